Background: an optimization exercise with open tools, aiming at small area, a short achievable clock period and few clock cycles per item. Do not read the settings as production practice. Function was checked by simulation only, so behaviour that the tests miss may differ from the original. Order is by start time. A run may have started before the one above it ended, and the first run may already hold edits. The series may have gaps, and a smaller design here may also do less where the tests do not look. Power and IR drop assume default switching activity.

<file path="design/flow/config.mk">
export PLATFORM = sky130hd
export DESIGN_NAME = bn_sha384
export DESIGN_NICKNAME = bn_sha384
export VERILOG_FILES = /design/flow/design.v
export SDC_FILE = /design/flow/constraint.sdc
export NUM_CORES = 4
export LEC_CHECK = 0
export CAP_MARGIN = 20
export CORE_MARGIN = 2
export CORE_UTILIZATION = 40
export PLACE_DENSITY = 0.6
export SLEW_MARGIN = 20
export SYNTH_MEMORY_MAX_BITS = 16384
</file>
<file path="design/flow/constraint.sdc">
create_clock -name core_clock -period 15.0 [get_ports {clk}]
set_input_delay 3.0000 -clock core_clock [delete_from_list [all_inputs] [get_ports {clk}]]
set_output_delay 3.0000 -clock core_clock [all_outputs]
set_load 0.01 [all_outputs]
</file>
<file path="design/flow/design.v">
module sha384_k (
    input  wire [6:0]  idx,
    output reg  [63:0] k
);
    always @(*) begin
        case (idx)
            7'd0: k = 64'h428a2f98d728ae22;
            7'd1: k = 64'h7137449123ef65cd;
            7'd2: k = 64'hb5c0fbcfec4d3b2f;
            7'd3: k = 64'he9b5dba58189dbbc;
            7'd4: k = 64'h3956c25bf348b538;
            7'd5: k = 64'h59f111f1b605d019;
            7'd6: k = 64'h923f82a4af194f9b;
            7'd7: k = 64'hab1c5ed5da6d8118;
            7'd8: k = 64'hd807aa98a3030242;
            7'd9: k = 64'h12835b0145706fbe;
            7'd10: k = 64'h243185be4ee4b28c;
            7'd11: k = 64'h550c7dc3d5ffb4e2;
            7'd12: k = 64'h72be5d74f27b896f;
            7'd13: k = 64'h80deb1fe3b1696b1;
            7'd14: k = 64'h9bdc06a725c71235;
            7'd15: k = 64'hc19bf174cf692694;
            7'd16: k = 64'he49b69c19ef14ad2;
            7'd17: k = 64'hefbe4786384f25e3;
            7'd18: k = 64'h0fc19dc68b8cd5b5;
            7'd19: k = 64'h240ca1cc77ac9c65;
            7'd20: k = 64'h2de92c6f592b0275;
            7'd21: k = 64'h4a7484aa6ea6e483;
            7'd22: k = 64'h5cb0a9dcbd41fbd4;
            7'd23: k = 64'h76f988da831153b5;
            7'd24: k = 64'h983e5152ee66dfab;
            7'd25: k = 64'ha831c66d2db43210;
            7'd26: k = 64'hb00327c898fb213f;
            7'd27: k = 64'hbf597fc7beef0ee4;
            7'd28: k = 64'hc6e00bf33da88fc2;
            7'd29: k = 64'hd5a79147930aa725;
            7'd30: k = 64'h06ca6351e003826f;
            7'd31: k = 64'h142929670a0e6e70;
            7'd32: k = 64'h27b70a8546d22ffc;
            7'd33: k = 64'h2e1b21385c26c926;
            7'd34: k = 64'h4d2c6dfc5ac42aed;
            7'd35: k = 64'h53380d139d95b3df;
            7'd36: k = 64'h650a73548baf63de;
            7'd37: k = 64'h766a0abb3c77b2a8;
            7'd38: k = 64'h81c2c92e47edaee6;
            7'd39: k = 64'h92722c851482353b;
            7'd40: k = 64'ha2bfe8a14cf10364;
            7'd41: k = 64'ha81a664bbc423001;
            7'd42: k = 64'hc24b8b70d0f89791;
            7'd43: k = 64'hc76c51a30654be30;
            7'd44: k = 64'hd192e819d6ef5218;
            7'd45: k = 64'hd69906245565a910;
            7'd46: k = 64'hf40e35855771202a;
            7'd47: k = 64'h106aa07032bbd1b8;
            7'd48: k = 64'h19a4c116b8d2d0c8;
            7'd49: k = 64'h1e376c085141ab53;
            7'd50: k = 64'h2748774cdf8eeb99;
            7'd51: k = 64'h34b0bcb5e19b48a8;
            7'd52: k = 64'h391c0cb3c5c95a63;
            7'd53: k = 64'h4ed8aa4ae3418acb;
            7'd54: k = 64'h5b9cca4f7763e373;
            7'd55: k = 64'h682e6ff3d6b2b8a3;
            7'd56: k = 64'h748f82ee5defb2fc;
            7'd57: k = 64'h78a5636f43172f60;
            7'd58: k = 64'h84c87814a1f0ab72;
            7'd59: k = 64'h8cc702081a6439ec;
            7'd60: k = 64'h90befffa23631e28;
            7'd61: k = 64'ha4506cebde82bde9;
            7'd62: k = 64'hbef9a3f7b2c67915;
            7'd63: k = 64'hc67178f2e372532b;
            7'd64: k = 64'hca273eceea26619c;
            7'd65: k = 64'hd186b8c721c0c207;
            7'd66: k = 64'heada7dd6cde0eb1e;
            7'd67: k = 64'hf57d4f7fee6ed178;
            7'd68: k = 64'h06f067aa72176fba;
            7'd69: k = 64'h0a637dc5a2c898a6;
            7'd70: k = 64'h113f9804bef90dae;
            7'd71: k = 64'h1b710b35131c471b;
            7'd72: k = 64'h28db77f523047d84;
            7'd73: k = 64'h32caab7b40c72493;
            7'd74: k = 64'h3c9ebe0a15c9bebc;
            7'd75: k = 64'h431d67c49c100d4c;
            7'd76: k = 64'h4cc5d4becb3e42b6;
            7'd77: k = 64'h597f299cfc657e2a;
            7'd78: k = 64'h5fcb6fab3ad6faec;
            7'd79: k = 64'h6c44198c4a475817;
            default: k = 64'h0;
        endcase
    end
endmodule
module bn_sha384 (
    input  wire         clk,
    input  wire         rst,
    input  wire         in_valid,
    output wire         in_ready,
    input  wire [63:0]  in_data,
    input  wire         in_first,
    output reg          out_valid,
    output wire [383:0] out_digest
);
    localparam [1:0] S_LOAD = 2'd0, S_ROUND = 2'd1, S_FINISH = 2'd2;
    localparam [63:0] IV0 = 64'hcbbb9d5dc1059ed8, IV1 = 64'h629a292a367cd507,
                      IV2 = 64'h9159015a3070dd17, IV3 = 64'h152fecd8f70e5939,
                      IV4 = 64'h67332667ffc00b31, IV5 = 64'h8eb44a8768581511,
                      IV6 = 64'hdb0c2e0d64f98fa7, IV7 = 64'h47b5481dbefa4fa4;
    reg [1:0]  state;
    reg [6:0]  cnt;            
    reg [63:0] h0, h1, h2, h3, h4, h5, h6, h7;
    reg [63:0] a, b, c, d, e, f, g, h;
    reg [1023:0] wv;
    wire [63:0] w0  = wv[63:0];
    wire [63:0] w1  = wv[127:64];
    wire [63:0] w9  = wv[639:576];
    wire [63:0] w14 = wv[959:896];
    assign in_ready   = (state == S_LOAD);
    assign out_digest = {h0, h1, h2, h3, h4, h5};
    function [63:0] rotr(input [63:0] x, input integer n);
        rotr = (x >> n) | (x << (64 - n));
    endfunction
    wire [63:0] k_t;
    sha384_k u_k (.idx(cnt), .k(k_t));
    wire [63:0] big_s1 = rotr(e, 14) ^ rotr(e, 18) ^ rotr(e, 41);
    wire [63:0] ch     = (e & f) ^ (~e & g);
    wire [63:0] t1     = h + big_s1 + ch + k_t + w0;
    wire [63:0] big_s0 = rotr(a, 28) ^ rotr(a, 34) ^ rotr(a, 39);
    wire [63:0] maj    = (a & b) ^ (a & c) ^ (b & c);
    wire [63:0] t2     = big_s0 + maj;
    wire [63:0] sm0    = rotr(w1, 1) ^ rotr(w1, 8) ^ (w1 >> 7);
    wire [63:0] sm1    = rotr(w14, 19) ^ rotr(w14, 61) ^ (w14 >> 6);
    wire [63:0] w_next = sm1 + w9 + sm0 + w0;
    wire accept = in_valid && in_ready;
    always @(posedge clk) begin
        if (rst) begin
            state     <= S_LOAD;
            cnt       <= 7'd0;
            out_valid <= 1'b0;
        end else begin
            out_valid <= 1'b0;
            case (state)
                S_LOAD: begin
                    if (accept) begin
                        wv <= {in_data, wv[1023:64]};
                        if (cnt == 7'd0 && in_first) begin
                            h0 <= IV0; h1 <= IV1; h2 <= IV2; h3 <= IV3;
                            h4 <= IV4; h5 <= IV5; h6 <= IV6; h7 <= IV7;
                        end
                        if (cnt == 7'd15) begin
                            a <= h0; b <= h1; c <= h2; d <= h3;
                            e <= h4; f <= h5; g <= h6; h <= h7;
                            cnt   <= 7'd0;
                            state <= S_ROUND;
                        end else begin
                            cnt <= cnt + 7'd1;
                        end
                    end
                end
                S_ROUND: begin
                    h <= g;
                    g <= f;
                    f <= e;
                    e <= d + t1;
                    d <= c;
                    c <= b;
                    b <= a;
                    a <= t1 + t2;
                    wv <= {w_next, wv[1023:64]};
                    if (cnt == 7'd79) begin
                        cnt   <= 7'd0;
                        state <= S_FINISH;
                    end else begin
                        cnt <= cnt + 7'd1;
                    end
                end
                S_FINISH: begin
                    h0 <= h0 + a; h1 <= h1 + b; h2 <= h2 + c; h3 <= h3 + d;
                    h4 <= h4 + e; h5 <= h5 + f; h6 <= h6 + g; h7 <= h7 + h;
                    out_valid <= 1'b1;
                    state     <= S_LOAD;
                end
                default: state <= S_LOAD;
            endcase
        end
    end
endmodule
</file>
<file path="design/flow/run.sh">
#!/bin/bash
# synth_recipe.tcl (not shown) runs the flow's synth.tcl, then flattens the netlist and writes it again
# the make line also repeats each setting of config.mk as NAME=value (left out here)
make -C /OpenROAD-flow-scripts/flow DESIGN_CONFIG=/design/flow/config.mk WORK_HOME=/design/flow/orfs CLKGATE_MAP_FILE= SYNTH_SCRIPT=/design/flow/synth_recipe.tcl finish
</file>
==> impl_metrics.json, run 1 <==
{
  "synth_fa_ha_area_share_pct": 12.9,
  "synth_xor_area_share_pct": 7.74,
  "min_period_ns": 10.53,
  "cp_top_family": "compound AO/OA/AOI/OAI gates",
  "synthTopCellsByCount": "nand2_1 (2195), edfxtp_1 (2048), inv_1 (1006), a21oi_1 (915), ha_1 (777)",
  "drv_slew": 0,
  "grt_util_all_layers_pct": 31.6,
  "htree_num_levels": 4,
  "cts_sinks": 2122,
  "critPathSlowestCell": "xnor2_1",
  "synth_edf_count": 2048,
  "clk_pin_slew_ns": 0.07,
  "n_fill_cell": 32393,
  "antenna_found_initial": 57,
  "ys_async_sr_fraction_pct": 0,
  "synth_area_leaders": "edfxtp_1 (45%), ha_1 (7.1%), nand2_1 (6.1%), fa_1 (5.8%), xnor2_1 (4.5%)",
  "synth_top_area_share_pct": 45.2,
  "drive_above_1_share_pct": 4.64,
  "rsz0062_at_grt": "no",
  "cp-start-kind": "register",
  "fin_skew_ns": 0.0951,
  "cts_resized": 0,
  "max-slew-margin-rel_pct": 13.5,
  "required_ns": 15.67,
  "die_w_um": 587,
  "clock_path_buffers": 4,
  "worst_pin_slew_ns": 1.29,
  "reg2reg_slack_ns": 4.47,
  "place_congestion": 1.05,
  "grt_max_degree": 209,
  "clk_latency_ns": 1.00,
  "synthToLayoutAreaGrowth_pct": 12.5,
  "ctsHoldBuffers": 0,
  "min_from": "wv[689]",
  "crit_path_frequent_cell": "fa_1",
  "synthDistinctLibCells": 99,
  "ir_drop_mv": 0.134,
  "yosysSeqAreaShare_pct": 46.3,
  "synth_compound_area_share_pct": 15.4,
  "multi_input_area_mm2": 0.0669,
  "timing.fmax_ghz": 0.0950,
  "min_path_cells": 0,
  "routed_wl_mm": 565,
  "synthMuxAreaShare_pct": 0.574,
  "r2r_cells": 37,
  "cts_tree": "built",
  "setup_viol": 0,
  "post-cts-setup-buffer-count": 0,
  "port_buffers": 453,
  "grt_overflow_total": 0,
  "status": "complete, no violations",
  "r2r-start": "e[19]",
  "worstSetupEndpointType": "register",
  "hp-class": "reg -> reg",
  "core_area_mm2": 0.339,
  "ios": 454,
  "period_share_pct": 70.2,
  "first_pass_iters": 9,
  "p_per_area_mw_per_mm2": 136,
  "synth_largest_area_cell": "edfxtp_1",
  "p_total_mw": 20.9,
  "reg2reg_to": "a[63]",
  "ant_nets": 0,
  "drtIter0Drc": 15570,
  "cts_root_buf": "clkbuf_16",
  "viasPerCell": 5.94,
  "p_leak_nw": 59.1,
  "die_area_mm2": 0.345,
  "whs_endpoint": "wv[625]",
  "finalHoldViolations": 0,
  "final_nets": 14901,
  "drc_errors": 0,
  "detail_route.wl_per_cell_um": 30.7,
  "synthFlopType": "edfxtp_1",
  "timing.setup.tns_ns": 0,
  "avgSynthCellArea_um2": 10.1,
  "synth.most_common_cell": "nand2_1",
  "synth-seq-cells": 2122,
  "grt_pass1_wl_mm": 778,
  "yosysWarningCount": 2,
  "syn_area_mm2": 0.136,
  "grt_pass1_vias": 100494,
  "initial_core_util_pct": 40.1,
  "place_hpwl_mm": 437,
  "cpPeakStageDelay_ns": 0.80,
  "regArea_mm2": 0.0630,
  "cts_buffers": 238,
  "synthCells": 13448,
  "synth_comb_area_leader": "compound AO/OA/AOI/OAI gates",
  "rows": 214,
  "num_vias": 109477,
  "die_y_um": 587,
  "cp_num_buf_inv": 3,
  "synthSimpleGateAreaFrac_pct": 12.4,
  "arrival_ns": 11.20,
  "path_class": "reg -> reg",
  "max_cap_violations": 0,
  "crit_fanout": 6,
  "syn_nets": 14684
}
-- per-layer routing --
metal  up-vias  wire [um]  GRT usage, %
li1      47912          -             -
met1     53902     238000          45.6
met2      6500     232000          44.9
met3      1133      62100          6.71
met4        30      32100          14.9
met5         -        385             0
-- final cells by class --
| type | count | area share (%) |
|---|---|---|
| diodes | 22 | 0.0360 |
| clock buffers | 281 | 4.00 |
| clock inverters | 159 | 0.981 |
| inverters | 1011 | 2.48 |
| multi-input cells | 9659 | 43.7 |
| flip-flops and latches | 2122 | 41.1 |
| well taps | 4536 | 3.71 |
| repair buffers | 633 | 3.94 |
-- through the flow --
step	instances	cell area [um^2]	setup WS, ns	util [%]	hold WS (ns)
2_1_floorplan	13448	136000	-51.81	-	0.400
3_3_place_gp	17960	145000	4.79	42.9	0.400
3_5_place_dp	17960	145000	4.72	42.9	0.405
4_1_cts	18400	153000	4.62	45.1	0.355
5_1_grt	18402	153000	3.93	45.1	0.370
6_report	18423	153000	4.47	45.1	0.365
-- state kept, by name (all words and copies together) (netlist names) --
signal and count:
b 64, h0 64, a 64, h1 64, h7 64, cnt 7, h4 64, g 64
out_valid 1, d 64, f 64, k_t 64, h5 64, c 64, wv 1024, state 2
h3 64, h2 64, h 64, h6 64, e 64
-- worst reg2reg max path, delay by kind of cell (launching register included) --
family                     cells  cell delay (ns)
adders and majority gates      6             2.20
DFF                            1             0.54
and+or+nand+nor                3             0.37
AOI/OAI and AO/OA             20             5.30
buffers and inverters          3             0.19
xor gates and xnor gates       5             1.65
-- placed cells by master, fill, tap and decap left out, types with 49 or more instances in the layout --
master / instances
dfxtp_1: 74
inv_1: 1004
ha_1: 774
clkinv_2: 49
clkinv_1: 57
o21bai_1: 144
a21oi_1: 915
and2_1: 61
o21a_1: 77
a21o_1: 610
o31ai_1: 58
xnor2_1: 700
nand2b_1: 115
nor2b_1: 103
edfxtp_1: 2048
xor2_1: 502
nand3_1: 185
a31oi_1: 129
nand2_1: 2195
nand4_1: 149
and3_1: 90
clkdlybuf4s50_1: 453
a211oi_1: 92
fa_1: 391
o211ai_1: 60
mux2i_1: 50
o21ai_1: 73
nor2_1: 674
o21ai_0: 741
nor3_1: 145
buf_4: 168
clkbuf_16: 238
-- how the worst max path moves through the flow --
stage	startpoint	cells past startpoint	to
2_1_floorplan	rst	3	a[0]
3_3_place_gp	e[19]	37	a[63]
3_5_place_dp	e[19]	37	a[63]
4_1_cts	e[19]	37	a[63]
5_1_grt	e[19]	36	a[61]
6_report	e[19]	37	a[63]
-- report_power, final --
group	total, mW	internal [mW]	switching, mW	leakage, nW
clock network	5.86	3.25	2.60	3.71
registers	6.77	6.64	0.138	18.0
logic	8.26	2.82	5.44	37.4
-- logic make-up (layout without fill, tap and decap cells) --
group | after synthesis | count (layout)
compound gates | 3320 | 3320
xor+xnor | 1202 | 1202
fa+ha+maj | 1171 | 1171
buf+inv | 1667 | 2084
flops | 2122 | 2122
mux | 74 | 74
other cells | 0 | 22
simple gates | 3892 | 3892
Testbench counts, summed over its fixed seeds: cycles 37,248, blocks 384.
==> inputs of run 2 (changes only) <==
--- a/design/flow/design.v
+++ b/design/flow/design.v
@@ -100,3 +100,2 @@
 );
-    localparam [1:0] S_LOAD = 2'd0, S_ROUND = 2'd1, S_FINISH = 2'd2;
     localparam [63:0] IV0 = 64'hcbbb9d5dc1059ed8, IV1 = 64'h629a292a367cd507,
@@ -105,13 +104,2 @@
                       IV6 = 64'hdb0c2e0d64f98fa7, IV7 = 64'h47b5481dbefa4fa4;
-    reg [1:0]  state;
-    reg [6:0]  cnt;            
-    reg [63:0] h0, h1, h2, h3, h4, h5, h6, h7;
-    reg [63:0] a, b, c, d, e, f, g, h;
-    reg [1023:0] wv;
-    wire [63:0] w0  = wv[63:0];
-    wire [63:0] w1  = wv[127:64];
-    wire [63:0] w9  = wv[639:576];
-    wire [63:0] w14 = wv[959:896];
-    assign in_ready   = (state == S_LOAD);
-    assign out_digest = {h0, h1, h2, h3, h4, h5};
     function [63:0] rotr(input [63:0] x, input integer n);
@@ -119,66 +107,117 @@
     endfunction
-    wire [63:0] k_t;
-    sha384_k u_k (.idx(cnt), .k(k_t));
-    wire [63:0] big_s1 = rotr(e, 14) ^ rotr(e, 18) ^ rotr(e, 41);
-    wire [63:0] ch     = (e & f) ^ (~e & g);
-    wire [63:0] t1     = h + big_s1 + ch + k_t + w0;
-    wire [63:0] big_s0 = rotr(a, 28) ^ rotr(a, 34) ^ rotr(a, 39);
-    wire [63:0] maj    = (a & b) ^ (a & c) ^ (b & c);
-    wire [63:0] t2     = big_s0 + maj;
-    wire [63:0] sm0    = rotr(w1, 1) ^ rotr(w1, 8) ^ (w1 >> 7);
-    wire [63:0] sm1    = rotr(w14, 19) ^ rotr(w14, 61) ^ (w14 >> 6);
-    wire [63:0] w_next = sm1 + w9 + sm0 + w0;
-    wire accept = in_valid && in_ready;
+    reg        rdy;          
+    reg [3:0]  s9;           
+    reg [2:0]  s5;           
+    reg [4:0]  wcnt;         
+    reg        idle;         
+    reg        nv;           
+    reg [6:0]  widx;
+    reg        first_r;      
+    reg        pv;           
+    reg [6:0]  pidx;
+    reg        pfirst;       
+    reg        fin;          
+    assign in_ready = rdy;
+    wire accept = in_valid & rdy;
+    wire sched  = nv && (widx >= 7'd15) && (widx < 7'd79);
+    wire r78    = pv && (pidx == 7'd78);
+    wire ivload = nv && (widx == 7'd0) && first_r;
+    wire ff     = (pv && (pidx >= 7'd77)) || fin;
+    wire [4:0] wcnt_n = accept ? wcnt + 5'd1 : (r78 ? 5'd0 : wcnt);
+    wire [3:0] s9_n   = (accept || r78 || s9 == 4'd8) ? 4'd0 : s9 + 4'd1;
+    wire [2:0] s5_n   = (accept || r78 || s5 == 3'd4) ? 3'd0 : s5 + 3'd1;
+    wire       idle_n = idle && !accept;
+    wire       rdy_n  = !wcnt_n[4] &&
+                        ((wcnt_n == 5'd0) ? (idle_n || s9_n == 4'd0)
+                                          : (s9_n == 4'd0 && s5_n == 3'd0));
     always @(posedge clk) begin
         if (rst) begin
-            state     <= S_LOAD;
-            cnt       <= 7'd0;
+            rdy       <= 1'b1;
+            s9        <= 4'd0;
+            s5        <= 3'd0;
+            wcnt      <= 5'd0;
+            idle      <= 1'b1;
+            nv        <= 1'b0;
+            pv        <= 1'b0;
+            pfirst    <= 1'b0;
+            fin       <= 1'b0;
             out_valid <= 1'b0;
         end else begin
-            out_valid <= 1'b0;
-            case (state)
-                S_LOAD: begin
-                    if (accept) begin
-                        wv <= {in_data, wv[1023:64]};
-                        if (cnt == 7'd0 && in_first) begin
-                            h0 <= IV0; h1 <= IV1; h2 <= IV2; h3 <= IV3;
-                            h4 <= IV4; h5 <= IV5; h6 <= IV6; h7 <= IV7;
-                        end
-                        if (cnt == 7'd15) begin
-                            a <= h0; b <= h1; c <= h2; d <= h3;
-                            e <= h4; f <= h5; g <= h6; h <= h7;
-                            cnt   <= 7'd0;
-                            state <= S_ROUND;
-                        end else begin
-                            cnt <= cnt + 7'd1;
-                        end
-                    end
-                end
-                S_ROUND: begin
-                    h <= g;
-                    g <= f;
-                    f <= e;
-                    e <= d + t1;
-                    d <= c;
-                    c <= b;
-                    b <= a;
-                    a <= t1 + t2;
-                    wv <= {w_next, wv[1023:64]};
-                    if (cnt == 7'd79) begin
-                        cnt   <= 7'd0;
-                        state <= S_FINISH;
-                    end else begin
-                        cnt <= cnt + 7'd1;
-                    end
-                end
-                S_FINISH: begin
-                    h0 <= h0 + a; h1 <= h1 + b; h2 <= h2 + c; h3 <= h3 + d;
-                    h4 <= h4 + e; h5 <= h5 + f; h6 <= h6 + g; h7 <= h7 + h;
-                    out_valid <= 1'b1;
-                    state     <= S_LOAD;
-                end
-                default: state <= S_LOAD;
-            endcase
+            rdy       <= rdy_n;
+            s9        <= s9_n;
+            s5        <= s5_n;
+            wcnt      <= wcnt_n;
+            idle      <= idle_n;
+            nv        <= sched | accept;
+            pv        <= nv;
+            pfirst    <= ivload;
+            fin       <= pv && (pidx == 7'd79);
+            out_valid <= fin;
         end
-    end
+        widx    <= sched ? widx + 7'd1 : {3'd0, wcnt[3:0]};
+        pidx    <= widx;
+        first_r <= in_first;
+    end
+    reg [63:0] nw;
+    reg [63:0] ring [0:14];      
+    wire [63:0] r14 = ring[14], r9 = ring[9], r1 = ring[1], r0 = ring[0];
+    wire [63:0] sm0 = rotr(r1, 1) ^ rotr(r1, 8) ^ (r1 >> 7);
+    wire [63:0] sm1 = rotr(r14, 19) ^ rotr(r14, 61) ^ (r14 >> 6);
+    wire [63:0] w_sched = sm1 + r9 + sm0 + r0;
+    integer i;
+    always @(posedge clk) begin
+        nw <= sched ? w_sched : in_data;
+        for (i = 0; i < 14; i = i + 1) ring[i] <= ring[i + 1];
+        ring[14] <= nv ? nw : ring[0];
+    end
+    reg [63:0] a, b, c, d, e, f, g, h, x;
+    reg [63:0] p;
+    reg [63:0] hr [0:8];
+    wire [63:0] k_w;
+    sha384_k u_k (.idx(widx), .k(k_w));
+    wire [63:0] hsrc = (widx == 7'd0) ? (first_r ? IV7 : hr[1]) : g;
+    always @(posedge clk) p <= hsrc + k_w + nw;
+    wire [63:0] S1 = rotr(e, 14) ^ rotr(e, 18) ^ rotr(e, 41);
+    wire [63:0] CH = (e & f) ^ (~e & g);
+    wire [63:0] S0 = rotr(a, 28) ^ rotr(a, 34) ^ rotr(a, 39);
+    wire [63:0] MJ = (a & b) | (c & (a | b));
+    wire [63:0] es1 = p ^ CH ^ d;
+    wire [63:0] ec1 = ((p & CH) | (p & d) | (CH & d)) << 1;
+    wire [63:0] es2 = es1 ^ ec1 ^ S1;
+    wire [63:0] ec2 = ((es1 & ec1) | (es1 & S1) | (ec1 & S1)) << 1;
+    wire [63:0] e_new = es2 + ec2;
+    wire [63:0] as1 = p ^ CH ^ MJ;
+    wire [63:0] ac1 = ((p & CH) | (p & MJ) | (CH & MJ)) << 1;
+    wire [63:0] as2 = as1 ^ ac1 ^ S1;
+    wire [63:0] ac2 = ((as1 & ac1) | (as1 & S1) | (ac1 & S1)) << 1;
+    wire [63:0] as3 = as2 ^ ac2 ^ S0;
+    wire [63:0] ac3 = ((as2 & ac2) | (as2 & S0) | (ac2 & S0)) << 1;
+    wire [63:0] a_new = as3 + ac3;
+    wire [63:0] addA = hr[0] + (ff ? a : 64'd0);
+    wire [63:0] addE = hr[4] + (ff ? e : 64'd0);
+    always @(posedge clk) begin
+        if (ivload) begin
+            a <= IV0; b <= IV1; c <= IV2; d <= IV3;
+            e <= IV4; f <= IV5; g <= IV6; h <= IV7;
+        end else if (fin) begin
+            a <= addA; b <= hr[8]; c <= hr[7]; d <= hr[6];
+            e <= addE; f <= hr[3]; g <= hr[2]; h <= hr[1];
+        end else begin
+            a <= pv ? a_new : x;
+            b <= a; c <= b; d <= c;
+            e <= pv ? e_new : d;
+            f <= e; g <= f; h <= g;
+        end
+        x <= h;
+        hr[3] <= addE;
+        if (pfirst) begin
+            hr[0] <= IV6; hr[1] <= IV5; hr[2] <= IV4;
+            hr[4] <= IV3; hr[5] <= IV2; hr[6] <= IV1; hr[7] <= IV0; hr[8] <= IV7;
+        end else begin
+            hr[0] <= hr[1]; hr[1] <= hr[2]; hr[2] <= hr[3];
+            hr[4] <= hr[5]; hr[5] <= hr[6]; hr[6] <= hr[7]; hr[7] <= hr[8];
+            hr[8] <= addA;
+        end
+    end
+    assign out_digest = {hr[8], hr[7], hr[6], hr[5], hr[3], hr[2]};
 endmodule
==> impl_metrics.json, run 2 <==
{
  "place_congestion": 1.01,
  "ctsHoldBuffers": 0,
  "yosysSeqAreaShare_pct": 42.5,
  "cp-start-kind": "register",
  "cts_buffers": 240,
  "min_from": "ring[6][58]",
  "required_ns": 15.73,
  "synthCells": 11016,
  "worst_pin_slew_ns": 1.22,
  "htree_num_levels": 4,
  "clock_path_buffers": 4,
  "synth_largest_area_cell": "dfxtp_1",
  "grt_overflow_total": 0,
  "place_hpwl_mm": 391,
  "drive_above_1_share_pct": 9.08,
  "fin_skew_ns": 0.133,
  "grt_pass1_wl_mm": 664,
  "timing.setup.tns_ns": 0,
  "cts_resized": 0,
  "antenna_found_initial": 29,
  "reg.largest.list": "ring: 960 flops, hr: 576 flops",
  "routed_wl_mm": 485,
  "clk_latency_ns": 0.97,
  "synthFlopType": "dfxtp_1",
  "synth_top_area_share_pct": 42.5,
  "timing.fmax_ghz": 0.127,
  "synthDistinctLibCells": 96,
  "syn_nets": 11994,
  "r2r-start": "widx[3]",
  "die_w_um": 522,
  "grt_max_degree": 115,
  "cts_tree": "built",
  "grt_util_all_layers_pct": 34.9,
  "period_share_pct": 52.7,
  "crit_fanout": 60,
  "largest_reg_flops": 960,
  "synth-seq-cells": 2274,
  "max_cap_violations": 0,
  "top_register": "ring",
  "worstSetupEndpointType": "register",
  "num_vias": 82981,
  "r2r_cells": 22,
  "multi_input_area_mm2": 0.0564,
  "synth_area_leaders": "dfxtp_1 (42%), fa_1 (9.4%), xnor2_1 (5.2%), ha_1 (4.7%), mux2i_1 (4.2%)",
  "rows": 190,
  "hp-class": "reg -> reg",
  "cts_sinks": 2274,
  "grt_pass1_vias": 81877,
  "detail_route.wl_per_cell_um": 32.3,
  "n_fill_cell": 25257,
  "yosysWarningCount": 4,
  "status": "complete, no violations",
  "post-cts-setup-buffer-count": 0,
  "cts_root_buf": "clkbuf_16",
  "fin_util_pct": 46.3,
  "mostFrequentLayoutCells": "dfxtp_1 (2264), inv_1 (783), nand2_1 (770)",
  "synth.most_common_cell": "dfxtp_1",
  "regArea_mm2": 0.0456,
  "reg2reg_to": "p[62]",
  "ys_async_sr_fraction_pct": 0,
  "rsz0062_at_grt": "no",
  "drv_slew": 0,
  "layout_commonest_cell": "dfxtp_1",
  "whs_endpoint": "ring[5][58]",
  "syn_area_mm2": 0.107,
  "synth_edf_count": 0,
  "final_nets": 12214,
  "drtIter0Drc": 8995,
  "synthToLayoutAreaGrowth_pct": 15.5,
  "finalHoldViolations": 0,
  "die_y_um": 522,
  "reg2reg_slack_ns": 7.10,
  "core_area_mm2": 0.267,
  "max-slew-margin-rel_pct": 18.0,
  "drc_errors": 0,
  "path_class": "reg -> reg",
  "port_buffers": 453,
  "viasPerCell": 5.53,
  "ios": 454,
  "min_period_ns": 7.90,
  "arrival_ns": 8.63,
  "setup_viol": 0,
  "first_pass_iters": 6,
  "min_path_cells": 0,
  "synthTopCellsByCount": "dfxtp_1 (2274), inv_1 (783), nand2_1 (772), nor2_1 (675), a21oi_1 (669)",
  "initial_core_util_pct": 40.1,
  "die_area_mm2": 0.272,
  "clk_pin_slew_ns": 0.07,
  "ant_nets": 0,
  "avgSynthCellArea_um2": 9.73
}
[run 2: cells by family (layout without fill, tap and decap cells)]
| group | after synthesis | count (layout) | synth area share [%] |
|---|---|---|---|
| adder cells (fa/ha/maj) | 972 | 972 | 14.7 |
| other | 0 | 19 | 0 |
| AO/OA/AOI/OAI | 2145 | 2145 | 12.6 |
| multiplexers | 583 | 583 | 5.63 |
| flip-flops | 2274 | 2274 | 42.5 |
| XOR/XNOR | 865 | 865 | 7.07 |
| AND/OR/NAND/NOR | 2746 | 2746 | 12.5 |
| buffers and inverters | 1431 | 1852 | 5.02 |
[run 2: worst max-delay path, cell delays in order (launching register included)]
cell and delay, ns:
dfxtp_4 0.74, buf_4 0.62, buf_4 0.67, buf_4 0.67, nor2_1 0.34, a221oi_1 0.33
a211oi_1 0.08, a211oi_1 0.27, a41oi_1 0.14, fa_1 0.58, inv_1 0.04, ha_1 0.34
a21o_1 0.18, a21o_1 0.17, a21o_1 0.20, nor4_1 0.40, o311ai_0 0.38, nand2_1 0.26
o221ai_1 0.18, a21o_1 0.26, a221oi_1 0.52, o31ai_1 0.17, xor2_1 0.16
[run 2: cell type report]
cell class,instances,area share [%]
tap,3552,3.59
sequential,2274,36.8
antenna,19,0.0384
clock inverter,127,1.48
clock buffer,316,5.45
inverter,789,2.39
timing repair buffer,620,4.69
multi-input combinational,7311,45.6
[run 2: per-layer routing]
metal | GRT usage [%] | up-vias | wire length, um
met1 | 47.7 | 41183 | 210000
met3 | 5.69 | 755 | 37000
met5 | 0 | - | 13
li1 | - | 37308 | -
met4 | 17.0 | 2 | 28200
met2 | 53.4 | 3733 | 211000
[run 2: worst max-delay path by stage]
| stage | cells after the start | end | start |
|---|---|---|---|
| 3_3_place_gp | 22 | p[62] | widx[3] |
| 4_1_cts | 20 | p[61] | widx[3] |
| 5_1_grt | 22 | p[62] | widx[3] |
| 3_5_place_dp | 20 | p[61] | widx[3] |
| 2_1_floorplan | 24 | p[45] | widx[0] |
| 6_report | 22 | p[62] | widx[3] |
[run 2: metrics by stage]
step	setup WS, ns	area [um^2]	hold slack [ns]	instances
global placement	7.20	115000	0.310	14546
global route	6.83	124000	0.217	14989
finish	7.10	124000	0.207	15008
floorplan	9.03	107000	0.310	11016
CTS	7.25	124000	0.206	14989
detailed placement	7.29	115000	0.312	14546
Testbench counts for the RTL of run 2, summed over its fixed seeds: cycles 31,120, blocks 384.
Power of run 2 is not shown: default switching activity piles up to over one toggle a cycle in this logic, so the estimate is an artifact.
==> inputs of run 3 (changes only) <==
--- a/design/flow/design.v
+++ b/design/flow/design.v
@@ -107,2 +107,21 @@
     endfunction
+    function [63:0] add_bk(input [63:0] x, input [63:0] y);
+        reg [63:0] gg, pp;
+        integer l, j;
+        begin
+            gg = x & y;
+            pp = x ^ y;
+            for (l = 0; l < 6; l = l + 1)
+                for (j = 0; j < 64; j = j + 1)
+                    if (((j + 1) % (2 << l)) == 0) begin
+                        gg[j] = gg[j] | (pp[j] & gg[j - (1 << l)]);
+                        pp[j] = pp[j] & pp[j - (1 << l)];
+                    end
+            for (l = 4; l >= 0; l = l - 1)
+                for (j = 0; j < 64; j = j + 1)
+                    if (((j + 1) % (2 << l)) == (1 << l) && j > (1 << l))
+                        gg[j] = gg[j] | (pp[j] & gg[j - (1 << l)]);
+            add_bk = (x ^ y) ^ {gg[62:0], 1'b0};
+        end
+    endfunction
     reg        rdy;          
@@ -114,2 +133,3 @@
     reg [6:0]  widx;
+    reg [6:0]  kc;           
     reg        first_r;      
@@ -129,2 +149,4 @@
     wire       idle_n = idle && !accept;
+    wire [6:0] widx_n = sched ? widx + 7'd1 : {3'd0, wcnt[3:0]};
+    wire [6:0] kc_n   = wcnt_n[4] ? widx_n + 7'd1 : {3'd0, wcnt_n[3:0]};
     wire       rdy_n  = !wcnt_n[4] &&
@@ -156,3 +178,4 @@
         end
-        widx    <= sched ? widx + 7'd1 : {3'd0, wcnt[3:0]};
+        widx    <= widx_n;
+        kc      <= rst ? 7'd0 : kc_n;
         pidx    <= widx;
@@ -165,3 +188,7 @@
     wire [63:0] sm1 = rotr(r14, 19) ^ rotr(r14, 61) ^ (r14 >> 6);
-    wire [63:0] w_sched = sm1 + r9 + sm0 + r0;
+    wire [63:0] ws1 = sm1 ^ r9 ^ r0;
+    wire [63:0] wc1 = ((sm1 & r9) | (sm1 & r0) | (r9 & r0)) << 1;
+    wire [63:0] ws2 = ws1 ^ wc1 ^ sm0;
+    wire [63:0] wc2 = ((ws1 & wc1) | (ws1 & sm0) | (wc1 & sm0)) << 1;
+    wire [63:0] w_sched = add_bk(ws2, wc2);
     integer i;
@@ -175,6 +202,10 @@
     reg [63:0] hr [0:8];
-    wire [63:0] k_w;
-    sha384_k u_k (.idx(widx), .k(k_w));
+    wire [63:0] k_n;
+    reg  [63:0] k_w;
+    sha384_k u_k (.idx(kc), .k(k_n));
+    always @(posedge clk) k_w <= k_n;
     wire [63:0] hsrc = (widx == 7'd0) ? (first_r ? IV7 : hr[1]) : g;
-    always @(posedge clk) p <= hsrc + k_w + nw;
+    wire [63:0] ps1 = hsrc ^ k_w ^ nw;
+    wire [63:0] pc1 = ((hsrc & k_w) | (hsrc & nw) | (k_w & nw)) << 1;
+    always @(posedge clk) p <= add_bk(ps1, pc1);
     wire [63:0] S1 = rotr(e, 14) ^ rotr(e, 18) ^ rotr(e, 41);
@@ -195,4 +226,4 @@
     wire [63:0] a_new = as3 + ac3;
-    wire [63:0] addA = hr[0] + (ff ? a : 64'd0);
-    wire [63:0] addE = hr[4] + (ff ? e : 64'd0);
+    wire [63:0] addA = add_bk(hr[0], ff ? a : 64'd0);
+    wire [63:0] addE = add_bk(hr[4], ff ? e : 64'd0);
     always @(posedge clk) begin
--- a/design/flow/config.mk
+++ b/design/flow/config.mk
@@ -7,6 +7,7 @@
 export LEC_CHECK = 0
+export ABC_AREA = 1
 export CAP_MARGIN = 20
 export CORE_MARGIN = 2
-export CORE_UTILIZATION = 40
-export PLACE_DENSITY = 0.6
+export CORE_UTILIZATION = 60
+export PLACE_DENSITY = 0.7
 export SLEW_MARGIN = 20
==> impl_metrics.json, run 3 <==
{
  "status": "did not finish",
  "lastStage": "global routing (5_1_grt)",
  "error": "[ERROR GRT-0232] Routing congestion too high. Check the congestion heatmap in the GUI.",
  "place_hpwl_mm": 399,
  "synthTopCellsByCount": "nand2_1 (2446), dfxtp_1 (2345), inv_1 (2153), nor2_1 (1075), a21oi_1 (664)",
  "ctsHoldBuffers": 0,
  "pre_cts_ws_ns": 8.55,
  "die_y_um": 429,
  "avgSynthCellArea_um2": 8.48,
  "post-cts-setup-buffer-count": 0,
  "synthFlopType": "dfxtp_1",
  "synth.most_common_cell": "nand2_1",
  "cts_resized": 0,
  "rows": 156,
  "ys_async_sr_fraction_pct": 0,
  "cts_sinks": 2345,
  "ios": 454,
  "yosysSeqAreaShare_pct": 43.3,
  "grt_max_degree": 170,
  "synthCells": 12781,
  "cts_root_buf": "clkbuf_16",
  "synth-seq-cells": 2345,
  "synthDistinctLibCells": 51,
  "clock_path_buffers": 3,
  "syn_nets": 13880,
  "syn_area_mm2": 0.108,
  "htree_num_levels": 4,
  "place_congestion": 1.12,
  "grt_overflow_total": 83,
  "synth_largest_area_cell": "dfxtp_1",
  "synth_top_area_share_pct": 43.3,
  "die_w_um": 429,
  "cts_buffers": 216,
  "yosysWarningCount": 4,
  "synth_area_leaders": "dfxtp_1 (43%), fa_1 (12%), nand2_1 (8.5%), inv_1 (7.5%), ha_1 (4.6%)",
  "port_buffers": 453,
  "synth_edf_count": 0,
  "grt_util_all_layers_pct": 67.4,
  "initial_core_util_pct": 60.2
}
[run 3: cell count changes after synthesis, sizes merged, moves of 295 or more]
cell   previous run  this run
nand3           134       429
xnor2           639       324
nor2b           412         0
inv             785      2163
nor2            675      1075
mux2i           446         0
nand2           772      2446
[run 3: worst max-delay path by stage]
stage,startpoint,to,slack (ns),depth (start not counted)
4_1_cts,ring[14][24],nw[63],8.38,27
3_5_place_dp,fin,a[63],8.55,28
3_3_place_gp,fin,a[63],8.65,28
2_1_floorplan,widx[0],p[63],10.32,30
[run 3: cells by family after synthesis]
group,Yosys count,synth area share (%)
AO/OA/AOI/OAI,1660,8.67
XOR/XNOR,690,5.57
adder cells (fa/ha/maj),1092,16.8
buffers and inverters,2671,9.31
flip-flops,2345,43.3
AND/OR/NAND/NOR,4323,16.3
[run 3: through the flow]
| stage | instances | area, um^2 | hold slack [ns] |
|---|---|---|---|
| detailed placement | 15175 | 115000 | 0.312 |
| floorplan | 12781 | 108000 | 0.310 |
| global placement | 15174 | 115000 | 0.309 |
| CTS | 15577 | 123000 | 0.273 |
[run 3: layer usage]
| layer | overflow | global-route usage, % |
|---|---|---|
| met3 | 1 | 49.6 |
| met4 | 34 | 62.2 |
| met5 | 0 | 24.8 |
| met2 | 43 | 85.1 |
| met1 | 5 | 69.6 |
Testbench counts for the RTL of run 3, summed over its fixed seeds: cycles 31,120, blocks 384.
==> inputs of run 4 (changes only) <==
--- a/design/flow/design.v
+++ b/design/flow/design.v
@@ -143,13 +143,20 @@
     wire r78    = pv && (pidx == 7'd78);
-    wire ivload = nv && (widx == 7'd0) && first_r;
-    wire ff     = (pv && (pidx >= 7'd77)) || fin;
-    wire [4:0] wcnt_n = accept ? wcnt + 5'd1 : (r78 ? 5'd0 : wcnt);
-    wire [3:0] s9_n   = (accept || r78 || s9 == 4'd8) ? 4'd0 : s9 + 4'd1;
-    wire [2:0] s5_n   = (accept || r78 || s5 == 3'd4) ? 3'd0 : s5 + 3'd1;
+    reg  ivload;             
+    reg  ff;                 
+    reg  w0;                 
+    wire [4:0] wcnt_q = r78 ? 5'd0 : wcnt;
+    wire [3:0] s9_q   = (r78 || s9 == 4'd8) ? 4'd0 : s9 + 4'd1;
+    wire [2:0] s5_q   = (r78 || s5 == 3'd4) ? 3'd0 : s5 + 3'd1;
+    wire       rdy_q  = !wcnt_q[4] &&
+                        ((wcnt_q == 5'd0) ? (idle || s9_q == 4'd0)
+                                          : (s9_q == 4'd0 && s5_q == 3'd0));
+    wire [6:0] widx_n = sched ? widx + 7'd1 : {3'd0, wcnt[3:0]};
+    wire [6:0] kc_q   = wcnt_q[4] ? widx_n + 7'd1 : {3'd0, wcnt_q[3:0]};
+    wire [6:0] kc_a   = (wcnt[3:0] == 4'd15) ? 7'd16 : {3'd0, wcnt[3:0] + 4'd1};
+    wire [4:0] wcnt_n = accept ? wcnt + 5'd1 : wcnt_q;
+    wire [3:0] s9_n   = accept ? 4'd0 : s9_q;
+    wire [2:0] s5_n   = accept ? 3'd0 : s5_q;
+    wire       rdy_n  = accept ? (wcnt[3:0] != 4'd15) : rdy_q;
     wire       idle_n = idle && !accept;
-    wire [6:0] widx_n = sched ? widx + 7'd1 : {3'd0, wcnt[3:0]};
-    wire [6:0] kc_n   = wcnt_n[4] ? widx_n + 7'd1 : {3'd0, wcnt_n[3:0]};
-    wire       rdy_n  = !wcnt_n[4] &&
-                        ((wcnt_n == 5'd0) ? (idle_n || s9_n == 4'd0)
-                                          : (s9_n == 4'd0 && s5_n == 3'd0));
+    wire [6:0] kc_n   = accept ? kc_a : kc_q;
     always @(posedge clk) begin
@@ -166,3 +173,7 @@
             out_valid <= 1'b0;
+            ivload    <= 1'b0;
+            ff        <= 1'b0;
         end else begin
+            ivload    <= accept && (wcnt == 5'd0) && in_first;
+            ff        <= (nv && (widx >= 7'd77)) || (pv && (pidx == 7'd79));
             rdy       <= rdy_n;
@@ -180,2 +191,3 @@
         kc      <= rst ? 7'd0 : kc_n;
+        w0      <= (widx_n == 7'd0);
         pidx    <= widx;
@@ -192,3 +204,3 @@
     wire [63:0] wc2 = ((ws1 & wc1) | (ws1 & sm0) | (wc1 & sm0)) << 1;
-    wire [63:0] w_sched = add_bk(ws2, wc2);
+    wire [63:0] w_sched = ws2 + wc2;
     integer i;
@@ -206,19 +218,16 @@
     always @(posedge clk) k_w <= k_n;
-    wire [63:0] hsrc = (widx == 7'd0) ? (first_r ? IV7 : hr[1]) : g;
+    wire [63:0] hsrc = w0 ? (first_r ? IV7 : hr[1]) : g;
     wire [63:0] ps1 = hsrc ^ k_w ^ nw;
     wire [63:0] pc1 = ((hsrc & k_w) | (hsrc & nw) | (k_w & nw)) << 1;
-    always @(posedge clk) p <= add_bk(ps1, pc1);
-    wire [63:0] S1 = rotr(e, 14) ^ rotr(e, 18) ^ rotr(e, 41);
-    wire [63:0] CH = (e & f) ^ (~e & g);
+    always @(posedge clk) p <= ps1 + pc1;
+    reg  [63:0] s1e, che;
     wire [63:0] S0 = rotr(a, 28) ^ rotr(a, 34) ^ rotr(a, 39);
     wire [63:0] MJ = (a & b) | (c & (a | b));
-    wire [63:0] es1 = p ^ CH ^ d;
-    wire [63:0] ec1 = ((p & CH) | (p & d) | (CH & d)) << 1;
-    wire [63:0] es2 = es1 ^ ec1 ^ S1;
-    wire [63:0] ec2 = ((es1 & ec1) | (es1 & S1) | (ec1 & S1)) << 1;
+    wire [63:0] ts1 = p ^ s1e ^ che;
+    wire [63:0] tc1 = ((p & s1e) | (p & che) | (s1e & che)) << 1;
+    wire [63:0] es2 = ts1 ^ tc1 ^ d;
+    wire [63:0] ec2 = ((ts1 & tc1) | (ts1 & d) | (tc1 & d)) << 1;
     wire [63:0] e_new = es2 + ec2;
-    wire [63:0] as1 = p ^ CH ^ MJ;
-    wire [63:0] ac1 = ((p & CH) | (p & MJ) | (CH & MJ)) << 1;
-    wire [63:0] as2 = as1 ^ ac1 ^ S1;
-    wire [63:0] ac2 = ((as1 & ac1) | (as1 & S1) | (ac1 & S1)) << 1;
+    wire [63:0] as2 = ts1 ^ tc1 ^ MJ;
+    wire [63:0] ac2 = ((ts1 & tc1) | (ts1 & MJ) | (tc1 & MJ)) << 1;
     wire [63:0] as3 = as2 ^ ac2 ^ S0;
@@ -228,2 +237,10 @@
     wire [63:0] addE = add_bk(hr[4], ff ? e : 64'd0);
+    function [63:0] bs1(input [63:0] v);
+        bs1 = rotr(v, 14) ^ rotr(v, 18) ^ rotr(v, 41);
+    endfunction
+    wire        rnd = pv && !ivload && !fin;
+    wire [63:0] e_o = ivload ? IV4 : fin ? addE : d;
+    wire [63:0] e_n = rnd ? e_new : e_o;
+    wire [63:0] f_n = ivload ? IV5 : fin ? hr[3] : e;
+    wire [63:0] g_n = ivload ? IV6 : fin ? hr[2] : f;
     always @(posedge clk) begin
@@ -231,6 +248,4 @@
             a <= IV0; b <= IV1; c <= IV2; d <= IV3;
-            e <= IV4; f <= IV5; g <= IV6; h <= IV7;
         end else if (fin) begin
             a <= addA; b <= hr[8]; c <= hr[7]; d <= hr[6];
-            e <= addE; f <= hr[3]; g <= hr[2]; h <= hr[1];
         end else begin
@@ -238,5 +253,7 @@
             b <= a; c <= b; d <= c;
-            e <= pv ? e_new : d;
-            f <= e; g <= f; h <= g;
-        end
+        end
+        e <= e_n; f <= f_n; g <= g_n;
+        h <= ivload ? IV7 : fin ? hr[1] : g;
+        s1e <= rnd ? bs1(e_new) : bs1(e_o);
+        che <= rnd ? ((e_new & e) ^ (~e_new & f)) : ((e_o & f_n) ^ (~e_o & g_n));
         x <= h;
==> design/flow/flow/run.sh (new file) <==
#!/bin/bash
# Layout: the standard flow (standard synthesis, floorplan, placement, CTS,
# routing), with the timing repair steps asked to leave 10 ns of setup slack
# at the 15 ns clock, so that they size and buffer the design for speed.
# make's full output goes to make_finish.log in this folder; the ORFS step
# logs are under orfs/logs.
set -euo pipefail
bash standard.sh SETUP_SLACK_MARGIN=10 finish > make_finish.log 2>&1
==> design/flow/standard.sh (new file) <==
#!/bin/bash
# synth_recipe.tcl (not shown) runs the flow's synth.tcl, then flattens the netlist and writes it again
# the make line also repeats each setting of config.mk as NAME=value (left out here)
make -C /OpenROAD-flow-scripts/flow DESIGN_CONFIG=/design/flow/config.mk WORK_HOME=/design/flow/orfs CLKGATE_MAP_FILE= SYNTH_SCRIPT=/design/flow/synth_recipe.tcl "${@:-finish}"
removed: design/flow/run.sh
==> impl_metrics.json, run 4 <==
{
  "place_hpwl_mm": 464,
  "rows": 160,
  "synth_largest_area_cell": "dfxtp_1",
  "syn_nets": 15058,
  "synthTopCellsByCount": "nand2_1 (2654), dfxtp_1 (2476), inv_1 (2170), nor2_1 (1282), o21ai_0 (939)",
  "avgSynthCellArea_um2": 8.19,
  "synthMuxAreaShare_pct": 0.0174,
  "cts_buffers": 226,
  "die_w_um": 442,
  "synth_area_leaders": "dfxtp_1 (43%), fa_1 (8.8%), nand2_1 (8.6%), inv_1 (7.1%), ha_1 (4.4%)",
  "ios": 454,
  "grt_util_all_layers_pct": 72.0,
  "cts_sinks": 2476,
  "clock_path_buffers": 3,
  "synthCells": 14078,
  "synthFlopType": "dfxtp_1",
  "grt_pass1_wl_mm": 1000,
  "syn_area_mm2": 0.115,
  "synthDistinctLibCells": 65,
  "synth_edf_count": 0,
  "ys_async_sr_fraction_pct": 0,
  "die_y_um": 442,
  "place_congestion": 1.30,
  "synthSimpleGateAreaFrac_pct": 17.5,
  "synth_compound_area_share_pct": 11.5,
  "yosysSeqAreaShare_pct": 43.0,
  "synth-seq-cells": 2476,
  "cts_root_buf": "clkbuf_16",
  "lastStage": "global routing (5_1_grt)",
  "grt_pass1_vias": 120652,
  "htree_num_levels": 4,
  "initial_core_util_pct": 60.5,
  "status": "did not finish",
  "synth_xor_area_share_pct": 5.53,
  "error": "[ERROR GRT-0116] Global routing finished with congestion. Check the congestion regions in the DRC Viewer.",
  "yosysWarningCount": 4,
  "synth_fa_ha_area_share_pct": 13.7,
  "grt_overflow_total": 1067,
  "port_buffers": 453,
  "synth_top_area_share_pct": 43.0,
  "synth.most_common_cell": "nand2_1",
  "synth_comb_area_leader": "simple AND/OR/NAND/NOR gates",
  "grt_max_degree": 197
}
-- run 4: changes by cell type after synthesis, moves of 36 or more --
cell      change
o22ai_1      +55
buf_1        +37
nand3_1     +107
o21ai_0     +356
fa_1        -123
nand2_1     +208
clkbuf_1     -92
a21oi_1      +97
nor3_1       +36
dfxtp_1     +131
nor2_1      +207
xor2_1       +56
-- run 4: cell families after synthesis --
kind of cell / after synthesis
AO/OA/AOI/OAI: 2335
XOR/XNOR: 723
adder cells (fa/ha/maj): 973
buffers and inverters: 2653
flip-flops: 2476
multiplexers: 2
AND/OR/NAND/NOR: 4916
-- run 4: metrics by stage --
stage / instances / hold WS [ns] / worst slack (ns) / utilization [%] / area [um^2]
detailed placement: 16664 / 0.312 / 9.04 / 64.0 / 122000
floorplan: 14078 / 0.310 / 10.53 / - / 115000
global placement: 16663 / 0.309 / 8.52 / 64.0 / 122000
CTS: 17096 / 0.283 / 9.99 / 68.6 / 131000
-- run 4: worst max-delay path by stage --
stage / from / to / slack [ns] / cells after the start
after floorplan: ff / s1e[37] / 10.53 / 30
after global placement: w0 / p[18] / 8.52 / 15
after detailed placement: w0 / p[24] / 9.04 / 15
after CTS: ring[14][35] / nw[50] / 9.99 / 18
-- run 4: repair_timing --
item | 4_1_cts
gates resized for setup | 138
gates cloned | 1
pin swaps | 1
hold buffers | 0
setup buffers | 6
endpoints found under the setup margin | 236
-- run 4: metal layers --
metal / GRT usage [%] / overflow
met1: 73.5 / 40
met2: 89.8 / 650
met3: 53.2 / 37
met4: 72.3 / 334
met5: 20.0 / 6
Testbench counts for the RTL of run 4, summed over its fixed seeds: cycles 31,120, blocks 384.
==> inputs of run 5 (changes only) <==
==> design/flow/flow/run.sh (replaced) <==
#!/bin/bash
# Layout: the standard flow (standard synthesis, floorplan, placement, CTS,
# routing), with the timing repair steps asked to leave 11 ns of setup slack
# at the 15 ns clock, so that they size and buffer the design for speed, free to pick any
# buffer or gate size (MATCH_CELL_FOOTPRINT=0).
# make's full output goes to make_finish.log in this folder; the ORFS step
# logs are under orfs/logs.
set -euo pipefail
bash standard.sh SETUP_SLACK_MARGIN=11 MATCH_CELL_FOOTPRINT=0 finish > make_finish.log 2>&1
--- a/design/flow/config.mk
+++ b/design/flow/config.mk
@@ -10,4 +10,4 @@
 export CORE_MARGIN = 2
-export CORE_UTILIZATION = 60
-export PLACE_DENSITY = 0.7
+export CORE_UTILIZATION = 45
+export PLACE_DENSITY = 0.6
 export SLEW_MARGIN = 20
==> impl_metrics.json, run 5 <==
{
  "ant_nets": 0,
  "drc_errors": 0,
  "syn_nets": 15058,
  "grt_use_met1_pct": 54.8,
  "drv_slew": 5,
  "cp_top_family": "flip-flops",
  "cp-start-kind": "register",
  "initial_core_util_pct": 45.3,
  "grt_pass1_wl_mm": 884,
  "timing.setup.tns_ns": 0,
  "worstSetupEndpointType": "primary output",
  "grt_busiest_layer": "met2",
  "drive_above_1_share_pct": 26.7,
  "violations": "max-capacitance violations, max-slew violations",
  "clk_latency_ns": 0.91,
  "synth_fa_ha_area_share_pct": 13.7,
  "hp-class": "reg -> reg",
  "die_w_um": 510,
  "drtIter0Drc": 14854,
  "crit_fanout": 2,
  "clk_pin_slew_ns": 0.06,
  "largest_reg_flops": 960,
  "routed_wl_mm": 675,
  "required_ns": 12.00,
  "detail_route.wl_per_cell_um": 36.1,
  "top_register": "ring",
  "htree_num_levels": 5,
  "worst_pin_slew_ns": 1.68,
  "synth_comb_area_leader": "simple AND/OR/NAND/NOR gates",
  "ctsHoldBuffers": 0,
  "viasPerCell": 5.92,
  "synth_largest_area_cell": "dfxtp_1",
  "place_congestion": 1.14,
  "port_buffers": 453,
  "period_share_pct": 31.3,
  "reg.largest.list": "ring: 960 flops, hr: 576 flops",
  "cts_root_buf": "clkbuf_16",
  "synth.most_common_cell": "nand2_1",
  "ys_async_sr_fraction_pct": 0,
  "die_y_um": 510,
  "synthTopCellsByCount": "nand2_1 (2654), dfxtp_1 (2476), inv_1 (2170), nor2_1 (1282), o21ai_0 (939)",
  "mostFrequentLayoutCells": "nand2_1 (2293), inv_1 (2050), dfxtp_1 (1895)",
  "met3_usage_pct": 17.5,
  "synth_edf_count": 0,
  "synthToLayoutAreaGrowth_pct": 30.2,
  "num_vias": 110594,
  "synthSimpleGateAreaFrac_pct": 17.5,
  "first_pass_iters": 10,
  "final_nets": 16024,
  "clock_path_buffers": 4,
  "path_class": "reg -> out",
  "max-slew-margin-rel_pct": -12.6,
  "gr-usage-met2_pct": 73.5,
  "hold_slack_ns": 0.299,
  "syn_area_mm2": 0.115,
  "synth_top_area_share_pct": 43.0,
  "fin_skew_ns": 0.0789,
  "grt_overflow_total": 0,
  "antenna_found_initial": 98,
  "synthCells": 14078,
  "synthFlopType": "dfxtp_1",
  "layout_commonest_cell": "nand2_1",
  "yosysWarningCount": 4,
  "status": "complete, but fails checks",
  "synth_xor_area_share_pct": 5.53,
  "timing.fmax_ghz": 0.213,
  "synthMuxAreaShare_pct": 0.0174,
  "die_area_mm2": 0.260,
  "grt_max_degree": 181,
  "grt_util_all_layers_pct": 50.4,
  "arrival_ns": 1.69,
  "dp_cells": 17536,
  "cpPeakStageDelay_ns": 0.58,
  "place_hpwl_mm": 524,
  "avgSynthCellArea_um2": 8.19,
  "synth_area_leaders": "dfxtp_1 (43%), fa_1 (8.8%), nand2_1 (8.6%), inv_1 (7.1%), ha_1 (4.4%)",
  "worstPathCellList": "buf_6",
  "finalHoldViolations": 0,
  "core_area_mm2": 0.254,
  "ios": 454,
  "cts_sinks": 2476,
  "synthDistinctLibCells": 65,
  "cp_num_buf_inv": 1,
  "grt_pass1_vias": 102470,
  "setup_viol": 0,
  "synth-seq-cells": 2476,
  "cts_tree": "built",
  "yosysSeqAreaShare_pct": 43.0,
  "rows": 185,
  "rsz0062_at_grt": "yes",
  "cts_buffers": 267,
  "final_cells": 18696,
  "fin_util_pct": 59.0,
  "min_period_ns": 4.69,
  "critPathSlowestCell": "dfxtp_4",
  "max_cap_violations": 2,
  "synth_compound_area_share_pct": 11.5
}
[run 5: cell counts after synthesis]
No cell type changed its count.
[run 5: cell type report]
cell class / count / area [um^2]
fill: 22594 / 104000
multi-input combinational: 8950 / 65800
sequential: 2476 / 51100
timing repair buffer: 1166 / 11400
inverter: 2181 / 8300
clock buffer: 364 / 7660
tap: 3366 / 4210
clock inverter: 101 / 1400
antenna: 90 / 225
timing repair inverter: 2 / 17.5
[run 5: cells by family after synthesis]
kind of cell	Yosys count
flops	2476
buf+inv	2653
simple gates	4916
compound gates	2335
fa+ha+maj	973
mux	2
xor+xnor	723
[run 5: metrics by stage]
stage	setup WS, ns	cell area [um^2]
2_1_floorplan	10.99	115000
3_3_place_gp	8.85	123000
3_5_place_dp	8.83	123000
4_1_cts	10.44	142000
5_1_grt	10.36	150000
6_report	10.31	150000
[run 5: metal layers]
metal / vias up / routed length [um]
li1: 46417 / -
met1: 53021 / 226000
met2: 8099 / 279000
met3: 3007 / 75200
met4: 50 / 93700
met5: - / 416
[run 5: timing repair]
item | in CTS | in global routing
pin swaps | 255 | 552
resized for setup | 3640 | 1412
setup endpoints to repair | 858 | 685
cloned | 10 | 2
hold endpoints to repair | 0 | 0
setup buffers | 330 | 258
[run 5: final timing paths]
check,endpoint,cells after the start,startpoint,slack [ns]
worst max-delay path,out_digest[281],1,hr[7][25],10.31
worst min-delay path,ring[12][55],0,ring[13][55],0.30
worst max register to register,a[59],15,s1e[42],10.71
worst min register to register,ring[12][55],0,ring[13][55],0.30
Power of run 5 is left out for the same reason.
==> inputs of run 6 (changes only) <==
--- a/design/flow/design.v
+++ b/design/flow/design.v
@@ -204,3 +204,3 @@
     wire [63:0] wc2 = ((ws1 & wc1) | (ws1 & sm0) | (wc1 & sm0)) << 1;
-    wire [63:0] w_sched = ws2 + wc2;
+    wire [63:0] w_sched = add_bk(ws2, wc2);
     integer i;
@@ -221,4 +221,5 @@
     wire [63:0] pc1 = ((hsrc & k_w) | (hsrc & nw) | (k_w & nw)) << 1;
-    always @(posedge clk) p <= ps1 + pc1;
-    reg  [63:0] s1e, che;
+    always @(posedge clk) p <= add_bk(ps1, pc1);
+    wire [63:0] s1e = rotr(e, 14) ^ rotr(e, 18) ^ rotr(e, 41);
+    wire [63:0] che = (e & f) ^ (~e & g);
     wire [63:0] S0 = rotr(a, 28) ^ rotr(a, 34) ^ rotr(a, 39);
@@ -237,5 +238,2 @@
     wire [63:0] addE = add_bk(hr[4], ff ? e : 64'd0);
-    function [63:0] bs1(input [63:0] v);
-        bs1 = rotr(v, 14) ^ rotr(v, 18) ^ rotr(v, 41);
-    endfunction
     wire        rnd = pv && !ivload && !fin;
@@ -256,4 +254,2 @@
         h <= ivload ? IV7 : fin ? hr[1] : g;
-        s1e <= rnd ? bs1(e_new) : bs1(e_o);
-        che <= rnd ? ((e_new & e) ^ (~e_new & f)) : ((e_o & f_n) ^ (~e_o & g_n));
         x <= h;
==> design/flow/flow/run.sh (replaced) <==
#!/bin/bash
# Layout: the standard flow (standard synthesis, floorplan, placement, CTS,
# routing), with the timing repair steps asked to leave 10.45 ns of setup slack
# at the 15 ns clock, so that they size and buffer the design for speed, free to pick any
# buffer or gate size (MATCH_CELL_FOOTPRINT=0).
# make's full output goes to make_finish.log in this folder; the ORFS step
# logs are under orfs/logs.
set -euo pipefail
bash standard.sh SETUP_SLACK_MARGIN=10.45 MATCH_CELL_FOOTPRINT=0 finish > make_finish.log 2>&1
==> impl_metrics.json, run 6 <==
{
  "whs_endpoint": "ring[5][13]",
  "worst_pin_slew_ns": 1.26,
  "die_area_mm2": 0.238,
  "syn_area_mm2": 0.105,
  "fin_skew_ns": 0.152,
  "grt_pass1_vias": 89304,
  "timing.fmax_ghz": 0.210,
  "reg2reg_to": "k_w[55]",
  "core_area_mm2": 0.233,
  "top_register": "ring",
  "cp-start-kind": "register",
  "critPathSlowestCell": "ha_1",
  "cts_root_buf": "clkbuf_16",
  "cp_top_family": "buffers and inverters",
  "max-slew-margin-rel_pct": 14.8,
  "min_path_cells": 0,
  "cpPeakStageDelay_ns": 0.59,
  "rsz0062_at_grt": "yes",
  "grt_overflow_total": 0,
  "grt_util_all_layers_pct": 48.4,
  "synth_top_area_share_pct": 44.7,
  "synthCells": 11938,
  "synth_fa_ha_area_share_pct": 16.2,
  "die_y_um": 487,
  "path_class": "reg -> reg",
  "synth_edf_count": 0,
  "crit_fanout": 15,
  "clk_latency_ns": 1.04,
  "place_congestion": 1.21,
  "largest_reg_flops": 960,
  "synthSimpleGateAreaFrac_pct": 15.3,
  "synth_area_leaders": "dfxtp_1 (45%), fa_1 (11%), nand2_1 (6.6%), inv_1 (6.2%), ha_1 (4.8%)",
  "reg.largest.list": "ring: 960 flops, hr: 576 flops",
  "grt_max_degree": 177,
  "num_vias": 93315,
  "arrival_ns": 5.46,
  "period_share_pct": 31.7,
  "htree_num_levels": 4,
  "detail_route.wl_per_cell_um": 37.5,
  "mostFrequentLayoutCells": "dfxtp_1 (1981), nand2_1 (1756), inv_1 (1671)",
  "grt_pass1_wl_mm": 773,
  "synthDistinctLibCells": 63,
  "cts_tree": "built",
  "final_nets": 13475,
  "avgSynthCellArea_um2": 8.81,
  "routed_wl_mm": 591,
  "drc_errors": 0,
  "synth_comb_area_leader": "adder cells",
  "synth-seq-cells": 2348,
  "port_buffers": 453,
  "worstPathCellList": "buf_4 -> inv_1 -> buf_4 -> ha_1 -> nand2_1 -> inv_1 -> nand2_2 -> inv_1 -> nor2_1 -> nor2_1 -> o21ai_1 -> o21ai_0 -> o21ai_1 -> o31ai_1",
  "die_w_um": 487,
  "yosysSeqAreaShare_pct": 44.7,
  "reg2reg_slack_ns": 10.24,
  "synth_xor_area_share_pct": 5.71,
  "worstSetupEndpointType": "register",
  "max_cap_violations": 0,
  "synthTopCellsByCount": "dfxtp_1 (2348), nand2_1 (1845), inv_1 (1749), nor2_1 (1020), o21ai_0 (690)",
  "clk_pin_slew_ns": 0.06,
  "drtIter0Drc": 12687,
  "timing.setup.tns_ns": 0,
  "setup_viol": 0,
  "fin_util_pct": 55.2,
  "clock_path_buffers": 3,
  "ys_async_sr_fraction_pct": 0,
  "finalHoldViolations": 0,
  "yosysWarningCount": 4,
  "cp_num_buf_inv": 5,
  "syn_nets": 12976,
  "required_ns": 15.70,
  "synth.most_common_cell": "dfxtp_1",
  "min_period_ns": 4.76,
  "rows": 177,
  "layout_commonest_cell": "dfxtp_1",
  "min_from": "ring[6][13]",
  "synthMuxAreaShare_pct": 0.609,
  "first_pass_iters": 14,
  "r2r_cells": 14,
  "drive_above_1_share_pct": 18.1,
  "synth_largest_area_cell": "dfxtp_1",
  "antenna_found_initial": 92,
  "hp-class": "reg -> reg",
  "cts_sinks": 2348,
  "initial_core_util_pct": 45.2,
  "status": "complete, no violations",
  "synthFlopType": "dfxtp_1",
  "drv_slew": 0,
  "viasPerCell": 5.92,
  "ios": 454,
  "place_hpwl_mm": 454,
  "synthToLayoutAreaGrowth_pct": 22.0,
  "ant_nets": 0,
  "r2r-start": "kc[1]",
  "crit_path_frequent_cell": "inv_1",
  "cts_buffers": 235,
  "synth_compound_area_share_pct": 9.34
}
==> run 6: changes by cell type after synthesis, moves of 29 or more <==
cell,delta
clkbuf_1,+67
fa_1,+60
a21oi_1,-195
o211ai_1,-58
nand2_1,-809
xor2_1,-44
inv_1,-421
buf_2,-29
dfxtp_1,-128
or2_2,+73
o21ai_0,-249
mux2i_1,+62
nor2_1,-262
nand3_1,-72
==> run 6: what timing repair did <==
item                        CTS  global route
setup endpoints to repair   604           240
setup buffers                94            95
pin swaps                    51           148
cloned                        1             8
hold buffers                  0             0
resized for setup          1452           686
==> run 6: per-layer routing <==
layer | global-route usage, % | routed length [um]
met4 | 48.1 | 75000
met1 | 53.1 | 201000
met3 | 18.8 | 69700
met5 | 2.31 | 822
met2 | 70.0 | 244000
==> run 6: cell families (layout without fill, tap and decap cells) <==
family,count (synthesis),in the layout
AOI/OAI and AO/OA,1733,1733
xor gates and xnor gates,685,685
adders and majority gates,1031,1031
buffers and inverters,2270,2978
DFF,2348,2348
muxes,64,64
other,0,67
and+or+nand+nor,3807,3807
==> run 6: through the flow <==
step                cell area, um^2  setup WS, ns  hold WS, ns  instances
floorplan                    105000         10.65        0.310      11938
global placement             112000          9.20        0.309      15037
detailed placement           112000          9.24        0.312      15037
CTS                          125000         10.08        0.206      15578
global route                 128000         10.11        0.210      15701
finish                       128000         10.24        0.200      15756
==> run 6: worst max-delay path by stage <==
stage,startpoint,to,slack [ns],cells past startpoint
after floorplan,ring[14][22],nw[63],10.65,27
after global placement,w0,p[63],9.20,27
after detailed placement,w0,p[63],9.24,27
after CTS,w0,p[63],10.08,29
after global routing,hr[6][7],out_digest[199],10.11,1
final,kc[1],k_w[55],10.24,14
==> run 6: cell type report <==
cell class	instances	area (um^2)
Tap cell	3043	3810
Sequential cell	2348	48000
Clock buffer	316	6690
Fill cell	20709	104000
Timing Repair inverter	4	42.5
Multi-Input combinational cell	7320	53300
Inverter	1769	6780
Antenna cell	67	168
Clock inverter	130	1930
Timing Repair Buffer	759	7580
Testbench counts for the RTL of run 6, summed over its fixed seeds: cycles 31,120, blocks 384.
Power of run 6 is left out for the same reason.
==> inputs of run 7 (changes only) <==
==> design/flow/flow/run.sh (replaced) <==
#!/bin/bash
# Layout: the standard flow (standard synthesis, floorplan, placement, CTS,
# routing), with the timing repair steps asked to leave 10.45 ns of setup
# slack at the 15 ns clock, so that they size and buffer the design for speed.
# make's full output goes to make_finish.log in this folder; the ORFS step
# logs are under orfs/logs.
set -euo pipefail
bash standard.sh SETUP_SLACK_MARGIN=10.45 finish > make_finish.log 2>&1
==> impl_metrics.json, run 7 <==
{
  "status": "complete, no violations",
  "routed_wl_mm": 597,
  "min_path_cells": 0,
  "finalInstanceArea_mm2": 0.128,
  "num_vias": 94085,
  "max-slew-margin-rel_pct": 10.8,
  "r2r-start": "f[52]",
  "timing.setup.tns_ns": 0,
  "finalHoldViolations": 0,
  "drive_above_1_share_pct": 20.3,
  "synth-seq-cells": 2348,
  "placed_area_mm2": 0.112,
  "synth_area_leaders": "dfxtp_1 (45%), fa_1 (11%), nand2_1 (6.6%), inv_1 (6.2%), ha_1 (4.8%)",
  "clock_path_buffers": 3,
  "cts_sinks": 2348,
  "ios": 454,
  "core_area_mm2": 0.233,
  "reg2reg_to": "e[63]",
  "syn_nets": 12976,
  "die_y_um": 487,
  "n_fill_cell": 20802,
  "syn_area_mm2": 0.105,
  "cp-start-kind": "register",
  "drc_errors": 0,
  "cts_buffers": 235,
  "synthCells": 11938,
  "worstSetupEndpointType": "register",
  "initial_core_util_pct": 45.2,
  "yosysWarningCount": 4,
  "reg.largest.list": "ring: 960 flops, hr: 576 flops",
  "clk_latency_ns": 1.04,
  "cts_root_buf": "clkbuf_16",
  "detail_route.wl_per_cell_um": 37.8,
  "max_cap_violations": 0,
  "setup_viol": 0,
  "top_register": "ring",
  "synthTopCellsByCount": "dfxtp_1 (2348), nand2_1 (1845), inv_1 (1749), nor2_1 (1020), o21ai_0 (690)",
  "r2r_cells": 16,
  "first_pass_iters": 10,
  "die_area_mm2": 0.238,
  "period_share_pct": 33.6,
  "required_ns": 15.80,
  "synth_largest_area_cell": "dfxtp_1",
  "drv_slew": 0,
  "yosysSeqAreaShare_pct": 44.7,
  "grt_max_degree": 177,
  "place_congestion": 1.21,
  "synthToLayoutAreaGrowth_pct": 21.4,
  "grt_pass1_wl_mm": 781,
  "largest_reg_flops": 960,
  "synth.most_common_cell": "dfxtp_1",
  "synthDistinctLibCells": 63,
  "path_class": "reg -> reg",
  "whs_endpoint": "ring[5][13]",
  "synth_top_area_share_pct": 44.7,
  "hp-class": "reg -> reg",
  "drtIter0Drc": 13522,
  "rows": 177,
  "min_period_ns": 5.04,
  "mostFrequentLayoutCells": "dfxtp_1 (1935), nand2_1 (1754), inv_1 (1673)",
  "ys_async_sr_fraction_pct": 0,
  "cts_tree": "built",
  "rsz0062_at_grt": "yes",
  "fin_util_pct": 54.9,
  "avgSynthCellArea_um2": 8.81,
  "port_buffers": 453,
  "grt_util_all_layers_pct": 49.0,
  "ant_nets": 0,
  "crit_fanout": 5,
  "min_from": "ring[6][13]",
  "layout_commonest_cell": "dfxtp_1",
  "die_w_um": 487,
  "clk_pin_slew_ns": 0.07,
  "ctsHoldBuffers": 0,
  "grt_pass1_vias": 89756,
  "hold_slack_ns": 0.202,
  "reg2reg_slack_ns": 9.96,
  "synth_edf_count": 0,
  "final_nets": 13541,
  "arrival_ns": 5.84,
  "worst_pin_slew_ns": 1.32,
  "htree_num_levels": 4,
  "place_hpwl_mm": 454,
  "fin_skew_ns": 0.142,
  "timing.fmax_ghz": 0.198,
  "grt_overflow_total": 0,
  "viasPerCell": 5.95,
  "cp-startpoint": "f[52]",
  "antenna_found_initial": 96,
  "synthFlopType": "dfxtp_1"
}
[run 7: changes by cell type in the layout (fill, tap and decap cells not counted), moves of 5 or more]
| cell | change |
|---|---|
| nor2_2 | -8 |
| nor2_1 | +12 |
| dfxtp_1 | -46 |
| dlygate4sd2_1 | +31 |
| clkdlybuf4s15_2 | +43 |
| buf_4 | +76 |
| nand3_1 | +5 |
| clkdlybuf4s15_1 | +39 |
| buf_2 | +193 |
| dfxtp_2 | -11 |
| dlymetal6s2s_1 | -256 |
| nand3_2 | -6 |
| clkbuf_2 | -54 |
| dfxtp_4 | +57 |
[run 7: cell type report]
cell class / instances / area (um^2) / area share [%]
timing repair buffer: 825 / 6730 / 5.27
sequential: 2348 / 48200 / 37.8
multi-input combinational: 7320 / 53300 / 41.8
timing repair inverter: 4 / 45.0 / 0.0353
tap: 3043 / 3810 / 2.98
antenna: 65 / 163 / 0.127
inverter: 1769 / 6800 / 5.32
clock buffer: 316 / 6690 / 5.24
clock inverter: 130 / 1930 / 1.51
[run 7: through the flow]
step           instances  worst slack [ns]
2_1_floorplan      11938             10.65
3_3_place_gp       15037              9.20
3_5_place_dp       15037              9.24
4_1_cts            15655             10.23
5_1_grt            15761              9.99
6_report           15820              9.96
[run 7: worst max-delay path, cell delays in order (launching register included)]
cell	delay, ns
dfxtp_1	0.89
mux2i_1	0.33
fa_2	0.74
clkinvlp_4	0.14
buf_12	0.16
fa_1	0.45
ha_1	0.46
inv_1	0.18
o21ai_0	0.16
a21oi_1	0.24
o21ai_1	0.21
nand3_1	0.14
nand3_2	0.18
a21oi_2	0.28
nand3_1	0.12
nand3_1	0.11
nand2_1	0.06
[run 7: cells by family after synthesis]
| group | synth area share [%] |
|---|---|
| AO/OA/AOI/OAI | 9.34 |
| XOR/XNOR | 5.71 |
| adder cells (fa/ha/maj) | 16.2 |
| buffers and inverters | 8.17 |
| flip-flops | 44.7 |
| multiplexers | 0.609 |
| AND/OR/NAND/NOR | 15.3 |
[run 7: routing by layer]
layer | global-route usage [%] | wire length (um)
met5 | 1.37 | 784
met4 | 50.3 | 77300
met3 | 19.8 | 71300
met2 | 70.1 | 245000
met1 | 53.5 | 203000
[run 7: worst max-delay path by stage]
stage                  end  slack, ns  depth (start not counted)
finish               e[63]       9.96                         16
global route         a[61]       9.99                         18
global placement     p[63]       9.20                         27
detailed placement   p[63]       9.24                         27
floorplan           nw[63]      10.65                         27
CTS                  p[63]      10.23                         26
[run 7: what timing repair did]
| action | CTS | global route |
|---|---|---|
| setup buffers | 171 | 84 |
| setup endpoints to repair | 604 | 308 |
| gates cloned | 1 | 9 |
| resized for setup | 2199 | 757 |
| pin swaps | 51 | 138 |
Power of run 7 is left out for the same reason.
==> inputs of run 8 (changes only) <==
--- a/design/flow/config.mk
+++ b/design/flow/config.mk
@@ -10,4 +10,4 @@
 export CORE_MARGIN = 2
-export CORE_UTILIZATION = 45
-export PLACE_DENSITY = 0.6
+export CORE_UTILIZATION = 50
+export PLACE_DENSITY = 0.65
 export SLEW_MARGIN = 20
==> impl_metrics.json, run 8 <==
{
  "status": "complete, no violations",
  "n_fill_cell": 17141,
  "max-slew-margin-rel_pct": 12.3,
  "initial_core_util_pct": 50.2,
  "routed_wl_mm": 586,
  "die_y_um": 463,
  "ctsHoldBuffers": 0,
  "final_nets": 13555,
  "drive_above_1_share_pct": 20.4,
  "ys_async_sr_fraction_pct": 0,
  "mostFrequentLayoutCells": "dfxtp_1 (1945), nand2_1 (1755), inv_1 (1647)",
  "top_register": "ring",
  "yosysWarningCount": 4,
  "synth_largest_area_cell": "dfxtp_1",
  "arrival_ns": 6.30,
  "grt_max_degree": 183,
  "drtIter0Drc": 15022,
  "layout_commonest_cell": "dfxtp_1",
  "regArea_mm2": 0.0482,
  "fin_skew_ns": 0.163,
  "synthTopCellsByCount": "dfxtp_1 (2348), nand2_1 (1845), inv_1 (1749), nor2_1 (1020), o21ai_0 (690)",
  "reg.largest.list": "ring: 960 flops, hr: 576 flops",
  "synthDistinctLibCells": 63,
  "cts_tree": "built",
  "rsz0062_at_grt": "yes",
  "setup_viol": 0,
  "multi_input_area_mm2": 0.0537,
  "cpPeakStageDelay_ns": 0.56,
  "grt_pass1_vias": 91743,
  "ios": 454,
  "crit_path_frequent_cell": "nand2_4",
  "syn_area_mm2": 0.105,
  "timing.fmax_ghz": 0.185,
  "synth-seq-cells": 2348,
  "min_period_ns": 5.40,
  "rows": 168,
  "syn_nets": 12976,
  "cts_root_buf": "clkbuf_16",
  "first_pass_iters": 9,
  "required_ns": 15.90,
  "yosysSeqAreaShare_pct": 44.7,
  "antenna_found_initial": 87,
  "worstSetupEndpointType": "register",
  "synthCells": 11938,
  "detail_route.wl_per_cell_um": 37.6,
  "synth.most_common_cell": "dfxtp_1",
  "drc_errors": 0,
  "clk_pin_slew_ns": 0.08,
  "hold_slack_ns": 0.182,
  "num_vias": 96017,
  "period_share_pct": 36.0,
  "finalInstanceArea_mm2": 0.128,
  "path_class": "reg -> reg",
  "placed_area_mm2": 0.112,
  "clock_path_buffers": 3,
  "finalHoldViolations": 0,
  "viasPerCell": 6.16,
  "avgSynthCellArea_um2": 8.81,
  "hp-class": "reg -> reg",
  "cts_sinks": 2348,
  "grt_overflow_total": 0,
  "synth_area_leaders": "dfxtp_1 (45%), fa_1 (11%), nand2_1 (6.6%), inv_1 (6.2%), ha_1 (4.8%)",
  "drv_slew": 0,
  "cp-start-kind": "register",
  "place_congestion": 1.18,
  "die_w_um": 463,
  "synthToLayoutAreaGrowth_pct": 21.9,
  "timing.setup.tns_ns": 0,
  "core_area_mm2": 0.209,
  "synth_top_area_share_pct": 44.7,
  "htree_num_levels": 4,
  "max_cap_violations": 0,
  "grt_util_all_layers_pct": 51.9,
  "synthFlopType": "dfxtp_1",
  "port_buffers": 453,
  "ant_nets": 0,
  "die_area_mm2": 0.214,
  "clk_latency_ns": 1.03,
  "cts_buffers": 225,
  "fin_util_pct": 61.2,
  "critPathSlowestCell": "fa_1",
  "worst_pin_slew_ns": 1.32,
  "place_hpwl_mm": 426,
  "largest_reg_flops": 960,
  "crit_fanout": 4,
  "grt_pass1_wl_mm": 760,
  "synth_edf_count": 0
}
## run 8: cell counts after synthesis
Identical to the previous run, type by type.
## run 8: worst max-delay path: cells and delay by family (launching register included)
family          cells  cell delay, ns
xor+xnor            4            0.96
flops               1            0.41
simple gates       15            1.45
fa+ha+maj           4            1.82
compound gates      1            0.29
buf+inv             3            0.37
## run 8: final timing paths
kind,startpoint,endpoint,slack (ns),cells past startpoint
worst min-delay path,ring[11][10],ring[10][10],0.18,0
worst min register to register,ring[11][10],ring[10][10],0.18,0
worst max register to register,ring[14][30],nw[63],9.60,27
worst max-delay path,ring[14][30],nw[63],9.60,27
## run 8: cell families after synthesis
family | count (synthesis) | synth area share [%]
and+or+nand+nor | 3807 | 15.3
DFF | 2348 | 44.7
xor gates and xnor gates | 685 | 5.71
muxes | 64 | 0.609
adders and majority gates | 1031 | 16.2
AOI/OAI and AO/OA | 1733 | 9.34
buffers and inverters | 2270 | 8.17
## run 8: area by class of cell
type                       instances  share of cell area (%)
timing repair inverter             2                  0.0156
clock inverter                   133                    1.49
antenna                           63                   0.123
tap                             2805                    2.74
sequential                      2348                    37.6
clock buffer                     289                    4.84
multi-input combinational       7320                    41.9
timing repair buffer             851                    5.99
inverter                        1769                    5.34
## run 8: timing repair
action | 4_1_cts | 5_1_grt
pin swaps | 51 | 173
setup endpoints to repair | 634 | 216
gates cloned | 3 | 7
gates resized for setup | 2173 | 730
setup buffers | 175 | 126
## run 8: per-stage QoR
step / worst slack, ns / instances
floorplan: 10.65 / 11938
global placement: 9.30 / 14784
detailed placement: 9.29 / 14784
CTS: 10.13 / 15384
global route: 9.61 / 15523
finish: 9.60 / 15580
## run 8: routing by layer
layer  track usage (%)  share of wire (%)  up-vias
met3              19.8                 13     3197
met1              55.6                 32    45639
li1                  -                  -    38640
met5             0.646              0.075        -
met2              75.1                 41     8505
met4              56.6                 14       36
Power of run 8 is left out for the same reason.

[what the ideal ports hide]
In the flow no input, the clock included, has a driving cell. The finished layouts below were timed again as built, in two steps.
Step 1, drivers: a clkbuf_16 drives clk and a buf_2 each remaining input, both assumed.
Step 2 adds t to the input delays and takes it off the output delays; t is the mean of the earliest and latest rising clock arrival at the registers after step 1. Input paths then give back, and output paths get back, about the clock's delay inside the block.
a / b / c = no drivers / after step 1 / after step 2; a / b = the first two.
run | shift t [ns] | slack for setup (ns) | worst setup path after step 2 | latest minus earliest clock arrival (ns)
run 1 | 1.057 | 4.469 / 4.469 / 4.469 | register to register | 0.096 / 0.096
run 2 | 0.996 | 7.102 / 7.102 / 7.102 | register to register | 0.137 / 0.138
run 5 | 0.985 | 10.305 / 10.196 / 10.207 | input to register | 0.087 / 0.088
run 6 | 1.061 | 10.239 / 10.163 / 9.946 | input to register | 0.156 / 0.156
run 7 | 1.064 | 9.957 / 9.957 / 9.923 | input to register | 0.154 / 0.154
run 8 | 1.039 | 9.595 / 9.595 / 9.595 | register to register | 0.164 / 0.163
For run 6, which loses most, drivers alone change the setup slack by -0.076 ns; drivers and shift together by -0.293 ns.
